Source: an optimization exercise on an open RTL-to-GDS flow (aim: small area and few clock cycles per item). Production flows keep margins and buffers that such runs may drop.
Function was checked by simulation only, so behaviour that the tests miss may differ from the original.
Runs are listed by start time; runs that overlapped did not see each other's results, and the first one shown may already differ from the original design.
The series may have gaps, and a smaller design here may also do less where the tests do not look.
Power and IR drop assume default switching activity.

File: flow/design.v
module k64_fp_add #(
    parameter EB = 8,    
    parameter MB = 23    
) (
    input  wire [EB+MB:0] a,
    input  wire [EB+MB:0] b,
    output reg  [EB+MB:0] y
);
    localparam W  = MB + 1;           
    localparam EW = EB + 2;           
    wire          sa = a[EB+MB];
    wire          sb = b[EB+MB];
    wire [EB-1:0] ea = a[EB+MB-1:MB];
    wire [EB-1:0] eb = b[EB+MB-1:MB];
    wire [MB-1:0] fa = a[MB-1:0];
    wire [MB-1:0] fb = b[MB-1:0];
    wire a_nan = (&ea) && (fa != 0);
    wire b_nan = (&eb) && (fb != 0);
    wire a_inf = (&ea) && (fa == 0);
    wire b_inf = (&eb) && (fb == 0);
    wire swap = {eb, fb} > {ea, fa};
    wire          sp = swap ? sb : sa;
    wire          sq = swap ? sa : sb;
    wire [EB-1:0] ep = swap ? eb : ea;
    wire [EB-1:0] eq = swap ? ea : eb;
    wire [MB-1:0] fp = swap ? fb : fa;
    wire [MB-1:0] fq = swap ? fa : fb;
    wire [EB-1:0] xp = (ep == 0) ? 1 : ep;
    wire [EB-1:0] xq = (eq == 0) ? 1 : eq;
    wire [W-1:0]  mp = {ep != 0, fp};
    wire [W-1:0]  mq = {eq != 0, fq};
    wire [EB-1:0] d = xp - xq;
    wire [EB-1:0] dc = (d > W + 3) ? W + 3 : d;
    wire [2*W+2:0] qwide = {mq, {(W+3){1'b0}}} >> dc;
    wire [W+2:0]  pext = {mp, 3'b000};
    wire [W+2:0]  qext = {qwide[2*W+2:W+1], |qwide[W:0]};
    wire          sub = sp ^ sq;
    wire [W+3:0]  sum = sub ? {1'b0, pext} - {1'b0, qext} : {1'b0, pext} + {1'b0, qext};
    reg  [EW-1:0] lz;
    integer i;
    always @(*) begin
        lz = W + 3;
        for (i = 0; i <= W + 2; i = i + 1)
            if (sum[i]) lz = W + 2 - i;
    end
    reg  [W+2:0]  norm;
    reg  [EW-1:0] en;
    reg  [EW-1:0] sh;
    always @(*) begin
        if (sum[W+3]) begin
            sh   = 0;
            norm = {sum[W+3:2], sum[1] | sum[0]};
            en   = {2'b00, xp} + 1;
        end else begin
            sh   = (lz < {2'b00, xp}) ? lz : {2'b00, xp} - 1;
            norm = sum[W+2:0] << sh;
            en   = {2'b00, xp} - sh;
        end
    end
    wire [EW-1:0] efield = norm[W+2] ? en : 0;
    wire          lsb = norm[3];
    wire          g   = norm[2];
    wire          rs  = norm[1] | norm[0];
    wire          up  = g & (rs | lsb);
    wire [EW+MB-1:0] unrounded  = {efield, norm[W+1:3]};
    wire [EW+MB-1:0] rounded = unrounded + up;
    wire          ovf = rounded[EW+MB-1:MB] >= {EB{1'b1}};
    localparam [EB+MB:0] QNAN = {1'b0, {EB{1'b1}}, 1'b1, {(MB-1){1'b0}}};
    always @(*) begin
        if (a_nan || b_nan || (a_inf && b_inf && (sa != sb)))
            y = QNAN;
        else if (a_inf)
            y = a;
        else if (b_inf)
            y = b;
        else if (sum == 0)
            y = {sa & sb, {(EB+MB){1'b0}}};
        else if (ovf)
            y = {sp, {EB{1'b1}}, {MB{1'b0}}};
        else
            y = {sp, rounded[EB+MB-1:0]};
    end
endmodule
module k64_fp_minmax #(
    parameter EB = 8,
    parameter MB = 23
) (
    input  wire [EB+MB:0] a,
    input  wire [EB+MB:0] b,
    input  wire           is_max,
    output wire [EB+MB:0] y
);
    localparam [EB+MB:0] QNAN = {1'b0, {EB{1'b1}}, 1'b1, {(MB-1){1'b0}}};
    wire a_nan = (&a[EB+MB-1:MB]) && (a[MB-1:0] != 0);
    wire b_nan = (&b[EB+MB-1:MB]) && (b[MB-1:0] != 0);
    wire sa = a[EB+MB];
    wire sb = b[EB+MB];
    wire [EB+MB-1:0] ma = a[EB+MB-1:0];
    wire [EB+MB-1:0] mb = b[EB+MB-1:0];
    wire a_lt_b = (sa != sb) ? sa :
                  sa         ? (ma > mb) : (ma < mb);
    wire a_gt_b = (a != b) && !a_lt_b;
    wire pick_b = is_max ? a_lt_b : a_gt_b;
    assign y = (a_nan || b_nan) ? QNAN : (pick_b ? b : a);
endmodule
module k64_int_alu #(
    parameter N = 32
) (
    input  wire [7:0]   aop,
    input  wire         signed_cmp,
    input  wire [N-1:0] v,
    input  wire [N-1:0] x,
    input  wire [N-1:0] c,
    output reg  [N-1:0] y
);
    wire v_lt_x = signed_cmp ? ($signed(v) < $signed(x)) : (v < x);
    always @(*) begin
        case (aop)
            8'h00, 8'h10: y = v + x;
            8'h01:        y = v & x;
            8'h02:        y = v | x;
            8'h03:        y = v ^ x;
            8'h04:        y = (v_lt_x || v == x) ? v : x;
            8'h05:        y = v_lt_x ? x : v;
            8'h06:        y = x;
            8'h07:        y = (v == c) ? x : v;
            default:      y = v;
        endcase
    end
endmodule
module k64_atomic (
    input  wire         clk,
    input  wire         rst,
    input  wire         in_valid,
    output wire         in_ready,
    input  wire [7:0]   in_aop,
    input  wire [3:0]   in_atype,
    input  wire [127:0] in_old,
    input  wire [127:0] in_operand,
    input  wire [127:0] in_compare,
    output reg          out_valid,
    input  wire         out_ready,
    output reg  [127:0] out_result,
    output reg          out_bad
);
    localparam A_ADD = 8'h00, A_AND = 8'h01, A_OR = 8'h02, A_XOR = 8'h03,
               A_MIN = 8'h04, A_MAX = 8'h05, A_SWAP = 8'h06, A_CAS = 8'h07,
               A_TALLY = 8'h10;
    localparam T_I32 = 4'h0, T_U32 = 4'h1, T_I64 = 4'h2, T_U64 = 4'h3,
               T_U128 = 4'h4, T_F32 = 4'h5, T_F64 = 4'h6;
    wire op_int  = (in_aop <= A_SWAP);
    wire op_full = (in_aop <= A_CAS);
    wire op_flt  = (in_aop == A_ADD) || (in_aop == A_MIN) ||
                   (in_aop == A_MAX) || (in_aop == A_SWAP);
    reg  valid_pair;
    always @(*) begin
        case (in_atype)
            T_I32, T_U32:  valid_pair = op_int;
            T_I64:         valid_pair = op_full;
            T_U64:         valid_pair = op_full || (in_aop == A_TALLY);
            T_U128:        valid_pair = (in_aop == A_SWAP) || (in_aop == A_CAS);
            T_F32, T_F64:  valid_pair = op_flt;
            default:       valid_pair = 1'b0;
        endcase
    end
    wire [31:0] int32_y;
    wire [63:0] int64_y;
    k64_int_alu #(.N(32)) u_int32 (
        .aop(in_aop), .signed_cmp(in_atype == T_I32),
        .v(in_old[31:0]), .x(in_operand[31:0]), .c(in_compare[31:0]),
        .y(int32_y)
    );
    k64_int_alu #(.N(64)) u_int64 (
        .aop(in_aop), .signed_cmp(in_atype == T_I64),
        .v(in_old[63:0]), .x(in_operand[63:0]), .c(in_compare[63:0]),
        .y(int64_y)
    );
    wire [127:0] u128_y = (in_aop == A_SWAP || in_old == in_compare) ? in_operand : in_old;
    wire [31:0] f32_sum, f32_mm;
    wire [63:0] f64_sum, f64_mm;
    k64_fp_add #(.EB(8), .MB(23)) u_f32_add (
        .a(in_old[31:0]), .b(in_operand[31:0]), .y(f32_sum)
    );
    k64_fp_add #(.EB(11), .MB(52)) u_f64_add (
        .a(in_old[63:0]), .b(in_operand[63:0]), .y(f64_sum)
    );
    k64_fp_minmax #(.EB(8), .MB(23)) u_f32_mm (
        .a(in_old[31:0]), .b(in_operand[31:0]), .is_max(in_aop == A_MAX), .y(f32_mm)
    );
    k64_fp_minmax #(.EB(11), .MB(52)) u_f64_mm (
        .a(in_old[63:0]), .b(in_operand[63:0]), .is_max(in_aop == A_MAX), .y(f64_mm)
    );
    wire [31:0] f32_y = (in_aop == A_SWAP) ? in_operand[31:0] :
                        (in_aop == A_ADD)  ? f32_sum : f32_mm;
    wire [63:0] f64_y = (in_aop == A_SWAP) ? in_operand[63:0] :
                        (in_aop == A_ADD)  ? f64_sum : f64_mm;
    reg [127:0] result;
    always @(*) begin
        result = 128'd0;
        if (valid_pair) begin
            case (in_atype)
                T_I32, T_U32: result[31:0] = int32_y;
                T_I64, T_U64: result[63:0] = int64_y;
                T_U128:       result       = u128_y;
                T_F32:        result[31:0] = f32_y;
                T_F64:        result[63:0] = f64_y;
                default:      result       = 128'd0;
            endcase
        end
    end
    assign in_ready = !out_valid || out_ready;
    always @(posedge clk) begin
        if (rst) begin
            out_valid <= 1'b0;
        end else if (in_ready) begin
            out_valid <= in_valid;
        end
    end
    always @(posedge clk) begin
        if (in_valid && in_ready) begin
            out_result <= result;
            out_bad    <= !valid_pair;
        end
    end
endmodule
File: flow/run.sh
#!/bin/bash
# synth_recipe.tcl (not shown) runs the flow's synth.tcl, then flattens the netlist and writes it again
# the make line also repeats each setting of config.mk as NAME=value (left out here)
make -C /OpenROAD-flow-scripts/flow DESIGN_CONFIG=/design/flow/config.mk WORK_HOME=/design/flow/orfs CLKGATE_MAP_FILE= SYNTH_SCRIPT=/design/flow/synth_recipe.tcl finish
File: flow/config.mk
export PLATFORM = sky130hd
export DESIGN_NAME = k64_atomic
export DESIGN_NICKNAME = k64_atomic
export VERILOG_FILES = /design/flow/design.v
export SDC_FILE = /design/flow/constraint.sdc
export NUM_CORES = 4
export LEC_CHECK = 0
export CAP_MARGIN = 20
export CORE_MARGIN = 2
export CORE_UTILIZATION = 30
export PLACE_DENSITY = 0.45
export SETUP_SLACK_MARGIN = 1.0
export SLEW_MARGIN = 20
File: flow/constraint.sdc
create_clock -name core_clock -period 30.0 [get_ports {clk}]
set_input_delay 6.0000 -clock core_clock [delete_from_list [all_inputs] [get_ports {clk}]]
set_output_delay 6.0000 -clock core_clock [all_outputs]
set_load 0.01 [all_outputs]
==> summary.txt, run 1 <==
Place
  – Setup Slack @ Placement: 0.237 ns
  – IO buf count: 530
  – Detail Placement HPWL: 356 mm
  – Cells after DPL: 11900
  – Final GP Congestion: 1.11

CTS
  – CTS root buf: clkbuf_16
  – H-tree depth: 4
  – TritonCTS clock tree: built
  – Clock Latency Late Sink: 0.46 ns
  – Sink Count: 130
  – Num CTS Buffers: 17
  – CTS Buffer Depth: 2
  – Hold_buf cts: 0
  – Clock transition at path regs: 0.07 ns

Pwr
  – Total power: 0.00369 W
  – PwrDens: 51.8 nW/um^2
  – P_leak: 29.1 nW
  – Maximum VDD drop: 0.0510 mV

Yosys
  – Post-synthesis compound-gate area fraction: 0.381
  – Post-synthesis simple-gate area fraction: 0.256
  – Largest family of logic cells by synthesized area: compound AO/OA/AOI/OAI gates
  – Commonest register cell after synthesis: edfxtp_1
  – Multiplexer area fraction after synthesis: 0.0580
  – Seq cells post-synth: 130
  – Netlist Area Pre-Place: 55200 um^2
  – Post-synthesis xor/xnor area fraction: 0.0585
  – Post-synthesis sequential area ratio: 0.0705
  – Syn avg cell area: 6.49 um^2
  – Count of flip-flops with a built-in enable after synthesis: 129
  – Synth async-reset ratio: 0
  – Syn. warnings: 5
  – Most frequent cells after synthesis: nand2_1, a21oi_1, nor2_1
  – Synth cell types: 129
  – Post-synth top area cell: ha_1
  – Post-synthesis adder-cell area fraction: 0.0984
  – Post-Synthesis Cells: 8504
  – Yosys top cell area share: 0.0952
  – Dominant cells by area after synthesis: ha_1, a21oi_1, edfxtp_1
  – Count leader, synth: nand2_1

Worst setup path
  – CP max stage cell: clkdlybuf4s50_1
  – Crit path arrival time: 28.54 ns
  – Max FO, Critical Path: 28
  – Worst Reg2Reg Path Length in Cells: 3
  – Critical Path RT: 30.17 ns
  – Crit end category: register
  – Worst setup SP type: input pin
  – Slowest stage delay, CP: 1.06 ns
  – Most frequent CP cell: buf_4
  – Crit Path Category: in2reg

STA
  – Final Max Slew Viols: 0
  – RSZ-0062 raised after global routing: false
  – Final hold vios: 0
  – Relative max-transition margin: 0.0826
  – Worst Max-Slew Pin Slew: 1.37 ns
  – Number of setup violations in the final report: 0
  – Tmin final: 28.37 ns
  – Skew final: 0.00796 ns
  – Worst setup margin: 1.63 ns
  – Fmax: 0.0353 GHz
  – Final worst-path cycle share: 0.946

Global route
  – GR Layer Usage met3: 0.140
  – Routing usage on met1: 0.585
  – First-pass GRT wire length: 604 mm
  – Most used routing layer: met2
  – Met2 GRT Util: 0.652
  – Initial antenna violation count: 41
  – Vias in the first global route: 73100
  – Total global routing overflow: 0
  – Largest net degree at the start of global routing: 107
  – GRT Overall Usage: 0.454

Final layout
  – Multi-input logic area: 47700 um^2
  – Share of cells above drive strength 1: 0.151
  – Final Non-Filler Cells: 12000
  – Nets: 10300
  – Register Area: 3890 um^2
  – Layout fillers: 19700
  – Area added between synthesis and finish: 29.0%

Floorplan
  – Io pins: 531
  – Core footprint: 183000 um^2
  – Die width: 433 um
  – Starting density of the core: 0.302
  – Die ar.: 187000 um^2
  – Die height: 433 um
  – Cell Rows: 157

Status
  – Status: finished clean

Hold path
  – Hold Path Class: reg2reg
  – Worst Hold Depth: 2

Routing
  – 1st-iter DRT viols: 12000
  – Via density: 6.65
  – DRC viols: 0
  – Routed len/inst: 37.3 um
  – Number of iterations in the first detailed-routing pass: 9
  – Routed Wire Length: 448 mm
  – Via count: 79800
  – Antenna-violating nets left: 0

Flow run
  – Maxcap violations: 0
timing repair:
action,CTS,global route
setup endpoints to repair,52,63
setup buffers,0,10
gates resized for setup,4,41
pin swaps,0,6
cell families (layout without fill, tap and decap cells):
logic type                 after synthesis  after routing
AOI/OAI and AO/OA                     3204           3204
other                                    1             23
muxes                                  289            289
and+or+nand+nor                       2986           2986
adders and majority gates              431            431
buffers and inverters                 1095           2118
xor gates and xnor gates               368            368
DFF                                    130            130
placed cells by master (no fill, tap or decap), types with 149 or more instances in the layout:
master / synthesis / layout
o21ai_0: 630 / 626
nand2_1: 903 / 895
nor3_1: 239 / 233
buf_4: 9 / 1100
nand3_1: 270 / 269
a21oi_1: 843 / 835
inv_1: 392 / 390
xnor2_1: 237 / 233
o22ai_1: 150 / 149
clkdlybuf4s50_1: 0 / 517
nor2_1: 816 / 806
mux2i_1: 241 / 241
ha_1: 420 / 417
report_power, final:
group	internal (W)	switching, W	total, W
Combinational	0.00116	0.00207	0.00323
Clock	0.000142	0.0000994	0.000241
Sequential	0.000209	0.00000768	0.000216
layer usage:
layer	wire length (um)	up-vias
met5	127	-
met4	34800	18
met3	56300	1276
met2	180000	6063
met1	177000	38600
li1	-	33800
final cells by class:
class / count / area share
clock buffers: 17 / 0.00597
flip-flops and latches: 130 / 0.0546
clock inverters: 15 / 0.00307
diodes: 21 / 0.000738
repair buffers: 1671 / 0.201
inverters: 415 / 0.0220
multi-input cells: 7280 / 0.669
well taps: 2464 / 0.0433
flip-flops by register name (all words and copies together), names as in the netlist:
signal and cells:
out_valid 1, out_result 128, out_bad 1
through the flow:
stage / hold slack, ns / TNS, ns / cell area [um^2] / util
2_1_floorplan: 0.593 / 0 / 55200 / -
3_3_place_gp: 0.519 / -7.64 / 70100 / 0.383
3_5_place_dp: 0.541 / 0 / 70200 / 0.384
4_1_cts: 0.553 / 0 / 70900 / 0.387
5_1_grt: 0.572 / 0 / 71200 / 0.389
6_report: 0.547 / 0 / 71200 / 0.390
path summary, 6_finish.rpt:
path	from	endpoint	slack [ns]
min reg2reg	out_valid	out_valid	0.55
min	out_valid	out_valid	0.55
max reg2reg	out_valid	out_result[30]	28.11
max	in_old[48]	out_result[19]	1.63
critical path: cells and delay by family:
kind,cells,cell delay (ns)
AOI/OAI and AO/OA,43,10.15
adders and majority gates,8,2.56
buffers and inverters,17,3.84
muxes,3,0.75
and+or+nand+nor,27,5.07
Testbench counts, summed over its fixed seeds: cycles 24,008, items 24,000.
==> run 2, diff against run 1 <==
==> flow/design.v (replaced) <==
module k64_lzc64 (
    input  wire [63:0] a,
    output wire [5:0]  n,
    output wire        z
);
    wire [31:0] v1;  wire [31:0] c1;
    wire [15:0] v2;  wire [31:0] c2;
    wire [7:0]  v3;  wire [23:0] c3;
    wire [3:0]  v4;  wire [15:0] c4;
    wire [1:0]  v5;  wire [9:0]  c5;
    genvar i;
    generate
        for (i = 0; i < 32; i = i + 1) begin : l1
            assign v1[i] = a[2*i+1] | a[2*i];
            assign c1[i] = ~a[2*i+1];
        end
        for (i = 0; i < 16; i = i + 1) begin : l2
            assign v2[i] = v1[2*i+1] | v1[2*i];
            assign c2[2*i+1:2*i] = v1[2*i+1] ? {1'b0, c1[2*i+1]} : {1'b1, c1[2*i]};
        end
        for (i = 0; i < 8; i = i + 1) begin : l3
            assign v3[i] = v2[2*i+1] | v2[2*i];
            assign c3[3*i+2:3*i] = v2[2*i+1] ? {1'b0, c2[4*i+3:4*i+2]} : {1'b1, c2[4*i+1:4*i]};
        end
        for (i = 0; i < 4; i = i + 1) begin : l4
            assign v4[i] = v3[2*i+1] | v3[2*i];
            assign c4[4*i+3:4*i] = v3[2*i+1] ? {1'b0, c3[6*i+5:6*i+3]} : {1'b1, c3[6*i+2:6*i]};
        end
        for (i = 0; i < 2; i = i + 1) begin : l5
            assign v5[i] = v4[2*i+1] | v4[2*i];
            assign c5[5*i+4:5*i] = v4[2*i+1] ? {1'b0, c4[8*i+7:8*i+4]} : {1'b1, c4[8*i+3:8*i]};
        end
    endgenerate
    assign z = ~(v5[1] | v5[0]);
    assign n = v5[1] ? {1'b0, c5[9:5]} : {1'b1, c5[4:0]};
endmodule
module k64_fp_add (
    input  wire        f32,
    input  wire [63:0] a,
    input  wire [63:0] b,
    input  wire        ge,
    output reg  [63:0] y,
    output wire        nan_in
);
    wire        sa = f32 ? a[31] : a[63];
    wire        sb = f32 ? b[31] : b[63];
    wire [10:0] ea = f32 ? {3'b000, a[30:23]} : a[62:52];
    wire [10:0] eb = f32 ? {3'b000, b[30:23]} : b[62:52];
    wire [51:0] fa = {a[51:23] & {29{~f32}}, a[22:0]};
    wire [51:0] fb = {b[51:23] & {29{~f32}}, b[22:0]};
    wire        ma = f32 ? &a[30:23] : &a[62:52];
    wire        mb = f32 ? &b[30:23] : &b[62:52];
    wire        fa_nz = |fa;
    wire        fb_nz = |fb;
    wire a_nan = ma & fa_nz;
    wire b_nan = mb & fb_nz;
    wire a_inf = ma & ~fa_nz;
    wire b_inf = mb & ~fb_nz;
    assign nan_in = a_nan | b_nan;
    wire          swap = ~ge;
    wire          sp = swap ? sb : sa;
    wire [10:0]   ep = swap ? eb : ea;
    wire [10:0]   eq = swap ? ea : eb;
    wire [51:0]   fp = swap ? fb : fa;
    wire [51:0]   fq = swap ? fa : fb;
    wire          ep_nz = |ep;
    wire          eq_nz = |eq;
    wire [10:0]   xp = {ep[10:1], ep[0] | ~ep_nz};
    wire [10:0]   xq = {eq[10:1], eq[0] | ~eq_nz};
    wire [52:0]   mp = {ep_nz & ~f32, fp[51:24], fp[23] | (ep_nz & f32), fp[22:0]};
    wire [52:0]   mq = {eq_nz & ~f32, fq[51:24], fq[23] | (eq_nz & f32), fq[22:0]};
    wire [10:0]   d  = xp - xq;
    wire [5:0]    dd = d[5:0] | {6{|d[10:6]}};
    reg  [55:0]   w;
    reg           st;
    integer k;
    always @(*) begin
        w  = {mq, 3'b000};
        st = 1'b0;
        for (k = 5; k >= 0; k = k - 1)
            if (dd[k]) begin
                st = st | (|(w & ((56'd1 << (1 << k)) - 1)));
                w  = w >> (1 << k);
            end
    end
    wire [55:0]   qwin = {w[55:1], w[0] | st};
    wire          sub = sa ^ sb;
    wire [56:0]   sum = {1'b0, mp, 3'b000} + ({1'b0, qwin} ^ {57{sub}}) + {56'd0, sub};
    wire [5:0]    lz;
    wire          zero;
    k64_lzc64 u_lzc (.a({sum, 7'd0}), .n(lz), .z(zero));
    wire [10:0]   X  = xp + {6'd0, f32, f32, f32, 1'b0, f32};
    wire          lim = (X[10:6] == 5'd0) && (X[5:0] < lz);
    wire [5:0]    sh = lim ? X[5:0] : lz;
    wire [56:0]   norm = sum << sh;
    wire [10:0]   en = X + 11'd1 - {5'd0, sh};
    wire [10:0]   ef = norm[56] ? en : 11'd0;
    wire          st64 = |norm[2:0];
    wire          st32 = st64 | (|norm[31:3]);
    wire          lsb = f32 ? norm[33] : norm[4];
    wire          g   = f32 ? norm[32] : norm[3];
    wire          rs  = f32 ? st32 : st64;
    wire          up  = g & (rs | lsb);
    wire [62:0]   W   = {ef, norm[55:33], norm[32:4] | {29{f32}}};
    wire [62:0]   R   = W + {62'd0, up};
    wire          ovf = f32 ? ((R[62:52] >= 11'd255)) : (&R[62:52]);
    always @(*) begin
        if (a_nan || b_nan || (a_inf && b_inf && (sa != sb)))
            y = f32 ? 64'h0000_0000_7fc0_0000 : 64'h7ff8_0000_0000_0000;
        else if (a_inf || b_inf || ovf)
            y = f32 ? {32'd0, sp, 8'hff, 23'd0} : {sp, 11'h7ff, 52'd0};
        else if (zero)
            y = f32 ? {32'd0, sa & sb, 31'd0} : {sa & sb, 63'd0};
        else
            y = f32 ? {32'd0, sp, R[59:29]} : {sp, R};
    end
endmodule
module k64_atomic (
    input  wire         clk,
    input  wire         rst,
    input  wire         in_valid,
    output wire         in_ready,
    input  wire [7:0]   in_aop,
    input  wire [3:0]   in_atype,
    input  wire [127:0] in_old,
    input  wire [127:0] in_operand,
    input  wire [127:0] in_compare,
    output reg          out_valid,
    input  wire         out_ready,
    output reg  [127:0] out_result,
    output reg          out_bad
);
    localparam A_ADD = 8'h00, A_AND = 8'h01, A_OR = 8'h02, A_XOR = 8'h03,
               A_MIN = 8'h04, A_MAX = 8'h05, A_SWAP = 8'h06, A_CAS = 8'h07,
               A_TALLY = 8'h10;
    localparam T_I32 = 4'h0, T_U32 = 4'h1, T_I64 = 4'h2, T_U64 = 4'h3,
               T_U128 = 4'h4, T_F32 = 4'h5, T_F64 = 4'h6;
    wire [127:0] v = in_old;
    wire [127:0] x = in_operand;
    wire [127:0] c = in_compare;
    wire op_int  = (in_aop <= A_SWAP);
    wire op_full = (in_aop <= A_CAS);
    wire op_flt  = (in_aop == A_ADD) || (in_aop == A_MIN) ||
                   (in_aop == A_MAX) || (in_aop == A_SWAP);
    reg  valid_pair;
    always @(*) begin
        case (in_atype)
            T_I32, T_U32:  valid_pair = op_int;
            T_I64:         valid_pair = op_full;
            T_U64:         valid_pair = op_full || (in_aop == A_TALLY);
            T_U128:        valid_pair = (in_aop == A_SWAP) || (in_aop == A_CAS);
            T_F32, T_F64:  valid_pair = op_flt;
            default:       valid_pair = 1'b0;
        endcase
    end
    wire is_f32 = (in_atype == T_F32);
    wire is_fp  = is_f32 || (in_atype == T_F64);
    wire w32    = (in_atype == T_I32) || (in_atype == T_U32) || is_f32;
    wire w128   = (in_atype == T_U128);
    wire sgn    = (in_atype == T_I32) || (in_atype == T_I64) || is_fp;
    wire o_add  = (in_aop == A_ADD) || (in_aop == A_TALLY);
    wire o_mm   = (in_aop == A_MIN) || (in_aop == A_MAX);
    wire         sub = o_mm || is_fp;
    wire [63:0]  xs  = x[63:0] ^ {64{sub}};
    wire [63:0]  pr  = v[63:0] ^ xs;
    wire [63:0]  gn  = v[63:0] & xs;
    wire [64:0]  s   = {1'b0, v[63:0]} + {1'b0, xs} + {64'd0, sub};
    wire [64:0]  cy  = s ^ {1'b0, pr};           
    wire lt32 = (sgn && (v[31] ^ x[31])) ? v[31] : ~cy[32];
    wire lt64 = (sgn && (v[63] ^ x[63])) ? v[63] : ~cy[64];
    wire sv   = w32 ? v[31] : v[63];
    wire sx   = w32 ? x[31] : x[63];
    wire lt   = (w32 ? lt32 : lt64) ^ (is_fp & sv & sx);
    wire mag_ge = w32 ? cy[31] : cy[63];       
    wire [63:0] fr;
    wire        nan_in;
    k64_fp_add u_fp (
        .f32(is_f32), .a(v[63:0]), .b(x[63:0]), .ge(mag_ge), .y(fr), .nan_in(nan_in)
    );
    wire eq_lo = (v[63:0] == c[63:0]);
    wire eq_hi = (v[127:64] == c[127:64]);
    wire eq    = eq_lo && (!w128 || eq_hi);
    wire fp_nan_mm = is_fp && o_mm && nan_in;
    wire c_sel  = valid_pair && ((in_aop == A_SWAP) || (in_aop == A_CAS) || (o_mm && !fp_nan_mm));
    wire pick_x = (in_aop == A_SWAP) || ((in_aop == A_CAS) && eq) ||
                  (o_mm && ((in_aop == A_MAX) ? lt : !lt));
    wire c_v    = c_sel && !pick_x;
    wire c_x    = c_sel && pick_x;
    wire c_and  = valid_pair && (in_aop == A_AND);
    wire c_or   = valid_pair && (in_aop == A_OR);
    wire c_xor  = valid_pair && (in_aop == A_XOR);
    wire c_sum  = valid_pair && !is_fp && o_add;
    wire c_fp   = valid_pair && is_fp && (o_add || fp_nan_mm);
    wire [63:0] r_lo =
        ({64{c_v}}   & v[63:0]) |
        ({64{c_x}}   & x[63:0]) |
        ({64{c_and}} & gn) |
        ({64{c_or}}  & (pr | gn)) |
        ({64{c_xor}} & pr) |
        ({64{c_sum}} & s[63:0]) |
        ({64{c_fp}}  & fr);
    wire [127:0] result = {{64{w128}} & (({64{c_v}} & v[127:64]) | ({64{c_x}} & x[127:64])),
                           r_lo[63:32] & {32{!w32}}, r_lo[31:0]};
    assign in_ready = !out_valid || out_ready;
    always @(posedge clk) begin
        if (rst) begin
            out_valid <= 1'b0;
        end else if (in_ready) begin
            out_valid <= in_valid;
        end
    end
    always @(posedge clk) begin
        if (in_ready) begin
            out_result <= result;
            out_bad    <= !valid_pair;
        end
    end
endmodule
==> run 2 against run 1 <==
Compared with the run above:
- still clean
- flip-flop and latch count unchanged
- critical path depth shrank 2
- cell count down 37%
- combinational power increased by 31%
- non-clock buffer count decreased by 806
- critical endpoint is now out_result[29]
==> summary.txt, run 2 <==
Status
  – Status: finished clean (unchanged)

Final layout
  – Share of cells above drive strength 1: 0.0964 (was 0.151)
  – Most common cell after layout, fill and taps aside: nor2_1 (was buf_4)
  – Layout fillers: 13400 (was 19700)
  – Nets: 6598 (was 10300)
  – Final instance area: 46600 um^2 (was 71200 um^2)
  – Commonest non-fill, non-tap cells in the layout: nor2_1, nand2_1, clkdlybuf4s50_1 (was buf_4, nand2_1, a21oi_1)
  – Final Non-Filler Cells: 7628 (was 12000)
  – Area added between synthesis and finish: 25.4% (was 29.0%)
  – Largest register FFs: 128 (unchanged)
  – Biggest regs: out_result (128), out_bad (1), out_valid (1) (unchanged)
  – Largest Register: out_result (unchanged)

Yosys
  – Yosys top cell area share: 0.104 (was 0.0952)
  – Dominant cells by area after synthesis: edfxtp_1, ha_1, a21oi_1 (was ha_1, a21oi_1, edfxtp_1)
  – Post-synthesis sequential area ratio: 0.105 (was 0.0705)
  – Count of flip-flops with a built-in enable after synthesis: 129 (unchanged)
  – Netlist Area Pre-Place: 37200 um^2 (was 55200 um^2)
  – Commonest register cell after synthesis: edfxtp_1 (unchanged)
  – Syn avg cell area: 6.79 um^2 (was 6.49 um^2)
  – Synth cell types: 122 (was 129)
  – Syn. warnings: 2 (was 5)
  – Count leader, synth: nor2_1 (was nand2_1)
  – Synth async-reset ratio: 0 (unchanged)
  – Seq cells post-synth: 130 (unchanged)
  – Post-Synthesis Cells: 5476 (was 8504)
  – Post-synth top area cell: edfxtp_1 (was ha_1)
  – Most frequent cells after synthesis: nor2_1, nand2_1, a21oi_1 (was nand2_1, a21oi_1, nor2_1)

Floorplan
  – Cell Rows: 129 (was 157)
  – Starting density of the core: 0.301 (was 0.302)
  – Die height: 356 um (was 433 um)
  – Core footprint: 123000 um^2 (was 183000 um^2)
  – Die width: 356 um (was 433 um)
  – Io pins: 531 (unchanged)
  – Die ar.: 127000 um^2 (was 187000 um^2)

CTS
  – CTS root buf: clkbuf_16 (unchanged)
  – Clock Latency Late Sink: 0.48 ns (was 0.46 ns)
  – Hold_buf cts: 0 (unchanged)
  – H-tree depth: 4 (unchanged)
  – Sink Count: 130 (unchanged)
  – Clock transition at path regs: 0.09 ns (was 0.07 ns)
  – Num CTS Buffers: 17 (unchanged)
  – CTS Buffer Depth: 2 (unchanged)
  – TritonCTS clock tree: built (unchanged)

Pwr
  – Switching part of the total: 0.652 (was 0.591)
  – Logic pwr share: 0.905 (was 0.876)
  – Clock share of power: 0.050 (was 0.065)
  – Psw: 0.00304 W (was 0.00218 W)
  – Flop pwr share: 0.045 (was 0.059)
  – P_leak: 18.2 nW (was 29.1 nW)
  – Int Power: 0.00163 W (was 0.00151 W)
  – Maximum VDD drop: 0.102 mV (was 0.0510 mV)
  – PwrDens: 100 nW/um^2 (was 51.8 nW/um^2)

STA
  – Worst Max-Slew Pin Slew: 1.17 ns (was 1.37 ns)
  – Worst hold slack: 0.909 ns (was 0.547 ns)
  – Final hold vios: 0 (unchanged)
  – Final worst-path cycle share: 0.931 (was 0.946)
  – Fmax: 0.0358 GHz (was 0.0353 GHz)
  – RSZ-0062 raised after global routing: false (unchanged)
  – Final Max Slew Viols: 0 (unchanged)
  – Relative max-transition margin: 0.197 (was 0.0826)
  – Tmin final: 27.93 ns (was 28.37 ns)
  – Worst setup margin: 2.07 ns (was 1.63 ns)
  – Number of setup violations in the final report: 0 (unchanged)
  – Post-Route Setup TNS: 0 ns (unchanged)
  – Skew final: 0.0295 ns (was 0.00796 ns)

Hold path
  – Worst Hold Depth: 1 (was 2)
  – Hold Path Class: reg2reg (unchanged)

Routing
  – Antenna-violating nets left: 0 (unchanged)
  – Number of iterations in the first detailed-routing pass: 8 (was 9)
  – 1st-iter DRT viols: 6823 (was 12000)
  – Via density: 6.42 (was 6.65)
  – Via count: 48900 (was 79800)
  – Routed Wire Length: 268 mm (was 448 mm)
  – Routed len/inst: 35.1 um (was 37.3 um)
  – DRC viols: 0 (unchanged)

Worst setup path
  – Reg-to-Reg Start: out_valid (unchanged)
  – Critical Path RT: 30.19 ns (was 30.17 ns)
  – Reg-to-Reg End: out_result[122] (was out_result[30])
  – Max FO, Critical Path: 41 (was 28)
  – Crit path capture: out_result[29] (was out_result[19])
  – Worst Reg2Reg Path Length in Cells: 3 (unchanged)
  – Crit Path Category: in2reg (unchanged)
  – Setup slack, reg-to-reg: 27.31 ns (was 28.11 ns)
  – Most frequent CP cell: buf_4 (unchanged)
  – CP max stage cell: or4_1 (was clkdlybuf4s50_1)
  – Critical path startpoint: in_aop[5] (was in_old[48])
  – Worst setup SP type: input pin (unchanged)
  – Slowest stage delay, CP: 0.66 ns (was 1.06 ns)
  – Crit end category: register (unchanged)
  – Crit path arrival time: 28.12 ns (was 28.54 ns)

Place
  – Detail Placement HPWL: 219 mm (was 356 mm)
  – Final GP Congestion: 1.02 (was 1.11)
  – Cells after DPL: 7575 (was 11900)
  – IO buf count: 530 (unchanged)
  – Setup Slack @ Placement: 0.682 ns (was 0.237 ns)
  – DP Area: 45600 um^2 (was 70200 um^2)

Global route
  – GRT Overall Usage: 0.403 (was 0.454)
  – Total global routing overflow: 0 (unchanged)
  – Largest net degree at the start of global routing: 67 (was 107)
  – First-pass GRT wire length: 367 mm (was 604 mm)
  – Vias in the first global route: 45700 (was 73100)
  – Initial antenna violation count: 18 (was 41)

Flow run
  – Maxcap violations: 0 (unchanged)
## run 2: cell types whose count changed after synthesis, moves of 58 or more
cell and delta:
a211oi_1 -68, a21oi_1 -359, a221oi_1 -130, a31oi_1 -58, clkbuf_1 -270, ha_1 -197, inv_1 -148, nand2_1 -370
nand3_1 -102, nor2_1 -250, o21ai_0 -256, o221ai_1 -78, o31ai_1 -62
## run 2: worst min path at each step
| stage | startpoint | end |
|---|---|---|
| 2_1_floorplan | out_valid | out_valid |
| 3_3_place_gp | out_valid | out_result[2] |
| 3_5_place_dp | out_valid | out_result[2] |
| 4_1_cts | out_valid | out_result[2] |
| 5_1_grt | out_valid | out_result[2] |
| 6_report | out_valid | out_result[2] |
## run 2: timing repair
item	in CTS	in global routing
resized for setup	0	66
setup endpoints to repair	0	64
endpoints found under the hold margin	0	0
setup buffers	0	14
## run 2: through the flow
stage,utilization,power (W)
floorplan,-,0.00233
global placement,0.370,0.00425
detailed placement,0.370,0.00420
CTS,0.374,0.00445
global route,0.378,0.00478
finish,0.378,0.00467
## run 2: layer usage
layer	up-vias	global-route usage	share of wire
met4	12	0.193	0.058
met1	23900	0.539	0.42
met3	567	0.0713	0.090
met2	3004	0.622	0.43
met5	-	0	0.00027
li1	21400	-	-
## run 2: layout make-up
cell class                      instances  area [um^2]  area share
Clock buffer                           17          425     0.00912
Tap cell                             1637         2050      0.0439
Timing Repair Buffer                  865         7940       0.170
Antenna cell                            7         17.5    0.000376
Multi-Input combinational cell       4707        31200       0.668
Clock inverter                         14          189     0.00405
Sequential cell                       130         3890      0.0835
Inverter                              251          950      0.0204
## run 2: worst max-delay path: cells and delay by family
family | cells | cell delay, ns
buf+inv | 18 | 3.46
mux | 3 | 0.51
fa+ha+maj | 6 | 1.77
xor+xnor | 3 | 0.78
simple gates | 24 | 5.95
compound gates | 42 | 9.58
## run 2: logic make-up after synthesis
| logic type | after synthesis | share of synthesized area |
|---|---|---|
| AOI/OAI and AO/OA | 1829 | 0.327 |
| xor gates and xnor gates | 418 | 0.0995 |
| adders and majority gates | 226 | 0.0767 |
| buffers and inverters | 640 | 0.0684 |
| DFF | 130 | 0.105 |
| muxes | 248 | 0.0693 |
| and+or+nand+nor | 1985 | 0.254 |
## run 2: power by group through the flow
stage / Clock, W / Sequential, W / Combinational (W)
final: 0.000232 / 0.000212 / 0.00422
after CTS: 0.000235 / 0.000212 / 0.00400
after global placement: 0 / 0.000216 / 0.00404
after global routing: 0.000239 / 0.000212 / 0.00433
after floorplan: 0 / 0.000218 / 0.00211
after detailed placement: 0 / 0.000216 / 0.00399
Testbench counts for the RTL of run 2, summed over its fixed seeds: cycles 24,008, items 24,000.
==> run 3, diff against run 2 <==
==> flow/design.v (replaced) <==
module k64_lzc64 (
    input  wire [63:0] a,
    output wire [5:0]  n,
    output wire        z
);
    wire [31:0] v1;  wire [31:0] c1;
    wire [15:0] v2;  wire [31:0] c2;
    wire [7:0]  v3;  wire [23:0] c3;
    wire [3:0]  v4;  wire [15:0] c4;
    wire [1:0]  v5;  wire [9:0]  c5;
    genvar i;
    generate
        for (i = 0; i < 32; i = i + 1) begin : l1
            assign v1[i] = a[2*i+1] | a[2*i];
            assign c1[i] = ~a[2*i+1];
        end
        for (i = 0; i < 16; i = i + 1) begin : l2
            assign v2[i] = v1[2*i+1] | v1[2*i];
            assign c2[2*i+1:2*i] = v1[2*i+1] ? {1'b0, c1[2*i+1]} : {1'b1, c1[2*i]};
        end
        for (i = 0; i < 8; i = i + 1) begin : l3
            assign v3[i] = v2[2*i+1] | v2[2*i];
            assign c3[3*i+2:3*i] = v2[2*i+1] ? {1'b0, c2[4*i+3:4*i+2]} : {1'b1, c2[4*i+1:4*i]};
        end
        for (i = 0; i < 4; i = i + 1) begin : l4
            assign v4[i] = v3[2*i+1] | v3[2*i];
            assign c4[4*i+3:4*i] = v3[2*i+1] ? {1'b0, c3[6*i+5:6*i+3]} : {1'b1, c3[6*i+2:6*i]};
        end
        for (i = 0; i < 2; i = i + 1) begin : l5
            assign v5[i] = v4[2*i+1] | v4[2*i];
            assign c5[5*i+4:5*i] = v4[2*i+1] ? {1'b0, c4[8*i+7:8*i+4]} : {1'b1, c4[8*i+3:8*i]};
        end
    endgenerate
    assign z = ~(v5[1] | v5[0]);
    assign n = v5[1] ? {1'b0, c5[9:5]} : {1'b1, c5[4:0]};
endmodule
module k64_add #(parameter N=64) (input [N-1:0] a, b, input ci, output [N:0] s);
  localparam L = 7;    
  reg [N:0] G, P, g0, p0;
  reg [N:0] c;
  integer i, k, d;
  always @(*) begin
    g0 = {a & b, ci}; p0 = {a ^ b, 1'b0};
    G = g0; P = p0;
    for (k = 0; (1<<k) <= N; k = k + 1) begin
      for (i = 2*(1<<k)-1; i <= N; i = i + 2*(1<<k)) begin
        G[i] = G[i] | (P[i] & G[i-(1<<k)]);
        P[i] = P[i] & P[i-(1<<k)];
      end
    end
    for (k = L; k >= 0; k = k - 1) begin
      for (i = 3*(1<<k)-1; i <= N; i = i + 2*(1<<k)) begin
        G[i] = G[i] | (P[i] & G[i-(1<<k)]);
        P[i] = P[i] & P[i-(1<<k)];
      end
    end
  end
  generate genvar j; for (j=0;j<N;j=j+1) begin : sg
    assign s[j] = p0[j+1] ^ G[j];
  end endgenerate
  assign s[N] = G[N];
endmodule
module k64_atomic (
    input  wire         clk,
    input  wire         rst,
    input  wire         in_valid,
    output wire         in_ready,
    input  wire [7:0]   in_aop,
    input  wire [3:0]   in_atype,
    input  wire [127:0] in_old,
    input  wire [127:0] in_operand,
    input  wire [127:0] in_compare,
    output reg          out_valid,
    input  wire         out_ready,
    output reg  [127:0] out_result,
    output reg          out_bad
);
    localparam A_ADD = 8'h00, A_AND = 8'h01, A_OR = 8'h02, A_XOR = 8'h03,
               A_MIN = 8'h04, A_MAX = 8'h05, A_SWAP = 8'h06, A_CAS = 8'h07,
               A_TALLY = 8'h10;
    localparam T_I32 = 4'h0, T_U32 = 4'h1, T_I64 = 4'h2, T_U64 = 4'h3,
               T_U128 = 4'h4, T_F32 = 4'h5, T_F64 = 4'h6;
    wire [127:0] v = in_old;
    wire [127:0] x = in_operand;
    wire [127:0] c = in_compare;
    wire op_int  = (in_aop <= A_SWAP);
    wire op_full = (in_aop <= A_CAS);
    wire op_flt  = (in_aop == A_ADD) || (in_aop == A_MIN) ||
                   (in_aop == A_MAX) || (in_aop == A_SWAP);
    reg  valid_pair;
    always @(*) begin
        case (in_atype)
            T_I32, T_U32:  valid_pair = op_int;
            T_I64:         valid_pair = op_full;
            T_U64:         valid_pair = op_full || (in_aop == A_TALLY);
            T_U128:        valid_pair = (in_aop == A_SWAP) || (in_aop == A_CAS);
            T_F32, T_F64:  valid_pair = op_flt;
            default:       valid_pair = 1'b0;
        endcase
    end
    wire f32    = (in_atype == T_F32);
    wire is_fp  = f32 || (in_atype == T_F64);
    wire w32    = (in_atype == T_I32) || (in_atype == T_U32) || f32;
    wire w128   = (in_atype == T_U128);
    wire sgn    = (in_atype == T_I32) || (in_atype == T_I64) || is_fp;
    wire o_add  = (in_aop == A_ADD) || (in_aop == A_TALLY);
    wire o_mm   = (in_aop == A_MIN) || (in_aop == A_MAX);
    wire fadd   = is_fp && (in_aop == A_ADD);    
    wire f64    = !f32;                           
    wire        sa = f32 ? v[31] : v[63];
    wire        sb = f32 ? x[31] : x[63];
    wire [10:0] ea = f32 ? {3'b000, v[30:23]} : v[62:52];
    wire [10:0] eb = f32 ? {3'b000, x[30:23]} : x[62:52];
    wire        ma = f32 ? &v[30:23] : &v[62:52];
    wire        mb = f32 ? &x[30:23] : &x[62:52];
    wire        fa_nz = (|v[22:0]) || (f64 && (|v[51:23]));
    wire        fb_nz = (|x[22:0]) || (f64 && (|x[51:23]));
    wire        a_nan = ma & fa_nz;
    wire        b_nan = mb & fb_nz;
    wire        a_inf = ma & ~fa_nz;
    wire        b_inf = mb & ~fb_nz;
    wire        nan_in = a_nan | b_nan;
    wire        ea_nz = |ea;
    wire        eb_nz = |eb;
    wire [63:0] ua = {v[63:53] & {11{!fadd}},
                      fadd ? (f64 & ea_nz) : v[52],
                      v[51:24] & {28{!(fadd && f32)}},
                      (fadd && f32) ? ea_nz : v[23],
                      v[22:0]};
    wire [63:0] ub = {x[63:53] & {11{!fadd}},
                      fadd ? (f64 & eb_nz) : x[52],
                      x[51:24] & {28{!(fadd && f32)}},
                      (fadd && f32) ? eb_nz : x[23],
                      x[22:0]};
    wire ge63 = v[62:0] >= x[62:0];
    wire ge31 = v[30:0] >= x[30:0];
    wire swap = fadd && !(f32 ? ge31 : ge63);
    wire        sp = swap ? sb : sa;
    wire [10:0] ep = swap ? eb : ea;
    wire [10:0] eq = swap ? ea : eb;
    wire [63:0] up_ = swap ? ub : ua;
    wire [63:0] uq  = swap ? ua : ub;
    wire        ep_nz = |ep;
    wire        eq_nz = |eq;
    wire [10:0] xp = {ep[10:1], ep[0] | ~ep_nz};
    wire [10:0] xq = {eq[10:1], eq[0] | ~eq_nz};
    wire [10:0] d  = xp - xq;
    wire [5:0]  dd = (d[5:0] | {6{|d[10:6]}}) & {6{fadd}};
    reg  [55:0] w;
    reg         st;
    integer k;
    always @(*) begin
        w  = {uq[52:0], 3'b000};
        st = 1'b0;
        for (k = 5; k >= 0; k = k - 1)
            if (dd[k]) begin
                st = st | (|(w & ((56'd1 << (1 << k)) - 1)));
                w  = w >> (1 << k);
            end
    end
    wire [66:0] qf = {uq[63:53], w[55:1], w[0] | st};
    wire [66:0] pf = {up_, 3'b000};
    wire        sub = fadd ? (sa ^ sb) : !o_add;
    wire [66:0] qx  = qf ^ {67{sub}};
    wire [67:0] sum;
    k64_add #(67) u_add (.a(pf), .b(qx), .ci(sub), .s(sum));
    wire [67:0] cy  = sum ^ {1'b0, pf ^ qx};      
    wire [63:0] s   = sum[66:3];
    wire lt32 = (sgn && (v[31] ^ x[31])) ? v[31] : ~cy[35];
    wire lt64 = (sgn && (v[63] ^ x[63])) ? v[63] : ~cy[67];
    wire sv   = w32 ? v[31] : v[63];
    wire sx   = w32 ? x[31] : x[63];
    wire lt   = (w32 ? lt32 : lt64) ^ (is_fp & sv & sx);
    wire [56:0] sm = sum[56:0];
    wire [5:0]  lz;
    wire        zero;
    k64_lzc64 u_lzc (.a({sm, 7'd0}), .n(lz), .z(zero));
    wire [10:0] X   = xp + {6'd0, f32, f32, f32, 1'b0, f32};
    wire        lim = (X[10:6] == 5'd0) && (X[5:0] < lz);
    wire [5:0]  sh  = lim ? X[5:0] : lz;
    wire [56:0] norm = sm << sh;
    wire [10:0] en  = X + 11'd1 - {5'd0, sh};
    wire [10:0] ef  = norm[56] ? en : 11'd0;
    wire        st64 = |norm[2:0];
    wire        st32 = st64 | (|norm[31:3]);
    wire        lsb  = f32 ? norm[33] : norm[4];
    wire        g    = f32 ? norm[32] : norm[3];
    wire        rs   = f32 ? st32 : st64;
    wire        rup  = g & (rs | lsb);
    wire [62:0] W    = {ef, norm[55:33], norm[32:4] | {29{f32}}};
    wire [62:0] R    = W + {62'd0, rup};
    wire        ovf  = f32 ? (R[62:52] >= 11'd255) : (&R[62:52]);
    reg [63:0] fr;
    always @(*) begin
        if (nan_in || (a_inf && b_inf && (sa != sb)))
            fr = f32 ? 64'h0000_0000_7fc0_0000 : 64'h7ff8_0000_0000_0000;
        else if (a_inf || b_inf || ovf)
            fr = f32 ? {32'd0, sp, 8'hff, 23'd0} : {sp, 11'h7ff, 52'd0};
        else if (zero)
            fr = f32 ? {32'd0, sa & sb, 31'd0} : {sa & sb, 63'd0};
        else
            fr = f32 ? {32'd0, sp, R[59:29]} : {sp, R};
    end
    wire eq_lo = (v[63:0] == c[63:0]);
    wire eq_hi = (v[127:64] == c[127:64]);
    wire eqc   = eq_lo && (!w128 || eq_hi);
    wire fp_nan_mm = is_fp && o_mm && nan_in;
    wire c_sel  = valid_pair && ((in_aop == A_SWAP) || (in_aop == A_CAS) || (o_mm && !fp_nan_mm));
    wire pick_x = (in_aop == A_SWAP) || ((in_aop == A_CAS) && eqc) ||
                  (o_mm && ((in_aop == A_MAX) ? lt : !lt));
    wire c_and  = valid_pair && (in_aop == A_AND);
    wire c_or   = valid_pair && (in_aop == A_OR);
    wire c_xor  = valid_pair && (in_aop == A_XOR);
    wire t1     = (c_sel && pick_x) || c_or || c_xor;
    wire t2     = (c_sel && !pick_x) || c_or || c_xor;
    wire t3     = c_sel || c_and || c_or;
    wire c_sum  = valid_pair && !is_fp && o_add;
    wire c_fp   = valid_pair && is_fp && (o_add || fp_nan_mm);
    wire [63:0] vl = v[63:0], xl = x[63:0];
    wire [63:0] r_lo =
        ({64{t1}} & ~vl & xl) |
        ({64{t2}} & vl & ~xl) |
        ({64{t3}} & vl & xl) |
        ({64{c_sum}} & s) |
        ({64{c_fp}}  & fr);
    wire [63:0] vh = v[127:64], xh = x[127:64];
    wire [127:0] result = {{64{w128}} & (({64{t1}} & ~vh & xh) | ({64{t2}} & vh & ~xh) | ({64{t3}} & vh & xh)),
                           r_lo[63:32] & {32{!w32}}, r_lo[31:0]};
    assign in_ready = !out_valid || out_ready;
    always @(posedge clk) begin
        if (rst) begin
            out_valid <= 1'b0;
        end else if (in_ready) begin
            out_valid <= in_valid;
        end
    end
    always @(posedge clk) begin
        if (in_ready) begin
            out_result <= result;
            out_bad    <= !valid_pair;
        end
    end
endmodule
==> flow/config.mk (replaced) <==
export PLATFORM = sky130hd
export DESIGN_NAME = k64_atomic
export DESIGN_NICKNAME = k64_atomic
export VERILOG_FILES = /design/flow/design.v
export SDC_FILE = /design/flow/constraint.sdc
export NUM_CORES = 4
export LEC_CHECK = 0
export CAP_MARGIN = 10
export CORE_MARGIN = 2
export CORE_UTILIZATION = 65
export GPL_TIMING_DRIVEN = 0
export PLACE_DENSITY = 0.75
export SETUP_SLACK_MARGIN = 0.2
export SLEW_MARGIN = 10
==> run 3 against run 2 <==
Compared with the run above:
- the run now fails in global routing (5_1_grt)
- area after synthesis is 12% lower
- synthesized cell count decreased by 13%
==> summary.txt, run 3 <==
Status
  – Status: stopped before the end (was finished clean)
  – Fail Step: global routing (5_1_grt)
  – Stop err: [ERROR GRT-0116] Global routing finished with congestion. Check the congestion regions in the DRC Viewer.

CTS
  – Hold_buf cts: 0 (unchanged)
  – Sink Count: 130 (unchanged)
  – Num CTS Buffers: 17 (unchanged)
  – H-tree depth: 4 (unchanged)
  – CTS root buf: clkbuf_16 (unchanged)
  – CTS Buffer Depth: 2 (unchanged)

Floorplan
  – Cell Rows: 82 (was 129)
  – Die height: 229 um (was 356 um)
  – Die width: 229 um (was 356 um)
  – Starting density of the core: 0.656 (was 0.301)
  – Io pins: 531 (unchanged)

Yosys
  – Seq cells post-synth: 130 (unchanged)
  – Post-synthesis sequential area ratio: 0.119 (was 0.105)
  – Yosys top cell area share: 0.118 (was 0.104)
  – Most frequent cells after synthesis: nand2_1, a21oi_1, nor2_1 (was nor2_1, nand2_1, a21oi_1)
  – Commonest register cell after synthesis: edfxtp_1 (unchanged)
  – Count leader, synth: nand2_1 (was nor2_1)
  – Syn. warnings: 2 (unchanged)
  – Count of flip-flops with a built-in enable after synthesis: 129 (unchanged)
  – Post-synth top area cell: edfxtp_1 (unchanged)
  – Netlist Area Pre-Place: 32900 um^2 (was 37200 um^2)
  – Dominant cells by area after synthesis: edfxtp_1, nand2_1, a21oi_1 (was edfxtp_1, ha_1, a21oi_1)
  – Post-Synthesis Cells: 4760 (was 5476)
  – Synth async-reset ratio: 0 (unchanged)
  – Syn avg cell area: 6.90 um^2 (was 6.79 um^2)
  – Synth cell types: 114 (was 122)

Place
  – Setup Slack @ Placement: -6.89 ns (was 0.682 ns)
  – Final GP Congestion: 1.59 (was 1.02)
  – DP Area: 38900 um^2 (was 45600 um^2)
  – Cells after DPL: 5951 (was 7575)
  – Detail Placement HPWL: 163 mm (was 219 mm)
  – IO buf count: 515 (was 530)

Global route
  – GRT Overall Usage: 0.890
  – First-pass GRT wire length: 358 mm
  – Vias in the first global route: 51000
  – Largest net degree at the start of global routing: 57
  – Total global routing overflow: 534
-- run 3: changes by cell type after synthesis, sizes merged, moves of 34 or more --
cell	delta
ha	-54
o21ai	-131
inv	-43
mux2i	-60
nor3	-69
clkbuf	-34
nand3b	+69
nand2	+78
nor2	-210
nor4	+38
xnor2	-104
a22oi	-56
o22ai	-62
o211ai	+66
-- run 3: logic make-up after synthesis --
kind of cell    synth area share
buf+inv                   0.0688
xor+xnor                  0.0820
mux                       0.0633
fa+ha+maj                 0.0851
simple gates               0.267
flops                      0.119
compound gates             0.315
-- run 3: repair_timing --
| item | 4_1_cts |
|---|---|
| setup buffers | 21 |
| pin swaps | 15 |
| resized for setup | 174 |
| endpoints found under the setup margin | 64 |
| cloned | 0 |
-- run 3: worst min-delay path by stage --
stage                   start         to  slack (ns)  depth (start not counted)
detailed placement  out_valid  out_valid        0.92                          2
global placement    out_valid  out_valid        4.33                          2
floorplan           out_valid  out_valid        3.28                          2
CTS                 out_valid  out_valid        0.93                          2
-- run 3: per-stage QoR --
step	setup TNS (ns)	utilization	hold slack, ns	total power [W]
after floorplan	0	-	3.28	0.000918
after global placement	-468.96	0.776	4.33	0.00136
after detailed placement	-428.20	0.778	0.920	0.00137
after CTS	0	0.805	0.930	0.00164
-- run 3: per-layer routing --
layer,GRT overflow,track usage
met3,69,0.806
met2,227,0.984
met5,7,0.582
met1,41,0.897
met4,190,0.878
-- run 3: power by group through the flow --
| stage | clock network, W | logic, W | registers (W) |
|---|---|---|---|
| after floorplan | 0 | 0.000696 | 0.000222 |
| after global placement | 0 | 0.00114 | 0.000217 |
| after detailed placement | 0 | 0.00116 | 0.000216 |
| after CTS | 0.000234 | 0.00120 | 0.000213 |
Testbench counts for the RTL of run 3, summed over its fixed seeds: cycles 24,008, items 24,000.
==> run 4, diff against run 3 <==
--- a/flow/design.v
+++ b/flow/design.v
@@ -172,12 +172,12 @@
     wire sx   = w32 ? x[31] : x[63];
     wire lt   = (w32 ? lt32 : lt64) ^ (is_fp & sv & sx);
     wire [56:0] sm = sum[56:0];
-    wire [5:0]  lz;
-    wire        zero;
-    k64_lzc64 u_lzc (.a({sm, 7'd0}), .n(lz), .z(zero));
     wire [10:0] X   = xp + {6'd0, f32, f32, f32, 1'b0, f32};
-    wire        lim = (X[10:6] == 5'd0) && (X[5:0] < lz);
-    wire [5:0]  sh  = lim ? X[5:0] : lz;
+    wire [56:0] mk  = (X[10:6] == 5'd0) ? (57'h100_0000_0000_0000 >> X[5:0]) : 57'd0;
+    wire [5:0]  sh;
+    wire        nz;
+    k64_lzc64 u_lzc (.a({sm | mk, 7'd0}), .n(sh), .z(nz));
+    wire        zero = ~|sm;
     wire [56:0] norm = sm << sh;
     wire [10:0] en  = X + 11'd1 - {5'd0, sh};
     wire [10:0] ef  = norm[56] ? en : 11'd0;
@@ -216,16 +216,19 @@
     wire t3     = c_sel || c_and || c_or;
     wire c_sum  = valid_pair && !is_fp && o_add;
     wire c_fp   = valid_pair && is_fp && (o_add || fp_nan_mm);
+    wire        ld = in_ready;
     wire [63:0] vl = v[63:0], xl = x[63:0];
     wire [63:0] r_lo =
-        ({64{t1}} & ~vl & xl) |
-        ({64{t2}} & vl & ~xl) |
-        ({64{t3}} & vl & xl) |
-        ({64{c_sum}} & s) |
-        ({64{c_fp}}  & fr);
+        ({64{!ld}} & out_result[63:0]) |
+        ({64{ld & t1}} & ~vl & xl) |
+        ({64{ld & t2}} & vl & ~xl) |
+        ({64{ld & t3}} & vl & xl) |
+        ({64{ld & c_sum}} & s) |
+        ({64{ld & c_fp}}  & fr);
     wire [63:0] vh = v[127:64], xh = x[127:64];
-    wire [127:0] result = {{64{w128}} & (({64{t1}} & ~vh & xh) | ({64{t2}} & vh & ~xh) | ({64{t3}} & vh & xh)),
-                           r_lo[63:32] & {32{!w32}}, r_lo[31:0]};
+    wire [127:0] result = {({64{!ld}} & out_result[127:64]) |
+                           ({64{w128}} & (({64{ld & t1}} & ~vh & xh) | ({64{ld & t2}} & vh & ~xh) | ({64{ld & t3}} & vh & xh))),
+                           r_lo[63:32] & {32{!w32 || !ld}}, r_lo[31:0]};
     assign in_ready = !out_valid || out_ready;
     always @(posedge clk) begin
         if (rst) begin
@@ -235,9 +238,8 @@
         end
     end
     always @(posedge clk) begin
-        if (in_ready) begin
-            out_result <= result;
+        out_result <= result;
+        if (in_ready)
             out_bad    <= !valid_pair;
-        end
     end
 endmodule
==> flow/flow/run.sh (new file) <==
#!/bin/bash
# The standard layout (standard.sh) with two changes:
#  1. after the standard synthesis, the combinational logic is re-mapped by
#     ABC with an area-oriented script (flow/area.abc); every register
#     instance of the standard synthesis is kept as it is (same names, same
#     cells), and the don't-use cells of the standard synthesis stay barred;
#  2. the port buffers use the smallest buffer cell (buf_1).
# Floorplan, power grid, placement, CTS and routing are the standard ones.
set -euo pipefail
HERE=$(pwd)
FLOWDIR=$HERE/flow
R=$HERE/orfs/results/$FLOW_PLATFORM/k64_atomic/base
L=$HERE/orfs/logs/$FLOW_PLATFORM/k64_atomic/base
LIB=$FLOW_HOME/platforms/$FLOW_PLATFORM/lib/sky130_fd_sc_hd__tt_025C_1v80.lib
YOSYS=$FLOW_HOME/../tools/install/yosys/bin/yosys
[[ -x $YOSYS ]] || YOSYS=yosys

export BUFFER_PORTS_ARGS="-buffer_cell sky130_fd_sc_hd__buf_1"

# 1. standard synthesis
bash standard.sh synth > standard_synth.log 2>&1
cp -p $R/1_2_yosys.v $HERE/standard_netlist.v

# 2. re-map the combinational logic
DU=$(grep -o -- "-dont_use [^ ]*" $L/1_2_yosys.log | sort -u | tr '\n' ' ')
KEEP=$(grep -oE "^ *sky130_fd_sc_hd__[a-z0-9_]+ " $HERE/standard_netlist.v | sort -u | \
       grep -E "__(e?df|sdf|dl|conb)" | tr -d ' ' | tr '\n' ' ')
printf 'set_driving_cell sky130_fd_sc_hd__buf_1\nset_load 3.9\n' > $HERE/abc.constr
{
  echo "read_liberty -ignore_miss_func $LIB"
  echo "read_verilog $HERE/standard_netlist.v"
  echo "hierarchy -top $FLOW_TOP"
  for c in $KEEP; do echo "setattr -mod -set keep_hierarchy 1 $c"; done
  echo "flatten"
  echo "opt_clean -purge"
  echo "abc -script $FLOWDIR/area.abc -liberty $LIB $DU -constr $HERE/abc.constr"
  echo "opt_clean -purge"
  echo "hilomap -singleton -hicell sky130_fd_sc_hd__conb_1 HI -locell sky130_fd_sc_hd__conb_1 LO"
  for c in $KEEP; do echo "blackbox $c"; done
  echo "splitnets"
  echo "opt_clean -purge"
  echo "tee -o $HERE/remap_stat.txt stat -liberty $LIB"
  echo "write_verilog -noattr -noexpr -nohex -nodec $HERE/remapped.v"
} > $HERE/remap.ys
$YOSYS -s $HERE/remap.ys > remap.log 2>&1

diff <(grep -oE "^ *sky130_fd_sc_hd__(e?df|sdf|dl)[a-z0-9_]* +\S+" $HERE/standard_netlist.v | sed 's/_[0-9]* / /' | sort) \
     <(grep -oE "^ *sky130_fd_sc_hd__(e?df|sdf|dl)[a-z0-9_]* +\S+" $HERE/remapped.v | sed 's/_[0-9]* / /' | sort) > regs.diff

cp $HERE/remapped.v $R/1_2_yosys.v
rm -f $R/1_synth.odb $R/1_synth.sdc

# 3. the rest of the standard flow
bash standard.sh > standard.log 2>&1
==> flow/flow/area.abc (new file) <==
strash
&get -n
&st
&synch2
&if -a -K 6
&mfs
&st
&synch2
&if -a -K 6
&mfs
&st
&dch -f
&nf -a
&put
topo
stime -c
==> flow/standard.sh (new file) <==
#!/bin/bash
# synth_recipe.tcl (not shown) runs the flow's synth.tcl, then flattens the netlist and writes it again
# the make line also repeats each setting of config.mk as NAME=value (left out here)
make -C /OpenROAD-flow-scripts/flow DESIGN_CONFIG=/design/flow/config.mk WORK_HOME=/design/flow/orfs CLKGATE_MAP_FILE= SYNTH_SCRIPT=/design/flow/synth_recipe.tcl "${@:-finish}"
==> flow/config.mk (replaced) <==
export PLATFORM = sky130hd
export DESIGN_NAME = k64_atomic
export DESIGN_NICKNAME = k64_atomic
export VERILOG_FILES = /design/flow/design.v
export SDC_FILE = /design/flow/constraint.sdc
export NUM_CORES = 4
export LEC_CHECK = 0
export CAP_MARGIN = 20
export CORE_MARGIN = 2
export CORE_UTILIZATION = 55
export GPL_TIMING_DRIVEN = 0
export PLACE_DENSITY = 0.65
export SETUP_SLACK_MARGIN = 0.2
export SLEW_MARGIN = 20
removed: flow/run.sh
==> run 4 against run 3 <==
Compared with the run above:
- the run again fails in global routing (5_1_grt)
- area after synthesis shrank 20%
- synthesized cell count shrank 13%
==> summary.txt, run 4 <==
Status
  – Status: stopped before the end (unchanged)
  – Fail Step: global routing (5_1_grt) (unchanged)
  – Stop err: [ERROR GRT-0116] Global routing finished with congestion. Check the congestion regions in the DRC Viewer. (unchanged)

Floorplan
  – Starting density of the core: 0.554 (was 0.656)
  – Cell Rows: 80 (was 82)
  – Io pins: 531 (unchanged)
  – Die width: 223 um (was 229 um)
  – Die height: 223 um (was 229 um)

Yosys
  – Syn avg cell area: 6.32 um^2 (was 6.90 um^2)
  – Netlist Area Pre-Place: 26300 um^2 (was 32900 um^2)
  – Syn. warnings: 2 (unchanged)
  – Post-Synthesis Cells: 4158 (was 4760)

CTS
  – Post-CTS setup buffer count: 0 (was 21)
  – H-tree depth: 4 (unchanged)
  – CTS root buf: clkbuf_16 (unchanged)
  – Num CTS Buffers: 17 (unchanged)
  – CTS Buffer Depth: 2 (unchanged)

Global route
  – GRT Overall Usage: 0.747
  – Total global routing overflow: 1
  – Largest net degree at the start of global routing: 76
  – Vias in the first global route: 40100
  – First-pass GRT wire length: 273 mm

Place
  – Detail Placement HPWL: 140 mm (was 163 mm)
  – Final GP Congestion: 1.24 (was 1.59)
  – IO buf count: 530 (was 515)
  – Cells after DPL: 5372 (was 5951)
[run 4: routing by layer]
layer | GRT overflow | track usage
met5 | 0 | 0.489
met1 | 0 | 0.785
met3 | 0 | 0.629
met2 | 1 | 0.870
met4 | 0 | 0.633
[run 4: how the worst max path moves through the flow]
stage,depth (start not counted),slack (ns),endpoint,from
after floorplan,57,0.20,out_result[10],in_atype[3]
after global placement,57,-13.29,out_result[13],in_atype[3]
after detailed placement,63,-2.31,out_result[55],in_old[48]
after CTS,63,0.21,out_result[13],in_old[48]
[run 4: power by group through the flow]
stage | Combinational [W] | Clock, W | Sequential [W]
CTS | 0.000841 | 0.000216 | 0.000186
detailed placement | 0.000832 | 0 | 0.000190
global placement | 0.000817 | 0 | 0.000190
floorplan | 0.000493 | 0 | 0.000189
[run 4: timing repair]
action,CTS
endpoints found under the setup margin,63
resized for setup,16
gates cloned,1
hold buffers,0
[run 4: stage by stage]
| stage | setup WS (ns) | cell area [um^2] |
|---|---|---|
| after floorplan | 0.200 | 26300 |
| after global placement | -13.29 | 29100 |
| after detailed placement | -2.31 | 30800 |
| after CTS | 0.211 | 31400 |
Testbench counts for the RTL of run 4, summed over its fixed seeds: cycles 24,008, items 24,000.
==> run 5, diff against run 4 <==
==> flow/config.mk (replaced) <==
export PLATFORM = sky130hd
export DESIGN_NAME = k64_atomic
export DESIGN_NICKNAME = k64_atomic
export VERILOG_FILES = /design/flow/design.v
export SDC_FILE = /design/flow/constraint.sdc
export NUM_CORES = 4
export LEC_CHECK = 0
export ABC_AREA = 1
export CAP_MARGIN = 10
export CORE_MARGIN = 2
export CORE_UTILIZATION = 40
export GPL_TIMING_DRIVEN = 0
export PLACE_DENSITY = 0.55
export SETUP_SLACK_MARGIN = 0.2
export SLEW_MARGIN = 10
==> run 5 against run 4 <==
Compared with the run above:
- now fails the layout checks on capacitance limit, slew limit
- area after synthesis decreased by 3.8%
- synthesized cell count decreased by 4.4%
==> summary.txt, run 5 <==
Place
  – Detail Placement HPWL: 132 mm (was 140 mm)
  – Setup Slack @ Placement: -3.61 ns (was -2.31 ns)
  – Final GP Congestion: 1.04 (was 1.24)
  – IO buf count: 530 (unchanged)

Worst setup path
  – Reg-to-Reg Start: out_valid
  – Critical path startpoint: in_operand[62]
  – Critical Path RT: 30.44 ns
  – Crit end category: register
  – Crit Path Category: in2reg
  – Crit path arrival time: 29.44 ns
  – Crit path capture: out_result[47]
  – Most frequent CP cell: o21ai_0
  – CP max stage cell: or4_1
  – Setup slack, reg-to-reg: 25.00 ns
  – Max FO, Critical Path: 39
  – Reg-to-Reg End: out_result[51]
  – Slowest stage delay, CP: 0.71 ns
  – Worst setup SP type: input pin
  – Worst Reg2Reg Path Length in Cells: 8

Final layout
  – Commonest non-fill, non-tap cells in the layout: nand2_1, buf_1, o21ai_0
  – Share of cells above drive strength 1: 0.0414
  – Nets: 4998
  – Most common cell after layout, fill and taps aside: nand2_1
  – Area added between synthesis and finish: 21.3%
  – Biggest regs: out_result (128), out_bad (1), out_valid (1)
  – Largest Register: out_result
  – Layout fillers: 6934
  – Largest register FFs: 128
  – Final Util: 0.489

STA
  – Final hold vios: 0
  – Relative max-transition margin: -0.00263
  – Post-Route Setup TNS: 0 ns
  – Final Max Slew Viols: 1
  – Worst Max-Slew Pin Slew: 1.49 ns
  – RSZ-0062 raised after global routing: false
  – Skew final: 0.0212 ns
  – Final worst-path cycle share: 0.967
  – Worst setup margin: 1.00 ns
  – Tmin final: 29.00 ns
  – Fmax: 0.0345 GHz
  – Number of setup violations in the final report: 0

Routing
  – Routed len/inst: 30.4 um
  – Number of iterations in the first detailed-routing pass: 8
  – Routed Wire Length: 166 mm
  – Antenna-violating nets left: 0
  – Met3 wire len: 20.8 mm
  – Detail Route met2 WL: 69.5 mm
  – M1 WL: 61.6 mm
  – DRC viols: 0
  – Via density: 6.81
  – Via count: 37200
  – 1st-iter DRT viols: 5357
  – Top sig layer: met5

Floorplan
  – Cell Rows: 92 (was 80)
  – Io pins: 531 (unchanged)
  – Die width: 255 um (was 223 um)
  – Die ar.: 65200 um^2
  – Starting density of the core: 0.403 (was 0.554)
  – Die height: 255 um (was 223 um)
  – Core footprint: 62700 um^2

Flow run
  – Maxcap violations: 1

CTS
  – CTS root buf: clkbuf_16 (unchanged)
  – Clock transition at path regs: 0.09 ns
  – Num CTS Buffers: 17 (unchanged)
  – Hold_buf cts: 0 (unchanged)
  – H-tree depth: 4 (unchanged)
  – Clock Latency Late Sink: 0.51 ns
  – CTS Buffer Depth: 2 (unchanged)
  – TritonCTS clock tree: built
  – Sink Count: 130

Global route
  – GRT Overall Usage: 0.480
  – Total global routing overflow: 0
  – First-pass GRT wire length: 233 mm
  – Initial antenna violation count: 28
  – Largest net degree at the start of global routing: 92
  – Vias in the first global route: 33400

Yosys
  – Netlist Area Pre-Place: 25300 um^2 (was 26300 um^2)
  – Syn. warnings: 2 (unchanged)
  – Syn avg cell area: 6.36 um^2 (was 6.32 um^2)
  – Post-Synthesis Cells: 3977 (was 4158)

Hold path
  – Hold Path Class: reg2reg

Pwr
  – Maximum VDD drop: 0.0456 mV
  – PwrDens: 39.0 nW/um^2
  – P_leak: 10.7 nW

Status
  – Status: finished with violations (was stopped before the end)
  – Layout check failures: capacitance limit, slew limit
-- run 5: worst max-delay path: cells and delay by family --
kind / cells / cell delay (ns)
buffers and inverters: 5 / 1.52
AO/OA/AOI/OAI: 40 / 12.60
AND/OR/NAND/NOR: 20 / 7.12
XOR/XNOR: 3 / 0.89
multiplexers: 3 / 1.20
-- run 5: final cells by class --
| class | instances | area (um^2) | share of cell area |
|---|---|---|---|
| sequential | 130 | 2610 | 0.0852 |
| clock inverter | 15 | 160 | 0.00522 |
| buffer | 2 | 17.5 | 0.000571 |
| multi-input combinational | 3734 | 22800 | 0.743 |
| tap | 846 | 1060 | 0.0345 |
| timing repair buffer | 598 | 3140 | 0.103 |
| antenna | 14 | 35.0 | 0.00114 |
| inverter | 115 | 438 | 0.0143 |
| clock buffer | 17 | 425 | 0.0139 |
-- run 5: how the worst min path moves through the flow --
stage / from / to / slack [ns] / depth (start not counted)
after floorplan: out_result[110] / out_result[110] / 0.46 / 2
after global placement: out_result[71] / out_result[71] / 0.42 / 2
after detailed placement: out_result[85] / out_result[85] / 0.43 / 2
after CTS: out_result[85] / out_result[85] / 0.44 / 2
after global routing: out_result[83] / out_result[83] / 0.46 / 2
final: out_result[85] / out_result[85] / 0.44 / 2
-- run 5: stage by stage --
stage	std cells	area [um^2]	hold slack, ns	total power, W
after detailed placement	5410	29700	0.428	0.000910
after global routing	5466	30600	0.459	0.00123
after CTS	5449	30400	0.439	0.00114
after floorplan	3977	25300	0.463	0.000613
after global placement	5353	28400	0.424	0.000902
final	5471	30700	0.438	0.00119
-- run 5: what timing repair did --
action	CTS	global route
endpoints found under the setup margin	63	63
resized for setup	25	32
cloned	1	3
setup buffers	6	3
pin swaps	4	4
-- run 5: metal layers --
metal | vias to the layer above | GRT usage
li1 | 16400 | -
met1 | 17400 | 0.587
met2 | 2838 | 0.727
met3 | 635 | 0.129
met4 | 22 | 0.342
met5 | - | 0
-- run 5: report_power, final --
| group | internal [W] | total (W) | switching [W] |
|---|---|---|---|
| combinational | 0.000232 | 0.000786 | 0.000555 |
| sequential | 0.000174 | 0.000175 | 0.00000122 |
| clock | 0.000111 | 0.000233 | 0.000122 |
==> run 6, diff against run 5 <==
==> flow/flow/area.abc (replaced) <==
strash
&get -n
&st
&synch2
&if -a -K 6
&mfs
&st
&dch -f
&nf -a
&put
topo
stime -c
==> flow/config.mk (replaced) <==
export PLATFORM = sky130hd
export DESIGN_NAME = k64_atomic
export DESIGN_NICKNAME = k64_atomic
export VERILOG_FILES = /design/flow/design.v
export SDC_FILE = /design/flow/constraint.sdc
export NUM_CORES = 4
export LEC_CHECK = 0
export ABC_AREA = 1
export CAP_MARGIN = 20
export CORE_MARGIN = 2
export CORE_UTILIZATION = 33
export GPL_TIMING_DRIVEN = 0
export PLACE_DENSITY = 0.45
export SETUP_SLACK_MARGIN = 0.5
export SLEW_MARGIN = 20
==> run 6 against run 5 <==
Compared with the run above:
- routed wire length increased by 1.4%
- power increased by 4.7%
- critical endpoint is now out_result[27]
- die area increased by 22%
- now clean on timing, DRC and antenna
- critical path depth decreased by 10
- register-to-register slack improved by 1.8 ns
- largest cell class unchanged
- count of clock-buffer cells in the layout unchanged
- cell count increased by 1.9%
- global-route usage decreased by 7.5 points
- sequential power about the same
- synthesized cell count decreased by 2.1%
==> summary.txt, run 6 <==
Global route
  – Vias in the first global route: 32300 (was 33400)
  – GRT Overall Usage: 0.405 (was 0.480)
  – Total global routing overflow: 0 (unchanged)
  – Initial antenna violation count: 16 (was 28)
  – Largest net degree at the start of global routing: 61 (was 92)
  – First-pass GRT wire length: 235 mm (was 233 mm)

Worst setup path
  – Most frequent CP cell: mux2i_1 (was o21ai_0)
  – Crit Path Category: in2reg (unchanged)
  – Max FO, Critical Path: 24 (was 39)
  – Reg-to-Reg Start: out_valid (unchanged)
  – Critical Path RT: 30.38 ns (was 30.44 ns)
  – Largest delay contributor family on the critical path: compound AO/OA/AOI/OAI gates (unchanged)
  – Buf/Inv on CP: 7 (was 5)
  – Crit end category: register (unchanged)
  – CP max stage cell: o2111ai_1 (was or4_1)
  – Worst setup SP type: input pin (unchanged)
  – Crit path arrival time: 29.11 ns (was 29.44 ns)
  – Critical path startpoint: in_aop[5] (was in_operand[62])
  – Slowest stage delay, CP: 0.93 ns (was 0.71 ns)

Final layout
  – Register Area: 2610 um^2 (unchanged)
  – Layout fillers: 8616 (was 6934)
  – Biggest regs: out_result (128), out_bad (1), out_valid (1) (unchanged)
  – Largest register FFs: 128 (unchanged)
  – Final Util: 0.407 (was 0.489)
  – Largest Register: out_result (unchanged)
  – Commonest non-fill, non-tap cells in the layout: buf_1, nand2_1, nor2_1 (was nand2_1, buf_1, o21ai_0)
  – Share of cells above drive strength 1: 0.0417 (was 0.0414)
  – Area added between synthesis and finish: 22.8% (was 21.3%)
  – Final instance area: 31400 um^2 (was 30700 um^2)
  – Most common cell after layout, fill and taps aside: buf_1 (was nand2_1)
  – Multi-input logic area: 23100 um^2 (was 22800 um^2)
  – Nets: 4917 (was 4998)

Yosys
  – Syn. warnings: 2 (unchanged)
  – Post-Synthesis Cells: 3894 (was 3977)
  – Syn avg cell area: 6.57 um^2 (was 6.36 um^2)
  – Netlist Area Pre-Place: 25600 um^2 (was 25300 um^2)

Status
  – Status: finished clean (was finished with violations)

Routing
  – Via density: 6.43 (was 6.81)
  – DRC viols: 0 (unchanged)
  – Routed len/inst: 30.3 um (was 30.4 um)
  – 1st-iter DRT viols: 4546 (was 5357)
  – Via count: 35900 (was 37200)
  – Antenna-violating nets left: 0 (unchanged)
  – Routed Wire Length: 169 mm (was 166 mm)
  – Number of iterations in the first detailed-routing pass: 9 (was 8)

STA
  – Skew final: 0.0232 ns (was 0.0212 ns)
  – RSZ-0062 raised after global routing: false (unchanged)
  – Tmin final: 28.73 ns (was 29.00 ns)
  – Worst hold slack: 0.439 ns (was 0.438 ns)
  – Relative max-transition margin: 0.131 (was -0.00263)
  – Final Max Slew Viols: 0 (was 1)
  – Final worst-path cycle share: 0.958 (was 0.967)
  – Worst Max-Slew Pin Slew: 1.29 ns (was 1.49 ns)
  – Fmax: 0.0348 GHz (was 0.0345 GHz)
  – Final hold vios: 0 (unchanged)
  – Number of setup violations in the final report: 0 (unchanged)

Place
  – Detail Placement HPWL: 138 mm (was 132 mm)
  – Final GP Congestion: 1.03 (was 1.04)
  – IO buf count: 530 (unchanged)
  – DP Area: 30600 um^2 (was 29700 um^2)

CTS
  – TritonCTS clock tree: built (unchanged)
  – Clock transition at path regs: 0.08 ns (was 0.09 ns)
  – Sink Count: 130 (unchanged)
  – Clock Latency Late Sink: 0.51 ns (about the same)
  – Hold_buf cts: 0 (unchanged)
  – H-tree depth: 4 (unchanged)
  – CTS root buf: clkbuf_16 (unchanged)
  – Num CTS Buffers: 17 (unchanged)
  – CTS Buffer Depth: 2 (unchanged)

Pwr
  – P_leak: 10.8 nW (was 10.7 nW)
  – PwrDens: 39.8 nW/um^2 (was 39.0 nW/um^2)
  – Total power: 0.00125 W (was 0.00119 W)
  – Maximum VDD drop: 0.0423 mV (was 0.0456 mV)

Hold path
  – Hold Path Class: reg2reg (unchanged)
  – Min-delay src: out_result[110] (was out_result[85])

Flow run
  – Maxcap violations: 0 (was 1)

Floorplan
  – Die width: 282 um (was 255 um)
  – Die height: 282 um (was 255 um)
  – Cell Rows: 102 (was 92)
  – Die ar.: 79700 um^2 (was 65200 um^2)
  – Io pins: 531 (unchanged)
  – Core footprint: 77100 um^2 (was 62700 um^2)
  – Starting density of the core: 0.332 (was 0.403)
run 6: final timing paths:
path	endpoint	slack, ns	cells after the start
setup / recovery	out_result[27]	1.27	61
setup reg to reg	out_result[22]	26.83	12
hold / removal	out_result[110]	0.44	2
hold reg to reg	out_result[110]	0.44	2
run 6: power breakdown:
group | switching, W | leakage [nW] | internal (W)
clock network | 0.000119 | 0.278 | 0.000111
registers | 0.000000472 | 1.05 | 0.000173
logic | 0.000602 | 9.52 | 0.000245
total | 0.000721 | 10.8 | 0.000529
run 6: area by class of cell:
class / count / share of cell area
inverters: 112 / 0.0134
plain buffers: 2 / 0.000558
diodes: 4 / 0.000319
repair buffers: 604 / 0.107
flip-flops and latches: 130 / 0.0832
clock buffers: 17 / 0.0135
multi-input cells: 3650 / 0.736
clock inverters: 15 / 0.00526
well taps: 1040 / 0.0414
run 6: per-stage QoR:
step | std cells | TNS [ns] | setup slack (ns)
6_report | 5574 | 0 | 1.27
5_1_grt | 5571 | 0 | 0.505
4_1_cts | 5569 | 0 | 0.429
3_5_place_dp | 5537 | -94.82 | -2.30
3_3_place_gp | 5464 | -1198.66 | -13.64
2_1_floorplan | 3894 | 0 | 1.52
run 6: routing by layer:
metal | share of wire | vias to the layer above | track usage
li1 | - | 16100 | -
met1 | 0.41 | 17100 | 0.526
met2 | 0.43 | 2171 | 0.618
met3 | 0.10 | 407 | 0.0971
met4 | 0.060 | 22 | 0.215
met5 | 0.0013 | - | 0.00977
run 6: what timing repair did:
action / 4_1_cts / 5_1_grt
setup buffers: 0 / 1
resized for setup: 15 / 17
endpoints found under the setup margin: 63 / 63
pin swaps: 0 / 1
run 6: worst min-delay path, stage by stage, from the launching register on:
cell	delay, ns
dfxtp_1	0.31
nand2_1	0.05
nand2_1	0.04
==> run 7, diff against run 6 <==
==> flow/flow/area.abc (replaced) <==
strash
&get -n
&st
&synch2
&if -a -K 6
&mfs
&st
&synch2
&if -a -K 6
&mfs
&st
&dch -f
&nf -a
&put
topo
stime -c
--- a/flow/config.mk
+++ b/flow/config.mk
@@ -8,8 +8,8 @@
 export ABC_AREA = 1
 export CAP_MARGIN = 20
 export CORE_MARGIN = 2
-export CORE_UTILIZATION = 33
+export CORE_UTILIZATION = 36
 export GPL_TIMING_DRIVEN = 0
-export PLACE_DENSITY = 0.45
+export PLACE_DENSITY = 0.5
 export SETUP_SLACK_MARGIN = 0.5
 export SLEW_MARGIN = 20
==> run 7 against run 6 <==
Compared with the run above:
- flip-flop and latch count did not move
- power fell by 2.5%
- cell count barely moved
- combinational power fell by 7.1%
- area after synthesis fell by 1.1%
- setup slack improved by 0.052 ns
- sequential power barely moved
- non-clock buffer count rose by 2
- routed wire length barely moved
- design area fell by 1.1%
- maximum frequency rose by 0.18%
- highest routed layer unchanged
==> summary.txt, run 7 <==
Pwr
  – P_leak: 10.8 nW (about the same)
  – Total power: 0.00122 W (was 0.00125 W)
  – Int Power: 0.000544 W (was 0.000529 W)
  – Logic pwr share: 0.645 (was 0.677)
  – PwrDens: 39.3 nW/um^2 (was 39.8 nW/um^2)
  – Flop pwr share: 0.144 (was 0.139)
  – Clock share of power: 0.211 (was 0.184)
  – Maximum VDD drop: 0.0354 mV (was 0.0423 mV)
  – Switching part of the total: 0.553 (was 0.577)
  – Psw: 0.000675 W (was 0.000721 W)

Final layout
  – Multi-input logic area: 22800 um^2 (was 23100 um^2)
  – Area added between synthesis and finish: 22.8% (about the same)
  – Final Non-Filler Cells: 5577 (was 5574)
  – Layout fillers: 7797 (was 8616)
  – Nets: 5004 (was 4917)
  – Most common cell after layout, fill and taps aside: nand2_1 (was buf_1)
  – Commonest non-fill, non-tap cells in the layout: nand2_1, buf_1, o21ai_0 (was buf_1, nand2_1, nor2_1)
  – Largest register FFs: 128 (unchanged)
  – Biggest regs: out_result (128), out_bad (1), out_valid (1) (unchanged)
  – Largest Register: out_result (unchanged)
  – Register Area: 2610 um^2 (unchanged)
  – Share of cells above drive strength 1: 0.0464 (was 0.0417)

STA
  – RSZ-0062 raised after global routing: false (unchanged)
  – Fmax: 0.0349 GHz (was 0.0348 GHz)
  – Relative max-transition margin: 0.160 (was 0.131)
  – Worst Max-Slew Pin Slew: 1.26 ns (was 1.29 ns)
  – Skew final: 0.0193 ns (was 0.0232 ns)
  – Tmin final: 28.68 ns (was 28.73 ns)
  – Final worst-path cycle share: 0.956 (was 0.958)
  – Worst hold slack: 0.441 ns (was 0.439 ns)
  – Final hold vios: 0 (unchanged)
  – Number of setup violations in the final report: 0 (unchanged)
  – Final Max Slew Viols: 0 (unchanged)

Floorplan
  – Die ar.: 72400 um^2 (was 79700 um^2)
  – Starting density of the core: 0.362 (was 0.332)
  – Die height: 269 um (was 282 um)
  – Core footprint: 69800 um^2 (was 77100 um^2)
  – Die width: 269 um (was 282 um)
  – Cell Rows: 97 (was 102)
  – Io pins: 531 (unchanged)

Hold path
  – Hold Path Class: reg2reg (unchanged)

Worst setup path
  – Slowest stage delay, CP: 0.70 ns (was 0.93 ns)
  – Critical Path RT: 30.40 ns (was 30.38 ns)
  – Buf/Inv on CP: 6 (was 7)
  – Crit Path Category: in2reg (unchanged)
  – Worst setup SP type: input pin (unchanged)
  – Crit end category: register (unchanged)
  – Largest delay contributor family on the critical path: compound AO/OA/AOI/OAI gates (unchanged)
  – Crit path arrival time: 29.08 ns (was 29.11 ns)
  – CP max stage cell: or4_1 (was o2111ai_1)
  – Max FO, Critical Path: 56 (was 24)

Global route
  – Total global routing overflow: 0 (unchanged)
  – Vias in the first global route: 33000 (was 32300)
  – GRT Overall Usage: 0.449 (was 0.405)
  – First-pass GRT wire length: 235 mm (about the same)
  – Initial antenna violation count: 27 (was 16)
  – Largest net degree at the start of global routing: 93 (was 61)

Place
  – Cells after DPL: 5511 (was 5537)
  – Detail Placement HPWL: 136 mm (was 138 mm)
  – Final GP Congestion: 1.02 (was 1.03)
  – IO buf count: 530 (unchanged)

CTS
  – H-tree depth: 4 (unchanged)
  – Hold_buf cts: 0 (unchanged)
  – CTS Buffer Depth: 2 (unchanged)
  – CTS root buf: clkbuf_16 (unchanged)
  – TritonCTS clock tree: built (unchanged)
  – Num CTS Buffers: 17 (unchanged)
  – Clock transition at path regs: 0.08 ns (about the same)
  – Sink Count: 130 (unchanged)
  – Clock Latency Late Sink: 0.52 ns (was 0.51 ns)

Routing
  – Via count: 36600 (was 35900)
  – 1st-iter DRT viols: 4842 (was 4546)
  – Routed len/inst: 30.3 um (about the same)
  – DRC viols: 0 (unchanged)
  – Antenna-violating nets left: 0 (unchanged)
  – Number of iterations in the first detailed-routing pass: 8 (was 9)
  – Via density: 6.56 (was 6.43)
  – Routed Wire Length: 169 mm (about the same)

Yosys
  – Netlist Area Pre-Place: 25300 um^2 (was 25600 um^2)
  – Post-Synthesis Cells: 3977 (was 3894)
  – Syn avg cell area: 6.36 um^2 (was 6.57 um^2)
  – Syn. warnings: 2 (unchanged)

Flow run
  – Maxcap violations: 0 (unchanged)

Status
  – Status: finished clean (unchanged)
run 7: area by class of cell:
cell class / count / share of cell area
multi-input cells: 3732 / 0.735
clock inverters: 15 / 0.00689
well taps: 940 / 0.0379
inverters: 115 / 0.0142
clock buffers: 17 / 0.0137
plain buffers: 2 / 0.000564
diodes: 20 / 0.00161
repair buffers: 606 / 0.106
flip-flops and latches: 130 / 0.0841
run 7: layer usage:
layer  global-route usage  vias to the layer above  routed length, um
met4                0.299                       16              12400
met3                0.127                      514              19400
met1                0.548                    17300              64500
li1                     -                    16400                  -
met2                0.685                     2433              72400
met5              0.00473                        -                 95
run 7: final timing paths:
kind,end,slack (ns),from,cells past startpoint
min,out_result[71],0.44,out_result[71],2
max,out_result[33],1.32,in_old[57],71
min reg2reg,out_result[71],0.44,out_result[71],2
max reg2reg,out_result[51],25.68,out_valid,7
run 7: worst min-delay path: stages (launching register included):
cell and delay, ns:
dfxtp_1 0.31, nand2_1 0.05, nand2_1 0.04
run 7: repair_timing:
item,4_1_cts,5_1_grt
resized for setup,26,38
endpoints found under the setup margin,63,63
pin swaps,3,4
setup buffers,4,6
gates cloned,0,2
run 7: stage by stage:
step	instance area, um^2	utilization	TNS [ns]	worst slack, ns
finish	31100	0.445	0	1.32
global route	31000	0.445	0	0.505
CTS	30700	0.441	0	0.526
detailed placement	30000	0.430	-148.89	-2.96
global placement	28500	0.408	-1670.52	-15.44
floorplan	25300	-	0	0.519
run 7: power groups by stage:
| stage | Sequential (W) | Clock (W) | Combinational (W) |
|---|---|---|---|
| after floorplan | 0.000180 | 0 | 0.000433 |
| after global placement | 0.000179 | 0 | 0.000724 |
| after detailed placement | 0.000179 | 0 | 0.000736 |
| after CTS | 0.000175 | 0.000259 | 0.000743 |
| after global routing | 0.000175 | 0.000266 | 0.000819 |
| final | 0.000175 | 0.000257 | 0.000787 |
==> run 8, diff against run 7 <==
--- a/flow/flow/run.sh
+++ b/flow/flow/run.sh
@@ -4,7 +4,9 @@
 #     ABC with an area-oriented script (flow/area.abc); every register
 #     instance of the standard synthesis is kept as it is (same names, same
 #     cells), and the don't-use cells of the standard synthesis stay barred;
-#  2. the port buffers use the smallest buffer cell (buf_1).
+#  2. the port buffers use the smallest buffer cell (buf_1);
+#  3. after global routing, gates on paths with positive slack are
+#     downsized (ORFS's RECOVER_POWER step), as timing allows.
 # Floorplan, power grid, placement, CTS and routing are the standard ones.
 set -euo pipefail
 HERE=$(pwd)
@@ -16,6 +18,7 @@
 [[ -x $YOSYS ]] || YOSYS=yosys
 
 export BUFFER_PORTS_ARGS="-buffer_cell sky130_fd_sc_hd__buf_1"
+export RECOVER_POWER=100
 
 # 1. standard synthesis
 bash standard.sh synth > standard_synth.log 2>&1
==> run 8 against run 7 <==
Compared with the run above:
- now fails the layout checks on capacitance limit, slew limit
- highest routed layer unchanged
- largest cell class unchanged
- maximum frequency down 1.0%
- largest power group unchanged
- critical path depth down 2
- count of clock-buffer cells in the layout unchanged
- global-route usage unchanged
- routed wire length about the same
- clock power about the same
- register-to-register slack worse by 3.1 ns
==> summary.txt, run 8 <==
Pwr
  – Logic pwr share: 0.645 (about the same)
  – Int Power: 0.000544 W (about the same)
  – Clock share of power: 0.211 (about the same)
  – Maximum VDD drop: 0.0356 mV (was 0.0354 mV)
  – P_leak: 10.8 nW (about the same)
  – Total power: 0.00122 W (about the same)
  – Flop pwr share: 0.144 (about the same)
  – Switching part of the total: 0.553 (about the same)
  – PwrDens: 39.4 nW/um^2 (was 39.3 nW/um^2)
  – Psw: 0.000674 W (was 0.000675 W)

Global route
  – Total global routing overflow: 0 (unchanged)
  – GRT Overall Usage: 0.449 (unchanged)
  – Largest net degree at the start of global routing: 93 (unchanged)
  – Vias in the first global route: 33000 (unchanged)
  – Initial antenna violation count: 27 (unchanged)
  – First-pass GRT wire length: 235 mm (unchanged)

Routing
  – Antenna-violating nets left: 0 (unchanged)
  – M1 WL: 64.6 mm (was 64.5 mm)
  – Detail Route met2 WL: 72.3 mm (was 72.4 mm)
  – Via count: 36600 (about the same)
  – Routed Wire Length: 169 mm (about the same)
  – Met3 wire len: 19.3 mm (was 19.4 mm)
  – Routed len/inst: 30.3 um (about the same)
  – DRC viols: 0 (unchanged)
  – Top sig layer: met5 (unchanged)
  – 1st-iter DRT viols: 4759 (was 4842)
  – Via density: 6.56 (about the same)
  – Number of iterations in the first detailed-routing pass: 8 (unchanged)

Final layout
  – Most common cell after layout, fill and taps aside: nand2_1 (unchanged)
  – Final instance area: 30900 um^2 (was 31100 um^2)
  – Layout fillers: 7815 (was 7797)
  – Nets: 5004 (unchanged)
  – Commonest non-fill, non-tap cells in the layout: nand2_1, buf_1, o21ai_0 (unchanged)
  – Largest register FFs: 128 (unchanged)
  – Biggest regs: out_result (128), out_bad (1), out_valid (1) (unchanged)
  – Largest Register: out_result (unchanged)
  – Share of cells above drive strength 1: 0.0451 (was 0.0464)
  – Area added between synthesis and finish: 22.4% (was 22.8%)
  – Final Non-Filler Cells: 5576 (was 5577)

CTS
  – Clock Latency Late Sink: 0.53 ns (was 0.52 ns)
  – H-tree depth: 4 (unchanged)
  – Clock transition at path regs: 0.08 ns (about the same)
  – Num CTS Buffers: 17 (unchanged)
  – Hold_buf cts: 0 (unchanged)
  – CTS root buf: clkbuf_16 (unchanged)
  – CTS Buffer Depth: 2 (unchanged)
  – Sink Count: 130 (unchanged)
  – TritonCTS clock tree: built (unchanged)

Place
  – Final GP Congestion: 1.02 (unchanged)
  – Detail Placement HPWL: 136 mm (unchanged)
  – Cells after DPL: 5511 (unchanged)
  – IO buf count: 530 (unchanged)
  – Setup Slack @ Placement: -2.96 ns (unchanged)
  – DP Area: 30000 um^2 (unchanged)

Worst setup path
  – Worst setup SP type: input pin (unchanged)
  – Critical Path RT: 30.33 ns (was 30.40 ns)
  – Max FO, Critical Path: 56 (unchanged)
  – Crit path arrival time: 29.31 ns (was 29.08 ns)
  – CP max stage cell: o21ai_0 (was or4_1)
  – Slowest stage delay, CP: 1.68 ns (was 0.70 ns)
  – Crit end category: register (unchanged)
  – Most frequent CP cell: o21ai_0
  – Crit Path Category: in2reg (unchanged)

Status
  – Layout check failures: capacitance limit, slew limit
  – Status: finished with violations (was finished clean)

Flow run
  – Maxcap violations: 2 (was 0)

Floorplan
  – Starting density of the core: 0.362 (unchanged)
  – Die width: 269 um (unchanged)
  – Die ar.: 72400 um^2 (unchanged)
  – Cell Rows: 97 (unchanged)
  – Die height: 269 um (unchanged)
  – Io pins: 531 (unchanged)
  – Core footprint: 69800 um^2 (unchanged)

STA
  – Fmax: 0.0345 GHz (was 0.0349 GHz)
  – Post-Route Setup TNS: 0 ns (unchanged)
  – Number of setup violations in the final report: 0 (unchanged)
  – Final hold vios: 0 (unchanged)
  – Tmin final: 28.98 ns (was 28.68 ns)
  – Worst Max-Slew Pin Slew: 2.23 ns (was 1.26 ns)
  – Relative max-transition margin: -0.503 (was 0.160)
  – RSZ-0062 raised after global routing: false (unchanged)
  – Final worst-path cycle share: 0.966 (was 0.956)
  – Final Max Slew Viols: 31 (was 0)
  – Worst setup margin: 1.02 ns (was 1.32 ns)
  – Skew final: 0.0201 ns (was 0.0193 ns)

Hold path
  – Hold Path Class: reg2reg (unchanged)

Yosys
  – Netlist Area Pre-Place: 25300 um^2 (unchanged)
  – Syn avg cell area: 6.36 um^2 (unchanged)
  – Post-Synthesis Cells: 3977 (unchanged)
  – Syn. warnings: 2 (unchanged)
==> run 8: final timing paths <==
check	start	end	slack, ns	cells after the start
hold / removal	out_result[85]	out_result[85]	0.44	2
hold reg to reg	out_result[85]	out_result[85]	0.44	2
setup / recovery	in_old[57]	out_result[22]	1.02	69
setup reg to reg	out_valid	out_result[22]	22.58	9
==> run 8: cell type report <==
type                    instances  area (um^2)  share of cell area
plain buffers                   2         17.5            0.000566
repair buffers                606         3200               0.104
flip-flops and latches        130         2610              0.0845
inverters                     115          442              0.0143
multi-input cells            3732        22800               0.737
diodes                         19         47.5             0.00154
clock inverters                15          214             0.00692
clock buffers                  17          425              0.0138
well taps                     940         1180              0.0380
==> run 8: metal layers <==
metal | GRT usage | vias up
met5 | 0.00473 | -
met4 | 0.299 | 16
met3 | 0.127 | 500
met2 | 0.685 | 2403
met1 | 0.548 | 17300
li1 | - | 16400
==> run 8: repair_timing <==
item,CTS,global route
resized for setup,26,38
pin swaps,3,4
endpoints found under the hold margin,0,0
gates cloned,0,2
endpoints found under the setup margin,63,63
setup buffers,4,6
==> run 8: per-stage QoR <==
step | hold slack, ns | utilization
6_report | 0.443 | 0.443
5_1_grt | 0.459 | 0.443
4_1_cts | 0.440 | 0.441
3_5_place_dp | 0.428 | 0.430
3_3_place_gp | 0.425 | 0.408
2_1_floorplan | 0.463 | -
==> run 8: worst max-delay path, delay by kind of cell <==
family / cells / cell delay (ns)
AO/OA/AOI/OAI: 42 / 14.85
XOR/XNOR: 2 / 0.46
adder cells (fa/ha/maj): 3 / 1.21
buffers and inverters: 8 / 3.28
multiplexers: 1 / 0.30
AND/OR/NAND/NOR: 13 / 3.14
==> run 8: power by group through the flow <==
stage          combinational, W  sequential, W  clock, W
2_1_floorplan          0.000433       0.000180         0
3_3_place_gp           0.000724       0.000179         0
3_5_place_dp           0.000736       0.000179         0
4_1_cts                0.000743       0.000175  0.000259
5_1_grt                0.000819       0.000175  0.000266
6_report               0.000785       0.000175  0.000257
==> run 9, diff against run 8 <==
--- a/flow/flow/run.sh
+++ b/flow/flow/run.sh
@@ -1,12 +1,12 @@
 #!/bin/bash
-# The standard layout (standard.sh) with two changes:
+# The standard layout (standard.sh) with three changes:
 #  1. after the standard synthesis, the combinational logic is re-mapped by
 #     ABC with an area-oriented script (flow/area.abc); every register
 #     instance of the standard synthesis is kept as it is (same names, same
 #     cells), and the don't-use cells of the standard synthesis stay barred;
 #  2. the port buffers use the smallest buffer cell (buf_1);
-#  3. after global routing, gates on paths with positive slack are
-#     downsized (ORFS's RECOVER_POWER step), as timing allows.
+#  3. the two largest plain buffers (buf_12, buf_16) are kept out of the
+#     resizer's repairs, which then use chains of smaller buffers.
 # Floorplan, power grid, placement, CTS and routing are the standard ones.
 set -euo pipefail
 HERE=$(pwd)
@@ -18,7 +18,8 @@
 [[ -x $YOSYS ]] || YOSYS=yosys
 
 export BUFFER_PORTS_ARGS="-buffer_cell sky130_fd_sc_hd__buf_1"
-export RECOVER_POWER=100
+# the platform's config.mk appends its own don't-use cells to this list
+export DONT_USE_CELLS="sky130_fd_sc_hd__buf_12 sky130_fd_sc_hd__buf_16"
 
 # 1. standard synthesis
 bash standard.sh synth > standard_synth.log 2>&1
==> run 9 against run 8 <==
Compared with the run above:
- the run now finishes clean
- combinational power hardly changed
- first-iteration DRC count increased by 1.7%
- largest cell class unchanged
- die area is the same
- critical endpoint is now out_result[33]
- clock power is essentially flat
- worst hold slack got worse by 0.0022 ns
==> summary.txt, run 9 <==
Status
  – Status: finished clean (was finished with violations)

Hold path
  – Hold Path Class: reg2reg (unchanged)
  – Hold Crit Endpoint: out_result[71] (was out_result[85])
  – Min-delay src: out_result[71] (was out_result[85])
  – Worst Hold Depth: 2 (unchanged)

STA
  – Skew final: 0.0193 ns (was 0.0201 ns)
  – Relative max-transition margin: 0.160 (was -0.503)
  – Fmax: 0.0349 GHz (was 0.0345 GHz)
  – Number of setup violations in the final report: 0 (unchanged)
  – Final hold vios: 0 (unchanged)
  – RSZ-0062 raised after global routing: false (unchanged)
  – Final Max Slew Viols: 0 (was 31)
  – Final worst-path cycle share: 0.956 (was 0.966)
  – Worst hold slack: 0.441 ns (was 0.443 ns)
  – Tmin final: 28.68 ns (was 28.98 ns)
  – Worst Max-Slew Pin Slew: 1.26 ns (was 2.23 ns)
  – Post-Route Setup TNS: 0 ns (unchanged)

Floorplan
  – Core footprint: 69800 um^2 (unchanged)
  – Die height: 269 um (unchanged)
  – Starting density of the core: 0.362 (unchanged)
  – Die width: 269 um (unchanged)
  – Io pins: 531 (unchanged)
  – Die ar.: 72400 um^2 (unchanged)
  – Cell Rows: 97 (unchanged)

Pwr
  – Maximum VDD drop: 0.0354 mV (was 0.0356 mV)
  – P_leak: 10.8 nW (about the same)
  – PwrDens: 39.3 nW/um^2 (was 39.4 nW/um^2)

Flow run
  – Maxcap violations: 0 (was 2)

Final layout
  – Most common cell after layout, fill and taps aside: nand2_1 (unchanged)
  – Largest register FFs: 128 (unchanged)
  – Commonest non-fill, non-tap cells in the layout: nand2_1, buf_1, o21ai_0 (unchanged)
  – Largest Register: out_result (unchanged)
  – Area added between synthesis and finish: 22.8% (was 22.4%)
  – Layout fillers: 7797 (was 7815)
  – Share of cells above drive strength 1: 0.0464 (was 0.0451)
  – Biggest regs: out_result (128), out_bad (1), out_valid (1) (unchanged)
  – Nets: 5004 (unchanged)

CTS
  – Clock transition at path regs: 0.08 ns (about the same)
  – H-tree depth: 4 (unchanged)
  – TritonCTS clock tree: built (unchanged)
  – CTS Buffer Depth: 2 (unchanged)
  – Num CTS Buffers: 17 (unchanged)
  – Sink Count: 130 (unchanged)
  – CTS root buf: clkbuf_16 (unchanged)
  – Clock Latency Late Sink: 0.52 ns (was 0.53 ns)
  – Hold_buf cts: 0 (unchanged)

Routing
  – DRC viols: 0 (unchanged)
  – Number of iterations in the first detailed-routing pass: 8 (unchanged)
  – Antenna-violating nets left: 0 (unchanged)
  – Routed Wire Length: 169 mm (about the same)
  – 1st-iter DRT viols: 4842 (was 4759)
  – Routed len/inst: 30.3 um (about the same)
  – Via density: 6.56 (about the same)
  – Via count: 36600 (about the same)

Place
  – IO buf count: 530 (unchanged)
  – Final GP Congestion: 1.02 (unchanged)
  – Detail Placement HPWL: 136 mm (unchanged)

Worst setup path
  – Reg-to-Reg End: out_result[51] (was out_result[22])
  – Critical Path RT: 30.40 ns (was 30.33 ns)
  – Max FO, Critical Path: 56 (unchanged)
  – Crit end category: register (unchanged)
  – Setup slack, reg-to-reg: 25.68 ns (was 22.58 ns)
  – Crit Path Category: in2reg (unchanged)
  – Worst setup SP type: input pin (unchanged)
  – Slowest stage delay, CP: 0.70 ns (was 1.68 ns)
  – Crit path arrival time: 29.08 ns (was 29.31 ns)
  – CP max stage cell: or4_1 (was o21ai_0)
  – Worst Reg2Reg Path Length in Cells: 7 (was 9)
  – Reg-to-Reg Start: out_valid (unchanged)

Global route
  – Largest net degree at the start of global routing: 93 (unchanged)
  – Total global routing overflow: 0 (unchanged)
  – Initial antenna violation count: 27 (unchanged)
  – GRT Overall Usage: 0.449 (unchanged)
  – First-pass GRT wire length: 235 mm (unchanged)
  – Vias in the first global route: 33000 (unchanged)

Yosys
  – Post-Synthesis Cells: 3977 (unchanged)
  – Syn. warnings: 2 (unchanged)
  – Syn avg cell area: 6.36 um^2 (unchanged)
  – Netlist Area Pre-Place: 25300 um^2 (unchanged)
==> run 9: routing by layer <==
metal / track usage / vias up / share of wire
met5: 0.00473 / - / 0.00056
met4: 0.299 / 16 / 0.073
met3: 0.127 / 514 / 0.11
met2: 0.685 / 2433 / 0.43
met1: 0.548 / 17300 / 0.38
li1: - / 16400 / -
==> run 9: how the worst max path moves through the flow <==
stage	cells past startpoint	endpoint	from	slack, ns
floorplan	62	out_result[33]	in_atype[1]	0.52
global placement	59	out_result[33]	in_atype[1]	-15.44
finish	71	out_result[33]	in_old[57]	1.32
detailed placement	69	out_result[7]	in_old[62]	-2.96
global route	71	out_result[36]	in_operand[12]	0.50
CTS	70	out_result[7]	in_old[62]	0.53
==> run 9: through the flow <==
step | cells | utilization | setup slack (ns) | power [W] | area, um^2
after floorplan | 3977 | - | 0.519 | 0.000613 | 25300
after global placement | 5447 | 0.408 | -15.44 | 0.000904 | 28500
after detailed placement | 5511 | 0.430 | -2.96 | 0.000916 | 30000
after CTS | 5547 | 0.441 | 0.526 | 0.00118 | 30700
after global routing | 5568 | 0.445 | 0.505 | 0.00126 | 31000
final | 5577 | 0.445 | 1.32 | 0.00122 | 31100
==> run 9: what timing repair did <==
| action | CTS | global route |
|---|---|---|
| endpoints found under the setup margin | 63 | 63 |
| setup buffers | 4 | 6 |
| pin swaps | 3 | 4 |
| gates resized for setup | 26 | 38 |
| cloned | 0 | 2 |
==> run 9: layout make-up <==
| type | count | area (um^2) | share of cell area |
|---|---|---|---|
| Antenna cell | 20 | 50.0 | 0.00161 |
| Inverter | 115 | 442 | 0.0142 |
| Clock inverter | 15 | 214 | 0.00689 |
| Multi-Input combinational cell | 3732 | 22800 | 0.735 |
| Timing Repair Buffer | 606 | 3300 | 0.106 |
| Clock buffer | 17 | 425 | 0.0137 |
| Tap cell | 940 | 1180 | 0.0379 |
| Sequential cell | 130 | 2610 | 0.0841 |
| Buffer | 2 | 17.5 | 0.000564 |
==> run 9: power breakdown <==
part | switching [W] | total, W | internal [W] | leakage, nW
registers | 0.00000127 | 0.000175 | 0.000174 | 1.05
logic | 0.000551 | 0.000787 | 0.000235 | 9.49
clock network | 0.000122 | 0.000257 | 0.000135 | 0.315
total | 0.000675 | 0.00122 | 0.000544 | 10.8
==> run 9: worst max-delay path: cells and delay by family <==
family	cells	cell delay, ns
multiplexers	4	1.31
buffers and inverters	6	1.79
XOR/XNOR	3	1.04
AO/OA/AOI/OAI	40	12.62
AND/OR/NAND/NOR	18	6.21
==> run 10, diff against run 9 <==
--- a/flow/flow/run.sh
+++ b/flow/flow/run.sh
@@ -1,12 +1,10 @@
 #!/bin/bash
-# The standard layout (standard.sh) with three changes:
+# The standard layout (standard.sh) with two changes:
 #  1. after the standard synthesis, the combinational logic is re-mapped by
 #     ABC with an area-oriented script (flow/area.abc); every register
 #     instance of the standard synthesis is kept as it is (same names, same
 #     cells), and the don't-use cells of the standard synthesis stay barred;
-#  2. the port buffers use the smallest buffer cell (buf_1);
-#  3. the two largest plain buffers (buf_12, buf_16) are kept out of the
-#     resizer's repairs, which then use chains of smaller buffers.
+#  2. the port buffers use the smallest buffer cell (buf_1).
 # Floorplan, power grid, placement, CTS and routing are the standard ones.
 set -euo pipefail
 HERE=$(pwd)
@@ -18,8 +16,6 @@
 [[ -x $YOSYS ]] || YOSYS=yosys
 
 export BUFFER_PORTS_ARGS="-buffer_cell sky130_fd_sc_hd__buf_1"
-# the platform's config.mk appends its own don't-use cells to this list
-export DONT_USE_CELLS="sky130_fd_sc_hd__buf_12 sky130_fd_sc_hd__buf_16"
 
 # 1. standard synthesis
 bash standard.sh synth > standard_synth.log 2>&1
--- a/flow/config.mk
+++ b/flow/config.mk
@@ -10,6 +10,6 @@
 export CORE_MARGIN = 2
 export CORE_UTILIZATION = 36
 export GPL_TIMING_DRIVEN = 0
-export PLACE_DENSITY = 0.5
+export PLACE_DENSITY = 0.62
 export SETUP_SLACK_MARGIN = 0.5
 export SLEW_MARGIN = 20
==> run 10 against run 9 <==
Compared with the run above:
- via count up 2.0%
- setup slack worse by 0.22 ns
- flip-flop and latch count unchanged
- register-to-register slack worse by 0.22 ns
- largest cell class unchanged
- still clean on timing, DRC and antenna
- critical path type unchanged
- synthesized cell count unchanged
- first-iteration DRC count down 1.0%
- core utilization down 0.11 points
- design area down 0.24%
==> summary.txt, run 10 <==
Pwr
  – Int Power: 0.000524 W (was 0.000544 W)
  – Flop pwr share: 0.148 (was 0.144)
  – Logic pwr share: 0.659 (was 0.645)
  – PwrDens: 38.3 nW/um^2 (was 39.3 nW/um^2)
  – Psw: 0.000663 W (was 0.000675 W)
  – Maximum VDD drop: 0.0337 mV (was 0.0354 mV)
  – Switching part of the total: 0.558 (was 0.553)
  – P_leak: 10.8 nW (about the same)
  – Clock share of power: 0.193 (was 0.211)

Worst setup path
  – Reg-to-Reg Start: out_valid (unchanged)
  – Max FO, Critical Path: 39 (was 56)
  – Critical Path RT: 30.43 ns (was 30.40 ns)
  – Crit Path Category: in2reg (unchanged)
  – Crit end category: register (unchanged)
  – Slowest stage delay, CP: 0.70 ns (about the same)
  – Reg-to-Reg End: out_result[44] (was out_result[51])
  – Setup slack, reg-to-reg: 25.46 ns (was 25.68 ns)
  – CP max stage cell: or4_1 (unchanged)
  – Worst Reg2Reg Path Length in Cells: 8 (was 7)
  – Worst setup SP type: input pin (unchanged)
  – Crit path arrival time: 29.33 ns (was 29.08 ns)

Routing
  – Routed len/inst: 31.2 um (was 30.3 um)
  – Via density: 6.70 (was 6.56)
  – Antenna-violating nets left: 0 (unchanged)
  – DRC viols: 0 (unchanged)
  – Top sig layer: met5 (unchanged)
  – 1st-iter DRT viols: 4792 (was 4842)
  – Number of iterations in the first detailed-routing pass: 8 (unchanged)
  – Met3 wire len: 23.1 mm (was 19.4 mm)
  – M1 WL: 62.1 mm (was 64.5 mm)
  – Routed Wire Length: 174 mm (was 169 mm)
  – Detail Route met2 WL: 74.1 mm (was 72.4 mm)
  – Via count: 37300 (was 36600)

Hold path
  – Hold Crit Endpoint: out_result[85] (was out_result[71])
  – Hold Path Class: reg2reg (unchanged)
  – Worst Hold Depth: 2 (unchanged)
  – Min-delay src: out_result[85] (was out_result[71])

Floorplan
  – Cell Rows: 97 (unchanged)
  – Die height: 269 um (unchanged)
  – Core footprint: 69800 um^2 (unchanged)
  – Io pins: 531 (unchanged)
  – Die ar.: 72400 um^2 (unchanged)
  – Die width: 269 um (unchanged)
  – Starting density of the core: 0.362 (unchanged)

Final layout
  – Final instance area: 31000 um^2 (was 31100 um^2)
  – Commonest non-fill, non-tap cells in the layout: nand2_1, buf_1, o21ai_0 (unchanged)
  – Largest Register: out_result (unchanged)
  – Most common cell after layout, fill and taps aside: nand2_1 (unchanged)
  – Largest register FFs: 128 (unchanged)
  – Area added between synthesis and finish: 22.5% (was 22.8%)
  – Biggest regs: out_result (128), out_bad (1), out_valid (1) (unchanged)
  – Nets: 5000 (was 5004)
  – Share of cells above drive strength 1: 0.0442 (was 0.0464)

Status
  – Status: finished clean (unchanged)

Global route
  – GRT Overall Usage: 0.460 (was 0.449)
  – Vias in the first global route: 33600 (was 33000)
  – Initial antenna violation count: 27 (unchanged)
  – Total global routing overflow: 0 (unchanged)
  – First-pass GRT wire length: 240 mm (was 235 mm)
  – Largest net degree at the start of global routing: 110 (was 93)

CTS
  – H-tree depth: 4 (unchanged)
  – Sink Count: 130 (unchanged)
  – CTS Buffer Depth: 2 (unchanged)
  – Num CTS Buffers: 17 (unchanged)
  – Clock transition at path regs: 0.07 ns (was 0.08 ns)
  – Clock Latency Late Sink: 0.50 ns (was 0.52 ns)
  – TritonCTS clock tree: built (unchanged)
  – CTS root buf: clkbuf_16 (unchanged)

STA
  – Worst Max-Slew Pin Slew: 1.25 ns (was 1.26 ns)
  – Final hold vios: 0 (unchanged)
  – Fmax: 0.0346 GHz (was 0.0349 GHz)
  – Skew final: 0.0144 ns (was 0.0193 ns)
  – Worst hold slack: 0.434 ns (was 0.441 ns)
  – Number of setup violations in the final report: 0 (unchanged)
  – Final Max Slew Viols: 0 (unchanged)
  – Relative max-transition margin: 0.165 (was 0.160)
  – Tmin final: 28.90 ns (was 28.68 ns)
  – RSZ-0062 raised after global routing: false (unchanged)
  – Final worst-path cycle share: 0.963 (was 0.956)

Place
  – IO buf count: 530 (unchanged)
  – Final GP Congestion: 1.06 (was 1.02)
  – Detail Placement HPWL: 139 mm (was 136 mm)
  – DP Area: 30100 um^2 (was 30000 um^2)

Flow run
  – Maxcap violations: 0 (unchanged)

Yosys
  – Post-Synthesis Cells: 3977 (unchanged)
  – Netlist Area Pre-Place: 25300 um^2 (unchanged)
  – Syn avg cell area: 6.36 um^2 (unchanged)
  – Syn. warnings: 2 (unchanged)
-- run 10: worst max-delay path by stage --
stage,startpoint,end,slack (ns)
after floorplan,in_atype[1],out_result[33],0.52
after global placement,in_atype[1],out_result[33],-15.69
after detailed placement,in_aop[6],out_result[7],-2.67
after CTS,in_old[62],out_result[7],0.57
after global routing,in_old[12],out_result[7],0.52
final,in_operand[8],out_result[7],1.10
-- run 10: power groups by stage --
| stage | Clock, W | Combinational (W) | Sequential, W |
|---|---|---|---|
| floorplan | 0 | 0.000433 | 0.000180 |
| global placement | 0 | 0.000718 | 0.000180 |
| detailed placement | 0 | 0.000730 | 0.000180 |
| CTS | 0.000229 | 0.000736 | 0.000176 |
| global route | 0.000235 | 0.000812 | 0.000176 |
| finish | 0.000229 | 0.000782 | 0.000176 |
-- run 10: layer usage --
metal / GRT usage / vias to the layer above
li1: - / 16400
met1: 0.530 / 17300
met2: 0.717 / 2858
met3: 0.158 / 729
met4: 0.316 / 24
met5: 0 / -
-- run 10: area by class of cell --
type / count / area (um^2)
Antenna cell: 20 / 50.0
Buffer: 2 / 17.5
Clock buffer: 18 / 429
Clock inverter: 14 / 141
Fill cell: 7775 / 38800
Inverter: 115 / 438
Multi-Input combinational cell: 3731 / 22800
Sequential cell: 130 / 2610
Tap cell: 940 / 1180
Timing Repair Buffer: 603 / 3320
-- run 10: what timing repair did --
item                                    in CTS  in global routing
gates cloned                                 0                  1
pin swaps                                    1                  2
setup buffers                                1                  2
gates resized for setup                     25                 37
endpoints found under the setup margin      63                 63
hold buffers                                 0                  0
-- run 10: critical path, delay by kind of cell --
kind,cells,cell delay [ns]
compound gates,42,13.32
simple gates,19,6.82
xor+xnor,2,0.40
buf+inv,8,1.93
mux,1,0.34
fa+ha+maj,1,0.37
-- run 10: per-stage QoR --
| stage | total power [W] | TNS, ns | instances | utilization | worst slack [ns] |
|---|---|---|---|---|---|
| finish | 0.00119 | 0 | 5573 | 0.444 | 1.10 |
| global route | 0.00122 | 0 | 5562 | 0.443 | 0.523 |
| CTS | 0.00114 | 0 | 5549 | 0.440 | 0.574 |
| detailed placement | 0.000910 | -129.55 | 5516 | 0.431 | -2.67 |
| global placement | 0.000898 | -1703.58 | 5447 | 0.408 | -15.69 |
| floorplan | 0.000613 | 0 | 3977 | - | 0.519 |
==> run 11, diff against run 10 <==
--- a/flow/config.mk
+++ b/flow/config.mk
@@ -10,6 +10,6 @@
 export CORE_MARGIN = 2
 export CORE_UTILIZATION = 36
 export GPL_TIMING_DRIVEN = 0
-export PLACE_DENSITY = 0.62
-export SETUP_SLACK_MARGIN = 0.5
+export PLACE_DENSITY = 0.55
+export SETUP_SLACK_MARGIN = 0.25
 export SLEW_MARGIN = 20
==> run 11 against run 10 <==
Compared with the run above:
- maximum frequency rose by 0.82%
- largest cell class unchanged
- via count fell by 0.83%
- critical endpoint is now out_result[51]
- synthesized cell count did not move
- cell count rose by 0.11%
- flip-flop and latch count did not move
- area after synthesis did not move
- combinational power barely moved
==> summary.txt, run 11 <==
CTS
  – Clock Latency Late Sink: 0.53 ns (was 0.50 ns)
  – Clock transition at path regs: 0.08 ns (was 0.07 ns)
  – H-tree depth: 4 (unchanged)
  – Hold_buf cts: 0 (unchanged)
  – TritonCTS clock tree: built (unchanged)
  – CTS Buffer Depth: 2 (unchanged)
  – Num CTS Buffers: 17 (unchanged)
  – CTS root buf: clkbuf_16 (unchanged)
  – Sink Count: 130 (unchanged)

Pwr
  – Logic pwr share: 0.653 (was 0.659)
  – Int Power: 0.000527 W (was 0.000524 W)
  – Maximum VDD drop: 0.0272 mV (was 0.0337 mV)
  – P_leak: 10.8 nW (about the same)
  – Flop pwr share: 0.146 (was 0.148)
  – Switching part of the total: 0.561 (was 0.558)
  – PwrDens: 38.8 nW/um^2 (was 38.3 nW/um^2)
  – Clock share of power: 0.201 (was 0.193)
  – Psw: 0.000674 W (was 0.000663 W)

Global route
  – GRT Overall Usage: 0.455 (was 0.460)
  – Largest net degree at the start of global routing: 98 (was 110)
  – Vias in the first global route: 33800 (was 33600)
  – Initial antenna violation count: 32 (was 27)
  – Total global routing overflow: 0 (unchanged)
  – First-pass GRT wire length: 239 mm (was 240 mm)

Final layout
  – Commonest non-fill, non-tap cells in the layout: nand2_1, buf_1, o21ai_0 (unchanged)
  – Nets: 5001 (was 5000)
  – Biggest regs: out_result (128), out_bad (1), out_valid (1) (unchanged)
  – Share of cells above drive strength 1: 0.0451 (was 0.0442)
  – Area added between synthesis and finish: 22.6% (was 22.5%)
  – Final instance area: 31000 um^2 (about the same)
  – Most common cell after layout, fill and taps aside: nand2_1 (unchanged)
  – Largest Register: out_result (unchanged)
  – Largest register FFs: 128 (unchanged)

Routing
  – DRC viols: 0 (unchanged)
  – Antenna-violating nets left: 0 (unchanged)
  – Detail Route met2 WL: 71.9 mm (was 74.1 mm)
  – Routed Wire Length: 171 mm (was 174 mm)
  – Met3 wire len: 20.0 mm (was 23.1 mm)
  – Via density: 6.63 (was 6.70)
  – Number of iterations in the first detailed-routing pass: 9 (was 8)
  – Via count: 37000 (was 37300)
  – Top sig layer: met5 (unchanged)
  – M1 WL: 63.5 mm (was 62.1 mm)
  – Routed len/inst: 30.6 um (was 31.2 um)
  – 1st-iter DRT viols: 4873 (was 4792)

Place
  – Detail Placement HPWL: 137 mm (was 139 mm)
  – DP Area: 30000 um^2 (was 30100 um^2)
  – Setup Slack @ Placement: -2.55 ns (was -2.67 ns)
  – Final GP Congestion: 1.04 (was 1.06)
  – IO buf count: 530 (unchanged)

Worst setup path
  – Worst setup SP type: input pin (unchanged)
  – Crit Path Category: in2reg (unchanged)
  – Buf/Inv on CP: 3 (was 8)
  – CP max stage cell: buf_1 (was or4_1)
  – Critical Path RT: 30.36 ns (was 30.43 ns)
  – Max FO, Critical Path: 51 (was 39)
  – Slowest stage delay, CP: 0.90 ns (was 0.70 ns)
  – Most frequent CP cell: o21ai_0
  – Largest delay contributor family on the critical path: compound AO/OA/AOI/OAI gates (unchanged)
  – Crit path arrival time: 29.03 ns (was 29.33 ns)
  – Crit end category: register (unchanged)

STA
  – Final Max Slew Viols: 0 (unchanged)
  – Final hold vios: 0 (unchanged)
  – Relative max-transition margin: 0.146 (was 0.165)
  – Number of setup violations in the final report: 0 (unchanged)
  – Worst Max-Slew Pin Slew: 1.27 ns (was 1.25 ns)
  – Skew final: 0.0167 ns (was 0.0144 ns)
  – Worst setup margin: 1.33 ns (was 1.10 ns)
  – Final worst-path cycle share: 0.956 (was 0.963)
  – RSZ-0062 raised after global routing: false (unchanged)
  – Tmin final: 28.67 ns (was 28.90 ns)
  – Fmax: 0.0349 GHz (was 0.0346 GHz)

Floorplan
  – Core footprint: 69800 um^2 (unchanged)
  – Die width: 269 um (unchanged)
  – Die ar.: 72400 um^2 (unchanged)
  – Cell Rows: 97 (unchanged)
  – Io pins: 531 (unchanged)
  – Die height: 269 um (unchanged)
  – Starting density of the core: 0.362 (unchanged)

Yosys
  – Post-Synthesis Cells: 3977 (unchanged)
  – Syn avg cell area: 6.36 um^2 (unchanged)
  – Syn. warnings: 2 (unchanged)
  – Netlist Area Pre-Place: 25300 um^2 (unchanged)

Flow run
  – Maxcap violations: 0 (unchanged)

Hold path
  – Hold Path Class: reg2reg (unchanged)

Status
  – Status: finished clean (unchanged)
==> run 11: area by class of cell <==
| cell class | instances | area, um^2 |
|---|---|---|
| clock buffers | 17 | 425 |
| flip-flops and latches | 130 | 2610 |
| repair buffers | 604 | 3290 |
| diodes | 25 | 62.6 |
| clock inverters | 15 | 184 |
| fillers | 7651 | 38800 |
| well taps | 940 | 1180 |
| inverters | 115 | 438 |
| plain buffers | 2 | 17.5 |
| multi-input cells | 3731 | 22800 |
==> run 11: final timing paths <==
check | from | to | slack [ns] | depth (start not counted)
setup / recovery | in_old[24] | out_result[51] | 1.33 | 67
hold / removal | out_result[83] | out_result[83] | 0.44 | 2
setup reg to reg | out_valid | out_result[44] | 25.59 | 6
hold reg to reg | out_result[83] | out_result[83] | 0.44 | 2
==> run 11: power by group through the flow <==
stage	sequential (W)	clock [W]	combinational (W)
6_report	0.000175	0.000241	0.000785
5_1_grt	0.000175	0.000247	0.000814
4_1_cts	0.000175	0.000241	0.000737
3_5_place_dp	0.000179	0	0.000731
3_3_place_gp	0.000179	0	0.000721
2_1_floorplan	0.000180	0	0.000433
==> run 11: metal layers <==
metal  GRT usage  vias to the layer above
li1            -                    16400
met1       0.535                    17400
met2       0.689                     2580
met3       0.138                      654
met4       0.359                       14
met5           0                        -
==> run 11: timing repair <==
| item | CTS | global route |
|---|---|---|
| setup buffers | 0 | 3 |
| cloned | 0 | 1 |
| gates resized for setup | 21 | 39 |
| setup endpoints to repair | 63 | 63 |
| pin swaps | 0 | 2 |
==> run 11: metrics by stage <==
step / utilization / total power (W) / cells / hold WS [ns] / setup TNS [ns]
2_1_floorplan: - / 0.000613 / 3977 / 0.463 / 0
3_3_place_gp: 0.408 / 0.000900 / 5447 / 0.425 / -1633.96
3_5_place_dp: 0.430 / 0.000911 / 5516 / 0.430 / -125.75
4_1_cts: 0.440 / 0.00115 / 5548 / 0.441 / 0
5_1_grt: 0.444 / 0.00124 / 5572 / 0.470 / 0
6_report: 0.444 / 0.00120 / 5579 / 0.438 / 0
==> run 11: worst min-delay path, delay by kind of cell (launching register included) <==
kind             cells  cell delay [ns]
DFF                  1             0.31
and+or+nand+nor      2             0.09
==> run 12, diff against run 11 <==
--- a/flow/config.mk
+++ b/flow/config.mk
@@ -10,6 +10,6 @@
 export CORE_MARGIN = 2
 export CORE_UTILIZATION = 36
 export GPL_TIMING_DRIVEN = 0
-export PLACE_DENSITY = 0.55
+export PLACE_DENSITY = 0.62
 export SETUP_SLACK_MARGIN = 0.25
 export SLEW_MARGIN = 20
==> run 12 against run 11 <==
Compared with the run above:
- clock skew fell by 0.0036 ns
- sequential power is essentially flat
- design area fell by 0.19%
- first-iteration DRC count rose by 2.5%
- worst hold slack worse by 0.0038 ns
- die area is the same
- sequential share of layout area barely moved
==> summary.txt, run 12 <==
Routing
  – 1st-iter DRT viols: 4993 (was 4873)
  – Routed len/inst: 31.1 um (was 30.6 um)
  – Via density: 6.68 (was 6.63)
  – DRC viols: 0 (unchanged)
  – Number of iterations in the first detailed-routing pass: 9 (unchanged)
  – Via count: 37200 (was 37000)
  – Routed Wire Length: 174 mm (was 171 mm)
  – Antenna-violating nets left: 0 (unchanged)

STA
  – Tmin final: 29.00 ns (was 28.67 ns)
  – Number of setup violations in the final report: 0 (unchanged)
  – Relative max-transition margin: 0.148 (was 0.146)
  – Final worst-path cycle share: 0.967 (was 0.956)
  – Worst hold slack: 0.434 ns (was 0.438 ns)
  – Fmax: 0.0345 GHz (was 0.0349 GHz)
  – Final Max Slew Viols: 0 (unchanged)
  – Final hold vios: 0 (unchanged)
  – Skew final: 0.0132 ns (was 0.0167 ns)
  – Worst Max-Slew Pin Slew: 1.27 ns (about the same)
  – RSZ-0062 raised after global routing: false (unchanged)

Floorplan
  – Die width: 269 um (unchanged)
  – Io pins: 531 (unchanged)
  – Starting density of the core: 0.362 (unchanged)
  – Core footprint: 69800 um^2 (unchanged)
  – Die height: 269 um (unchanged)
  – Cell Rows: 97 (unchanged)
  – Die ar.: 72400 um^2 (unchanged)

Hold path
  – Hold Path Class: reg2reg (unchanged)

Yosys
  – Syn. warnings: 2 (unchanged)
  – Netlist Area Pre-Place: 25300 um^2 (unchanged)
  – Post-Synthesis Cells: 3977 (unchanged)
  – Syn avg cell area: 6.36 um^2 (unchanged)

CTS
  – CTS Buffer Depth: 2 (unchanged)
  – CTS root buf: clkbuf_16 (unchanged)
  – TritonCTS clock tree: built (unchanged)
  – H-tree depth: 4 (unchanged)
  – Hold_buf cts: 0 (unchanged)
  – Clock transition at path regs: 0.09 ns (was 0.08 ns)
  – Sink Count: 130 (unchanged)
  – Num CTS Buffers: 17 (unchanged)
  – Clock Latency Late Sink: 0.50 ns (was 0.53 ns)

Final layout
  – Final instance area: 30900 um^2 (was 31000 um^2)
  – Nets: 5000 (was 5001)
  – Commonest non-fill, non-tap cells in the layout: nand2_1, buf_1, o21ai_0 (unchanged)
  – Share of cells above drive strength 1: 0.0429 (was 0.0451)
  – Most common cell after layout, fill and taps aside: nand2_1 (unchanged)
  – Register Area: 2610 um^2 (unchanged)
  – Multi-input logic area: 22700 um^2 (was 22800 um^2)
  – Largest Register: out_result (unchanged)
  – Largest register FFs: 128 (unchanged)
  – Biggest regs: out_result (128), out_bad (1), out_valid (1) (unchanged)
  – Layout fillers: 7768 (was 7651)
  – Area added between synthesis and finish: 22.4% (was 22.6%)

Global route
  – Initial antenna violation count: 27 (was 32)
  – GRT Overall Usage: 0.460 (was 0.455)
  – Vias in the first global route: 33600 (was 33800)
  – First-pass GRT wire length: 240 mm (was 239 mm)
  – Largest net degree at the start of global routing: 110 (was 98)
  – Total global routing overflow: 0 (unchanged)

Flow run
  – Maxcap violations: 0 (unchanged)

Worst setup path
  – CP max stage cell: o21ai_0 (was buf_1)
  – Max FO, Critical Path: 39 (was 51)
  – Critical Path RT: 30.44 ns (was 30.36 ns)
  – Buf/Inv on CP: 7 (was 3)
  – Crit Path Category: in2reg (unchanged)
  – Largest delay contributor family on the critical path: compound AO/OA/AOI/OAI gates (unchanged)
  – Crit end category: register (unchanged)
  – Worst setup SP type: input pin (unchanged)
  – Slowest stage delay, CP: 0.86 ns (was 0.90 ns)
  – Crit path arrival time: 29.43 ns (was 29.03 ns)
  – Most frequent CP cell: a21oi_1 (was o21ai_0)

Pwr
  – P_leak: 10.8 nW (about the same)
  – Clock share of power: 0.193 (was 0.201)
  – Switching part of the total: 0.559 (was 0.561)
  – Flop pwr share: 0.148 (was 0.146)
  – Psw: 0.000663 W (was 0.000674 W)
  – Int Power: 0.000523 W (was 0.000527 W)
  – Logic pwr share: 0.658 (was 0.653)
  – Maximum VDD drop: 0.0338 mV (was 0.0272 mV)
  – PwrDens: 38.3 nW/um^2 (was 38.8 nW/um^2)

Place
  – IO buf count: 530 (unchanged)
  – Final GP Congestion: 1.06 (was 1.04)
  – DP Area: 30100 um^2 (was 30000 um^2)
  – Detail Placement HPWL: 139 mm (was 137 mm)

Status
  – Status: finished clean (unchanged)
==> run 12: changes by cell type in the layout (fill, tap and decap cells not counted), sizes merged <==
cell	delta
diode	-3
clkinv	-4
clkbuf	+4
buf	-5
clkinvlp	+3
clkdlybuf4s15	+1
==> run 12: tightest hold or removal path, stage by stage (launching register included) <==
cell and delay [ns]:
dfxtp_1 0.31, nand2_1 0.05, nand2_1 0.04
==> run 12: metal layers <==
metal | GRT usage | wire length [um]
met1 | 0.528 | 62400
met2 | 0.715 | 74100
met3 | 0.161 | 22700
met4 | 0.318 | 14300
met5 | 0 | 95
==> run 12: final timing paths <==
check / startpoint / to / slack [ns] / depth (start not counted)
worst max-delay path: in_operand[8] / out_result[31] / 1.00 / 72
worst min-delay path: out_result[85] / out_result[85] / 0.43 / 2
worst min register to register: out_result[85] / out_result[85] / 0.43 / 2
worst max register to register: out_valid / out_result[29] / 25.41 / 10
==> run 12: through the flow <==
stage	setup TNS [ns]	setup slack, ns	std cells	util	power (W)
2_1_floorplan	0	0.519	3977	-	0.000613
3_3_place_gp	-1703.58	-15.69	5447	0.408	0.000898
3_5_place_dp	-129.55	-2.67	5516	0.431	0.000910
4_1_cts	0	0.279	5549	0.440	0.00114
5_1_grt	0	0.324	5563	0.443	0.00122
6_report	0	1.00	5575	0.443	0.00119
==> run 12: power by group through the flow <==
stage                     sequential (W)  clock, W  combinational [W]
after detailed placement        0.000180         0           0.000730
after global routing            0.000176  0.000235           0.000810
final                           0.000176  0.000229           0.000781
after floorplan                 0.000180         0           0.000433
after global placement          0.000180         0           0.000718
after CTS                       0.000176  0.000229           0.000736
==> run 12: area by class of cell <==
cell class                 count  share of cell area
multi-input combinational   3731               0.735
timing repair buffer         603               0.107
sequential                   130              0.0844
tap                          940              0.0380
inverter                     115              0.0142
clock buffer                  18              0.0139
clock inverter                14             0.00457
antenna                       22             0.00178
buffer                         2            0.000566
==> run 12: repair_timing <==
action                                  CTS  global route
setup buffers                             1             2
cloned                                    0             1
endpoints found under the hold margin     0             0
pin swaps                                 1             2
gates resized for setup                  21            33
endpoints found under the setup margin   63            63

## re-timing with driven ports
How much do the figures lean on ideal ports? The routed layouts below were timed once more, with nothing changed but the port constraints. Step 1 assumes that a clkbuf_16 drives the clock port and a buf_2 every other input. Step 2 adds t to the input delays and takes it off the output delays; t is the mean of the earliest and latest rising clock arrival at the registers after step 1. Input paths then give back, and output paths get back, about the clock's delay inside the block. a / b / c = ideal ports / drivers / drivers and shift; a / b = the first two.
run	shift t [ns]	setup slack, ns	worst setup path at the end	clock arrival spread, ns
run 1	0.510	1.634 / 1.632 / 1.121	input to register	0.015 / 0.015
run 2	0.532	2.073 / 2.120 / 1.588	input to register	0.041 / 0.041
run 5	0.554	1.004 / 0.970 / 0.416	input to register	0.026 / 0.026
run 6	0.550	1.272 / 1.305 / 0.755	input to register	0.024 / 0.024
run 7	0.580	1.324 / 1.371 / 0.791	input to register	0.029 / 0.030
run 8	0.581	1.023 / 1.067 / 0.486	input to register	0.031 / 0.031
run 9	0.580	1.324 / 1.371 / 0.791	input to register	0.029 / 0.030
run 10	0.544	1.099 / 1.134 / 0.590	input to register	0.027 / 0.027
run 11	0.593	1.333 / 1.372 / 0.779	input to register	0.029 / 0.029
run 12	0.548	1.004 / 1.042 / 0.494	input to register	0.025 / 0.024
The setup slack of run 5, which loses most, moves by -0.034 ns with the drivers and by -0.588 ns with both steps.
